Context: an optimization exercise on an open-source flow, tuned for small area. The choices shown serve that exercise and are no tape-out recipe. In this exercise RTL edits were held to simulation tests only and were not proved equivalent to the original. Order is by start time. A run may have started before the one above it ended, and the first run may already hold edits. The series may have gaps, and a smaller design here may also do less where the tests do not look. Power and IR drop assume default switching activity.

==> design/flow/config.mk <==
export PLATFORM = sky130hd
export DESIGN_NAME = dialect_seq
export DESIGN_NICKNAME = dialect_seq
export VERILOG_FILES = /design/flow/design.v
export SDC_FILE = /design/flow/constraint.sdc
export NUM_CORES = 4
export LEC_CHECK = 0
export CAP_MARGIN = 20
export CORE_MARGIN = 2
export CORE_UTILIZATION = 40
export SLEW_MARGIN = 20
==> design/flow/constraint.sdc <==
create_clock -name core_clock -period 20.0 [get_ports {clk}]
set_input_delay 4.0000 -clock core_clock [delete_from_list [all_inputs] [get_ports {clk}]]
set_output_delay 4.0000 -clock core_clock [all_outputs]
set_load 0.01 [all_outputs]
==> design/flow/design.v <==
module dialect_seq (
    input  wire        clk,
    input  wire        rst,           
    input  wire        start,         
    input  wire        abort_req,         
    input  wire [11:0] entry,
    input  wire        stopreq,
    input  wire        token,
    input  wire [3:0]  port_num,
    input  wire [23:0] trib_cycle,
    input  wire [63:0] time_in,       
    output wire [11:0] imem_addr,
    input  wire [31:0] imem_rdata,
    output wire [12:0] dmem_addr,
    output wire [31:0] dmem_wdata,
    output wire [3:0]  dmem_be,
    input  wire [31:0] dmem_rdata,
    input  wire        rxd,
    output reg         txd,
    output reg         de,
    output reg  [2:0]  exec_state,
    output wire [11:0] pc_out,
    output reg  [3:0]  trap_code,
    output reg  [31:0] trap_word,
    output reg  [31:0] trap_arg,
    input  wire [3:0]  reg_sel,
    output wire [31:0] reg_data
);
    localparam [2:0] ST_IDLE = 3'd0, ST_EXEC = 3'd1, ST_WAIT = 3'd2,
                     ST_STOP = 3'd3, ST_TRAP = 3'd4;
    localparam [3:0] T_ILLEGAL = 4'd1, T_BOUND = 4'd2, T_PC = 4'd3,
                     T_DMEM = 4'd4, T_USER = 4'd8, T_OPERAND = 4'd9;
    localparam [5:0] OP_ADD = 6'h01, OP_SUB = 6'h02, OP_AND = 6'h03,
                     OP_OR = 6'h04, OP_XOR = 6'h05, OP_SHL = 6'h06,
                     OP_SHR = 6'h07, OP_ADDI = 6'h09, OP_ANDI = 6'h0A,
                     OP_ORI = 6'h0B, OP_XORI = 6'h0C, OP_SHLI = 6'h0D,
                     OP_SHRI = 6'h0E, OP_LI = 6'h0F, OP_LDW = 6'h10,
                     OP_LDB = 6'h11, OP_STW = 6'h12, OP_STB = 6'h13,
                     OP_CHKR = 6'h17, OP_BEQ = 6'h18, OP_BNE = 6'h19,
                     OP_BLTU = 6'h1A, OP_BGEU = 6'h1B, OP_JMP = 6'h1C,
                     OP_CALL = 6'h1D, OP_JR = 6'h1E, OP_CHK = 6'h1F,
                     OP_DE = 6'h24, OP_DRAIN = 6'h25, OP_WEDGE = 6'h26,
                     OP_WAIT = 6'h27, OP_TXL = 6'h28, OP_RXL = 6'h29,
                     OP_MFS = 6'h3C, OP_HALT = 6'h3D, OP_NOP = 6'h3E,
                     OP_EXT = 6'h3F;
    reg [31:0] w [1:15];
    reg [11:0] pc;            
    reg        ext_valid;     
    reg [13:0] ext_hi;
    reg        second;        
    reg [31:0] wait_cnt;      
    reg [31:0] time_hi;       
    reg        rx_s1, rx_s2, rx_s3;
    wire active = (exec_state == ST_EXEC) || (exec_state == ST_WAIT);
    wire [12:0] ipc = ext_valid ? ({1'b0, pc} + 13'd1) : {1'b0, pc};
    assign imem_addr = ipc[11:0];
    assign pc_out    = pc;
    wire [31:0] word  = imem_rdata;
    wire [5:0]  op    = word[31:26];
    wire [3:0]  f_rd  = word[25:22];
    wire [3:0]  f_rs  = word[21:18];
    wire [3:0]  f_rt  = word[17:14];
    wire [17:0] imm18 = word[17:0];
    wire [13:0] low14 = word[13:0];
    wire [31:0] rs_val = (f_rs == 4'd0) ? 32'd0 : w[f_rs];
    wire [31:0] rt_val = (f_rt == 4'd0) ? 32'd0 : w[f_rt];
    wire [31:0] rd_val = (f_rd == 4'd0) ? 32'd0 : w[f_rd];
    wire zext = (op == OP_ANDI) || (op == OP_ORI) || (op == OP_XORI) ||
                (op == OP_CHK) || (op == OP_JMP) || (op == OP_CALL);
    wire [31:0] imm = ext_valid ? {ext_hi, imm18} :
                      zext      ? {14'd0, imm18} :
                                  {{14{imm18[17]}}, imm18};
    wire is_fmt_a = (op >= OP_ADD && op <= OP_SHR) || (op == OP_CHKR) ||
                    (op == OP_JR) || (op == OP_DRAIN) || (op == OP_RXL) ||
                    (op == OP_NOP);
    reg legal;
    always @* begin
        case (op)
            OP_ADD, OP_SUB, OP_AND, OP_OR, OP_XOR, OP_SHL, OP_SHR:
                legal = (low14 == 14'd0);
            OP_ADDI, OP_ANDI, OP_ORI, OP_XORI:
                legal = 1'b1;
            OP_SHLI, OP_SHRI:
                legal = (imm[31:5] == 27'd0);
            OP_LI:
                legal = (f_rs == 4'd0);
            OP_LDW, OP_LDB, OP_STW, OP_STB:
                legal = 1'b1;
            OP_CHKR:
                legal = (f_rd == 4'd0) && (low14 == 14'd0);
            OP_BEQ, OP_BNE, OP_BLTU, OP_BGEU:
                legal = 1'b1;
            OP_JMP, OP_CALL:
                legal = (word[25:18] == 8'd0);
            OP_JR:
                legal = (f_rd == 4'd0) && (f_rt == 4'd0) && (low14 == 14'd0);
            OP_CHK:
                legal = (f_rd == 4'd0);
            OP_DE, OP_TXL:
                legal = (f_rd == 4'd0) && (f_rs == 4'd0) && (imm[31:1] == 31'd0);
            OP_DRAIN, OP_NOP:
                legal = (word[25:0] == 26'd0);
            OP_WEDGE:
                legal = 1'b1;
            OP_WAIT:
                legal = (f_rd == 4'd0);
            OP_RXL:
                legal = (f_rs == 4'd0) && (f_rt == 4'd0) && (low14 == 14'd0);
            OP_MFS:
                legal = (f_rs == 4'd0) && (imm[31:3] == 29'd0);
            OP_HALT:
                legal = (f_rd == 4'd0) && (f_rs == 4'd0);
            OP_EXT:
                legal = !ext_valid && (word[25:14] == 12'd0);
            default:
                legal = 1'b0;
        endcase
        if (ext_valid && is_fmt_a)
            legal = 1'b0;
    end
    wire [31:0] sum_rr   = rs_val + rt_val;
    wire [31:0] diff_rr  = rs_val - rt_val;
    wire [31:0] sum_ri   = rs_val + imm;
    wire [31:0] shl_rr   = rs_val << rt_val[4:0];
    wire [31:0] shr_rr   = rs_val >> rt_val[4:0];
    wire [31:0] shl_ri   = rs_val << imm[4:0];
    wire [31:0] shr_ri   = rs_val >> imm[4:0];
    wire [31:0] daddr    = rs_val + imm;
    wire        is_word  = (op == OP_LDW) || (op == OP_STW);
    wire        daddr_bad = (daddr > 32'h0000_1FFF) || (is_word && daddr[1:0] != 2'b00);
    assign dmem_addr = daddr[12:0];
    wire [31:0] ld_byte_sh = dmem_rdata >> {daddr[1:0], 3'b000};
    wire [31:0] ld_byte    = {24'd0, ld_byte_sh[7:0]};
    wire [31:0] br_target = {20'd0, ipc[11:0]} + imm;
    wire [31:0] seq_next  = {19'd0, ipc} + 32'd1;
    reg         br_taken;
    always @* begin
        case (op)
            OP_BEQ:  br_taken = (rs_val == rt_val);
            OP_BNE:  br_taken = (rs_val != rt_val);
            OP_BLTU: br_taken = (rs_val <  rt_val);
            OP_BGEU: br_taken = (rs_val >= rt_val);
            default: br_taken = 1'b0;
        endcase
    end
    reg [31:0] mfs_val;
    always @* begin
        case (imm[2:0])
            3'd0: mfs_val = time_in[31:0];
            3'd1: mfs_val = time_hi;
            3'd2: mfs_val = {31'd0, stopreq};
            3'd3: mfs_val = {31'd0, token};
            3'd4: mfs_val = {28'd0, port_num};
            3'd5: mfs_val = 32'd0;
            3'd6: mfs_val = {8'd0, trib_cycle};
            default: mfs_val = 32'd254;
        endcase
    end
    wire rise = rx_s2 && !rx_s3;
    wire fall = !rx_s2 && rx_s3;
    wire edge_hit = (imm[0] && rise) || (imm[1] && fall);
    wire [31:0] wait_len = rs_val + imm;
    reg        done;          
    reg        go_second;     
    reg        go_wait;       
    reg        do_ext;        
    reg        trap;
    reg [3:0]  tcode;
    reg [31:0] targ;
    reg        halt_clean;
    reg        wr_en;
    reg [31:0] wr_val;
    reg [31:0] next_pc;
    reg        st_en;
    reg        set_de, set_txd, latch_hi;
    always @* begin
        done       = 1'b0;
        go_second  = 1'b0;
        go_wait    = 1'b0;
        do_ext     = 1'b0;
        trap       = 1'b0;
        tcode      = 4'd0;
        targ       = 32'd0;
        halt_clean = 1'b0;
        wr_en      = 1'b0;
        wr_val     = 32'd0;
        next_pc    = seq_next;
        st_en      = 1'b0;
        set_de     = 1'b0;
        set_txd    = 1'b0;
        latch_hi   = 1'b0;
        if (!legal) begin
            trap  = 1'b1;
            tcode = T_ILLEGAL;
            targ  = word;
        end else begin
            done = 1'b1;
            case (op)
                OP_ADD:  begin wr_en = 1'b1; wr_val = sum_rr; end
                OP_SUB:  begin wr_en = 1'b1; wr_val = diff_rr; end
                OP_AND:  begin wr_en = 1'b1; wr_val = rs_val & rt_val; end
                OP_OR:   begin wr_en = 1'b1; wr_val = rs_val | rt_val; end
                OP_XOR:  begin wr_en = 1'b1; wr_val = rs_val ^ rt_val; end
                OP_SHL:  begin wr_en = 1'b1; wr_val = shl_rr; end
                OP_SHR:  begin wr_en = 1'b1; wr_val = shr_rr; end
                OP_ADDI: begin wr_en = 1'b1; wr_val = sum_ri; end
                OP_ANDI: begin wr_en = 1'b1; wr_val = rs_val & imm; end
                OP_ORI:  begin wr_en = 1'b1; wr_val = rs_val | imm; end
                OP_XORI: begin wr_en = 1'b1; wr_val = rs_val ^ imm; end
                OP_SHLI: begin wr_en = 1'b1; wr_val = shl_ri; end
                OP_SHRI: begin wr_en = 1'b1; wr_val = shr_ri; end
                OP_LI:   begin wr_en = 1'b1; wr_val = imm; end
                OP_LDW, OP_LDB, OP_STW, OP_STB: begin
                    if (daddr_bad) begin
                        trap = 1'b1; tcode = T_DMEM; targ = daddr;
                    end else if (op == OP_LDW) begin
                        wr_en = 1'b1; wr_val = dmem_rdata;
                    end else if (op == OP_LDB) begin
                        wr_en = 1'b1; wr_val = ld_byte;
                    end else begin
                        st_en = 1'b1;
                    end
                end
                OP_CHK: begin
                    if (rs_val >= imm) begin
                        trap = 1'b1; tcode = T_BOUND; targ = rs_val;
                    end
                end
                OP_CHKR: begin
                    if (rs_val >= rt_val) begin
                        trap = 1'b1; tcode = T_BOUND; targ = rs_val;
                    end
                end
                OP_BEQ, OP_BNE, OP_BLTU, OP_BGEU: begin
                    if (br_taken) next_pc = br_target;
                end
                OP_JMP:  next_pc = imm;
                OP_CALL: begin
                    next_pc = imm;
                    wr_en   = 1'b1;
                    wr_val  = seq_next;
                end
                OP_JR:   next_pc = rs_val;
                OP_DE:   set_de = 1'b1;
                OP_TXL:  set_txd = 1'b1;
                OP_DRAIN, OP_NOP: ;
                OP_RXL:  begin wr_en = 1'b1; wr_val = {31'd0, rx_s2}; end
                OP_MFS: begin
                    wr_en  = 1'b1;
                    wr_val = mfs_val;
                    if (imm[2:0] == 3'd0) latch_hi = 1'b1;
                end
                OP_WAIT: begin
                    if (wait_cnt != wait_len) begin
                        done = 1'b0; go_wait = 1'b1;
                    end
                end
                OP_WEDGE: begin
                    if (imm[1:0] == 2'b00) begin
                        trap = 1'b1; tcode = T_OPERAND; targ = imm;
                    end else if (wait_cnt == rs_val) begin
                        wr_en = 1'b1; wr_val = 32'hFFFF_FFFF;
                    end else if (edge_hit) begin
                        wr_en = 1'b1; wr_val = wait_cnt;
                    end else begin
                        done = 1'b0; go_wait = 1'b1;
                    end
                end
                OP_HALT: begin
                    if (imm == 32'd0 && stopreq) begin
                        halt_clean = 1'b1;
                    end else begin
                        trap = 1'b1; tcode = T_USER; targ = imm;
                    end
                end
                OP_EXT: begin
                    done   = 1'b0;
                    do_ext = 1'b1;
                    if (ipc == 13'd4095) begin
                        trap = 1'b1; tcode = T_PC; targ = 32'd4096;
                    end
                end
                default: ;
            endcase
            if (!trap && ((op == OP_JMP) || (op == OP_CALL) || (op == OP_JR) || br_taken)
                && !second) begin
                done = 1'b0; go_second = 1'b1;
            end
            if (!trap && !halt_clean && (done || go_second) && next_pc > 32'd4095) begin
                trap = 1'b1; tcode = T_PC; targ = next_pc;
                done = 1'b0; go_second = 1'b0;
            end
            if (trap) begin
                done = 1'b0; go_wait = 1'b0; do_ext = 1'b0;
                wr_en = 1'b0; st_en = 1'b0; set_de = 1'b0; set_txd = 1'b0;
                latch_hi = 1'b0;
            end
            if (halt_clean) done = 1'b0;
        end
    end
    wire commit = active && done;
    assign dmem_be    = (commit && st_en) ?
                        ((op == OP_STW) ? 4'b1111 : (4'b0001 << daddr[1:0])) : 4'b0000;
    assign dmem_wdata = (op == OP_STW) ? rd_val : {4{rd_val[7:0]}};
    assign reg_data = (reg_sel == 4'd0) ? 32'd0 : w[reg_sel];
    integer i;
    always @(posedge clk) begin
        if (rst) begin
            rx_s1 <= 1'b0;
            rx_s2 <= 1'b0;
            rx_s3 <= 1'b0;
        end else begin
            rx_s1 <= rxd;
            rx_s2 <= rx_s1;
            rx_s3 <= rx_s2;
        end
    end
    always @(posedge clk) begin
        if (rst) begin
            for (i = 1; i < 16; i = i + 1) w[i] <= 32'd0;
            pc         <= 12'd0;
            ext_valid  <= 1'b0;
            ext_hi     <= 14'd0;
            second     <= 1'b0;
            wait_cnt   <= 32'd0;
            time_hi    <= 32'd0;
            exec_state <= ST_IDLE;
            trap_code  <= 4'd0;
            trap_word  <= 32'd0;
            trap_arg   <= 32'd0;
            txd        <= 1'b1;
            de         <= 1'b0;
        end else begin
            if (commit) begin
                if (wr_en && f_rd != 4'd0) w[f_rd] <= wr_val;
                if (op == OP_CALL) w[15] <= wr_val;
                if (latch_hi) time_hi <= time_in[63:32];
                if (set_de)  de  <= imm[0];
                if (set_txd) txd <= imm[0];
                pc        <= next_pc[11:0];
                ext_valid <= 1'b0;
                second    <= 1'b0;
                wait_cnt  <= 32'd0;
                exec_state <= ST_EXEC;
            end
            if (active && go_second) second <= 1'b1;
            if (active && go_wait) begin
                wait_cnt   <= wait_cnt + 32'd1;
                exec_state <= ST_WAIT;
            end
            if (active && do_ext) begin
                ext_valid <= 1'b1;
                ext_hi    <= word[13:0];
            end
            if (start) begin
                for (i = 1; i < 16; i = i + 1) w[i] <= 32'd0;
                pc         <= entry;
                ext_valid  <= 1'b0;
                second     <= 1'b0;
                wait_cnt   <= 32'd0;
                    time_hi    <= 32'd0;
                exec_state <= ST_EXEC;
                trap_code  <= 4'd0;
                trap_word  <= 32'd0;
                trap_arg   <= 32'd0;
            end else if (abort_req) begin
                if (active) begin
                    exec_state <= ST_IDLE;
                    ext_valid  <= 1'b0;
                    second     <= 1'b0;
                    wait_cnt   <= 32'd0;
                    de         <= 1'b0;
                end
            end else if (active && trap) begin
                exec_state <= ST_TRAP;
                trap_code  <= tcode;
                trap_word  <= word;
                trap_arg   <= targ;
                ext_valid  <= 1'b0;
                second     <= 1'b0;
                wait_cnt   <= 32'd0;
                de         <= 1'b0;
            end else if (active && halt_clean) begin
                exec_state <= ST_STOP;
                de         <= 1'b0;
            end
        end
    end
endmodule
==> design/flow/run.sh <==
#!/bin/bash
# synth_recipe.tcl (not shown) runs the flow's synth.tcl, then flattens the netlist and writes it again
# the make line also repeats each setting of config.mk as NAME=value (left out here)
make -C /OpenROAD-flow-scripts/flow DESIGN_CONFIG=/design/flow/config.mk WORK_HOME=/design/flow/orfs CLKGATE_MAP_FILE= SYNTH_SCRIPT=/design/flow/synth_recipe.tcl finish
==> results of run 1 <==
## metal layers
metal | global-route usage [%] | wire length, um
met1 | 51.4 | 116000
met3 | 13.6 | 44000
met2 | 62.5 | 142000
met4 | 36.3 | 35400
met5 | 0 | 56
## worst max-delay path: stages
cell	delay, ns
buf_6	0.55
buf_4	0.75
and2_1	0.85
a221oi_1	0.30
a21oi_4	0.54
inv_1	0.30
ha_1	0.51
nand4_1	0.25
nor4_1	0.64
nand2_1	0.17
or2_2	0.34
mux2i_1	0.13
nand3b_1	0.61
nand2_1	0.82
o21a_1	0.22
o21ai_0	0.10
and4bb_2	0.38
nand2_1	0.23
nor2_2	0.20
nand3_1	0.22
a21oi_1	0.23
clkdlybuf4s50_1	0.57
## cell type report
cell class              count  area (sq um)
repair buffers            583          5310
fillers                 14319         81000
diodes                     18          45.0
well taps                2016          2520
inverters                 207           779
flip-flops and latches    680         18700
clock buffers              96          2120
clock inverters            53           543
multi-input cells        4692         38900
## stage by stage
step	instances	setup slack, ns	hold WS (ns)
2_1_floorplan	6171	5.51	0.414
3_3_place_gp	8174	3.56	0.425
3_5_place_dp	8175	3.30	0.424
4_1_cts	8324	3.31	0.442
5_1_grt	8328	2.88	0.451
6_report	8345	2.97	0.445
## placed cells by master, fill, tap and decap left out, drive strengths merged, types with 26 or more instances in the layout
cell           netlist  routed
nor2               936     936
mux4               540     540
edfxtp             512     512
nand2              415     415
o21ai              341     341
clkdlybuf4s50        0     340
a21oi              323     323
mux2i              292     292
buf                190     241
inv                204     210
dfxtp              168     168
ha                 144     144
xnor2              116     116
clkbuf             402      98
nand3               97      97
nor3                90      90
a221oi              85      85
a31oi               79      79
nor2b               79      79
a211oi              67      67
o211ai              63      63
nand2b              62      62
mux2                58      58
a22oi               58      58
nand4               48      48
o22ai               48      48
or2                 43      43
a21o                41      41
xor2                38      38
clkinv               3      38
and2                37      37
o221ai              35      35
nor4                34      34
conb                 1      32
and3                32      32
o31ai               32      32
o21a                30      30
a221o               26      26
## state kept, by name (all words and copies together), names as in the netlist
| register | count |
|---|---|
| de | 1 |
| exec_state | 3 |
| ext_hi | 14 |
| ext_valid | 1 |
| pc | 12 |
| rx_s1 | 1 |
| rx_s2 | 1 |
| rx_s3 | 1 |
| second | 1 |
| time_hi | 32 |
| trap_arg | 32 |
| trap_code | 4 |
| trap_word | 32 |
| txd | 1 |
| w | 512 |
| wait_cnt | 32 |
## worst paths after layout
| kind | from | to | depth (start not counted) |
|---|---|---|---|
| worst max-delay path | imem_rdata[18] | dmem_be[2] | 22 |
| worst min-delay path | rx_s1$_SDFF_PP0_ | rx_s2$_SDFF_PP0_ | 1 |
| worst max register to register | w[15][10]$_DFFE_PP_ | w[7][16]$_SDFFCE_PN0P_ | 19 |
| worst min register to register | rx_s1$_SDFF_PP0_ | rx_s2$_SDFF_PP0_ | 1 |
## logic make-up (layout without fill, tap and decap cells)
| family | after synthesis | count (layout) | share of synthesized area (%) |
|---|---|---|---|
| AO/OA/AOI/OAI | 1496 | 1496 | 16.6 |
| XOR/XNOR | 159 | 159 | 2.43 |
| adder cells (fa/ha/maj) | 148 | 148 | 3.12 |
| buffers and inverters | 799 | 939 | 5.64 |
| flip-flops | 680 | 680 | 31.0 |
| multiplexers | 890 | 890 | 26.1 |
| other | 1 | 50 | 0.00621 |
| AND/OR/NAND/NOR | 1967 | 1967 | 15.1 |
## power breakdown
group | total, mW | switching [mW] | internal (mW)
combinational | 1.62 | 1.06 | 0.564
clock | 1.52 | 0.682 | 0.836
sequential | 1.62 | 0.0543 | 1.57
total | 4.76 | 1.80 | 2.96
==> flow_metrics.env, run 1 <==
export IMPL_status="complete, no violations"
export IMPL_grt_ovfl_total=0
export IMPL_postSynthAreaPerCell_sq_um=9.84
export IMPL_fin_crit_sh_pct=85.1
export IMPL_yosysTopAreaCell="edfxtp_1"
export IMPL_clock_fmax_mhz=58.7
export IMPL_fin_util_pct=46.0
export IMPL_insertion_delay_ns=0.75
export IMPL_grt_pass1_wl_mm=459
export IMPL_max_cap_violations=0
export IMPL_hp_class="flop to flop"
export IMPL_clkSlewWorstSetupHoldPaths_ns=0.07
export IMPL_p_leak_nw=24.5
export IMPL_drc=0
export IMPL_cts_tree="built"
export IMPL_cts_sinks=680
export IMPL_std_cell_rows=142
export IMPL_peakVddDrop_uv=75.8
export IMPL_synth_common_cells="841 x nor2_1, 540 x mux4_2, 512 x edfxtp_1"
export IMPL_grt_pass1_vias=56309
export IMPL_clock_path_buffers=3
export IMPL_powerDensity_mw_per_mm2=69.1
export IMPL_place_area_sq_mm=0.0662
export IMPL_cp_end_kind="output port"
export IMPL_cts_root_buffer="clkbuf_16"
export IMPL_postRouteAntennaNets=0
export IMPL_ys_top_cells_by_area="edfxtp_1 25%, mux4_2 20%, dfxtp_1 5.6%"
export IMPL_required_ns=16.00
export IMPL_syn_area_sq_mm=0.0604
export IMPL_routabilityCongestion=1.12
export IMPL_grt_use_total_pct=42.9
export IMPL_period_needed_ns=17.03
export IMPL_via_per_inst=7.19
export IMPL_synth_edf_count=512
export IMPL_worstPathArrival_ns=13.03
export IMPL_rsz0062_at_grt="no"
export IMPL_drive_above_1_share_pct=19.4
export IMPL_startpoint_type="input pin"
export IMPL_die_y_um=393
export IMPL_yosys_warnings=1
export IMPL_slew_violations=0
export IMPL_synth_seq_cells=680
export IMPL_firstDrtPassIters=8
export IMPL_num_vias=60024
export IMPL_hold_buffers=0
export IMPL_synth_main_ff_cell="edfxtp_1"
export IMPL_r2r_slack_ns=9.91
export IMPL_drt_iter0_drc=9711
export IMPL_setup_violations=0
export IMPL_finalHoldViolations=0
export IMPL_slew_headroom_pct=17.1
export IMPL_cp_max_fo=51
export IMPL_yosysSeqAreaShare_pct=31.0
export IMPL_die_x_um=393
export IMPL_ioPinCount=357
export IMPL_wl_per_cell_um=40.4
export IMPL_cts_resized=0
export IMPL_yosysUniqueCellTypes=104
export IMPL_fin_nets=6572
export IMPL_grt_max_degree=105
export IMPL_initial_core_util_pct=40.3
export IMPL_numCtsBuffers=81
export IMPL_finalWirelength_mm=337
export IMPL_htreeDepth=3
export IMPL_crit_type="input pin to output port"
export IMPL_finalSetupTns_ns=0
export IMPL_cts_setup_buffers=0
export IMPL_dp_hpwl_mm=234
export IMPL_area_growth_pct=14.1
export IMPL_worstMarginPinSlew_ns=1.24
export IMPL_yosys_area_top_type_share_pct=25.5
export IMPL_async_reset_ff_share_pct=0
export IMPL_clock_skew_ns=0.0805
export IMPL_syn_instance_count=6140
export IMPL_fp_coreArea_sq_mm=0.150
export IMPL_finalInstanceArea_sq_mm=0.0689
export IMPL_io_buffers=356
export IMPL_antenna_found_initial=21
export IMPL_yosysMostFrequentCell="nor2_1"
export IMPL_die_area_sq_mm=0.154
export IMPL_totalPowerFinal_mw=4.76
==> run 2: changes to the inputs <==
==> design/flow/design.v (replaced) <==
module dialect_seq (
    input  wire        clk,
    input  wire        rst,           
    input  wire        start,         
    input  wire        abort_req,         
    input  wire [11:0] entry,
    input  wire        stopreq,
    input  wire        token,
    input  wire [3:0]  port_num,
    input  wire [23:0] trib_cycle,
    input  wire [63:0] time_in,       
    output wire [11:0] imem_addr,
    input  wire [31:0] imem_rdata,
    output wire [12:0] dmem_addr,
    output wire [31:0] dmem_wdata,
    output wire [3:0]  dmem_be,
    input  wire [31:0] dmem_rdata,
    input  wire        rxd,
    output reg         txd,
    output reg         de,
    output reg  [2:0]  exec_state,
    output wire [11:0] pc_out,
    output reg  [3:0]  trap_code,
    output reg  [31:0] trap_word,
    output reg  [31:0] trap_arg,
    input  wire [3:0]  reg_sel,
    output wire [31:0] reg_data
);
    localparam [2:0] ST_IDLE = 3'd0, ST_EXEC = 3'd1, ST_WAIT = 3'd2,
                     ST_STOP = 3'd3, ST_TRAP = 3'd4;
    localparam [3:0] T_ILLEGAL = 4'd1, T_BOUND = 4'd2, T_PC = 4'd3,
                     T_DMEM = 4'd4, T_USER = 4'd8, T_OPERAND = 4'd9;
    localparam [5:0] OP_ADD = 6'h01, OP_SUB = 6'h02, OP_AND = 6'h03,
                     OP_OR = 6'h04, OP_XOR = 6'h05, OP_SHL = 6'h06,
                     OP_SHR = 6'h07, OP_ADDI = 6'h09, OP_ANDI = 6'h0A,
                     OP_ORI = 6'h0B, OP_XORI = 6'h0C, OP_SHLI = 6'h0D,
                     OP_SHRI = 6'h0E, OP_LI = 6'h0F, OP_LDW = 6'h10,
                     OP_LDB = 6'h11, OP_STW = 6'h12, OP_STB = 6'h13,
                     OP_CHKR = 6'h17, OP_BEQ = 6'h18, OP_BNE = 6'h19,
                     OP_BLTU = 6'h1A, OP_BGEU = 6'h1B, OP_JMP = 6'h1C,
                     OP_CALL = 6'h1D, OP_JR = 6'h1E, OP_CHK = 6'h1F,
                     OP_DE = 6'h24, OP_DRAIN = 6'h25, OP_WEDGE = 6'h26,
                     OP_WAIT = 6'h27, OP_TXL = 6'h28, OP_RXL = 6'h29,
                     OP_MFS = 6'h3C, OP_HALT = 6'h3D, OP_NOP = 6'h3E,
                     OP_EXT = 6'h3F;
    reg [31:0] w [1:15];
    reg [11:0] pc;            
    reg        ext_valid;     
    reg [13:0] ext_hi;
    reg        second;        
    reg [31:0] wait_cnt;      
    reg [31:0] time_hi;       
    reg        rx_s1, rx_s2, rx_s3;
    wire active = (exec_state == ST_EXEC) || (exec_state == ST_WAIT);
    wire [11:0] ipc = pc + {11'd0, ext_valid};
    assign imem_addr = ipc;
    assign pc_out    = pc;
    wire [31:0] word  = imem_rdata;
    wire [5:0]  op    = word[31:26];
    wire [3:0]  f_rd  = word[25:22];
    wire [3:0]  f_rs  = word[21:18];
    wire [3:0]  f_rt  = word[17:14];
    wire [17:0] imm18 = word[17:0];
    wire [13:0] low14 = word[13:0];
    wire o_add  = op == OP_ADD,  o_sub  = op == OP_SUB,  o_and  = op == OP_AND;
    wire o_or   = op == OP_OR,   o_xor  = op == OP_XOR,  o_shl  = op == OP_SHL;
    wire o_shr  = op == OP_SHR,  o_addi = op == OP_ADDI, o_andi = op == OP_ANDI;
    wire o_ori  = op == OP_ORI,  o_xori = op == OP_XORI, o_shli = op == OP_SHLI;
    wire o_shri = op == OP_SHRI, o_li   = op == OP_LI,   o_ldw  = op == OP_LDW;
    wire o_ldb  = op == OP_LDB,  o_stw  = op == OP_STW,  o_stb  = op == OP_STB;
    wire o_chkr = op == OP_CHKR, o_beq  = op == OP_BEQ,  o_bne  = op == OP_BNE;
    wire o_bltu = op == OP_BLTU, o_bgeu = op == OP_BGEU, o_jmp  = op == OP_JMP;
    wire o_call = op == OP_CALL, o_jr   = op == OP_JR,   o_chk  = op == OP_CHK;
    wire o_de   = op == OP_DE,   o_drain= op == OP_DRAIN,o_wedge= op == OP_WEDGE;
    wire o_wait = op == OP_WAIT, o_txl  = op == OP_TXL,  o_rxl  = op == OP_RXL;
    wire o_mfs  = op == OP_MFS,  o_halt = op == OP_HALT, o_nop  = op == OP_NOP;
    wire o_ext  = op == OP_EXT;
    wire o_branch = o_beq | o_bne | o_bltu | o_bgeu;
    wire o_mem    = o_ldw | o_ldb | o_stw | o_stb;
    wire o_store  = o_stw | o_stb;
    wire [3:0] ra = f_rs;
    wire [3:0] rb = o_store ? f_rd : f_rt;
    reg [31:0] rs_val, rb_val, rsel_val;
    integer k;
    always @* begin
        rs_val   = 32'd0;
        rb_val   = 32'd0;
        rsel_val = 32'd0;
        for (k = 1; k < 16; k = k + 1) begin
            rs_val   = rs_val   | (w[k] & {32{ra == k}});
            rb_val   = rb_val   | (w[k] & {32{rb == k}});
            rsel_val = rsel_val | (w[k] & {32{reg_sel == k}});
        end
    end
    assign reg_data = rsel_val;
    wire zext = o_andi | o_ori | o_xori | o_chk | o_jmp | o_call;
    wire [13:0] imm_hi = ext_valid ? ext_hi : (zext ? 14'd0 : {14{imm18[17]}});
    wire [31:0] imm = {imm_hi, imm18};
    wire is_fmt_a = o_add | o_sub | o_and | o_or | o_xor | o_shl | o_shr |
                    o_chkr | o_jr | o_drain | o_rxl | o_nop;
    wire low14_z = (low14 == 14'd0);
    wire rd_z = (f_rd == 4'd0);
    wire rs_z = (f_rs == 4'd0);
    wire rt_z = (f_rt == 4'd0);
    wire imm_hi_z = (imm_hi == 14'd0);
    wire legal_op =
        ((o_add | o_sub | o_and | o_or | o_xor | o_shl | o_shr) & low14_z) |
        o_addi | o_andi | o_ori | o_xori |
        ((o_shli | o_shri) & imm_hi_z & (imm18[17:5] == 13'd0)) |
        (o_li & rs_z) |
        o_mem |
        (o_chkr & rd_z & low14_z) |
        o_branch |
        ((o_jmp | o_call) & rd_z & rs_z) |
        (o_jr & rd_z & rt_z & low14_z) |
        (o_chk & rd_z) |
        ((o_de | o_txl) & rd_z & rs_z & imm_hi_z & (imm18[17:1] == 17'd0)) |
        ((o_drain | o_nop) & rd_z & rs_z & rt_z & low14_z) |
        o_wedge |
        (o_wait & rd_z) |
        (o_rxl & rs_z & rt_z & low14_z) |
        (o_mfs & rs_z & imm_hi_z & (imm18[17:3] == 15'd0)) |
        (o_halt & rd_z & rs_z) |
        (o_ext & !ext_valid & rd_z & rs_z & rt_z);
    wire legal = legal_op & !(ext_valid & is_fmt_a);
    wire use_rt = is_fmt_a | o_branch;
    wire [31:0] b_val = use_rt ? rb_val : (o_wedge ? 32'd0 : imm);
    wire sub = o_sub | o_chkr | o_chk | o_branch;
    wire [32:0] sum33 = {1'b0, rs_val} + {1'b0, b_val ^ {32{sub}}} + {32'd0, sub};
    wire [31:0] sum = sum33[31:0];
    wire geu = sum33[32];             
    wire eq  = (sum == 32'd0);        
    wire shl = o_shl | o_shli;
    reg [31:0] sh_in, sh_out;
    integer m;
    always @* begin
        for (m = 0; m < 32; m = m + 1) sh_in[m] = shl ? rs_val[31-m] : rs_val[m];
    end
    wire [31:0] sh_r = sh_in >> b_val[4:0];
    always @* begin
        for (m = 0; m < 32; m = m + 1) sh_out[m] = shl ? sh_r[31-m] : sh_r[m];
    end
    wire is_word  = o_ldw | o_stw;
    wire daddr_bad = (sum[31:13] != 19'd0) || (is_word && sum[1:0] != 2'b00);
    assign dmem_addr = sum[12:0];
    reg [7:0] ld_b;
    always @* begin
        case (sum[1:0])
            2'd0: ld_b = dmem_rdata[7:0];
            2'd1: ld_b = dmem_rdata[15:8];
            2'd2: ld_b = dmem_rdata[23:16];
            default: ld_b = dmem_rdata[31:24];
        endcase
    end
    wire br_taken = (o_beq & eq) | (o_bne & !eq) | (o_bltu & !geu) | (o_bgeu & geu);
    wire jump     = o_jmp | o_call | o_jr;
    wire take_br = o_branch & br_taken;
    wire [31:0] pc_b = take_br ? imm : 32'd1;
    wire [31:0] pc_sum = {20'd0, ipc} + pc_b;
    wire [31:0] next_pc = jump ? sum : pc_sum;
    wire pc_bad = (next_pc[31:12] != 20'd0);
    reg [31:0] mfs_val;
    always @* begin
        case (imm18[2:0])
            3'd0: mfs_val = time_in[31:0];
            3'd1: mfs_val = time_hi;
            3'd2: mfs_val = {31'd0, stopreq};
            3'd3: mfs_val = {31'd0, token};
            3'd4: mfs_val = {28'd0, port_num};
            3'd5: mfs_val = 32'd0;
            3'd6: mfs_val = {8'd0, trib_cycle};
            default: mfs_val = 32'd254;
        endcase
    end
    wire rise = rx_s2 && !rx_s3;
    wire fall = !rx_s2 && rx_s3;
    wire edge_hit = (imm18[0] && rise) || (imm18[1] && fall);
    wire cnt_hit = (wait_cnt == sum);
    wire wedge_op_bad = (imm18[1:0] == 2'b00);
    wire halt_clean = o_halt & (imm_hi_z & (imm18 == 18'd0)) & stopreq;
    wire t_dmem  = o_mem & daddr_bad;
    wire t_bound = (o_chk | o_chkr) & geu;
    wire t_user  = o_halt & !halt_clean;
    wire t_oper  = o_wedge & wedge_op_bad;
    wire t_extpc = o_ext & (ipc == 12'hFFF);
    wire t_inst  = t_dmem | t_bound | t_user | t_oper | t_extpc;
    wire waiting = (o_wait & !cnt_hit) | (o_wedge & !wedge_op_bad & !cnt_hit & !edge_hit);
    wire ending  = legal & !t_inst & !waiting & !o_ext & !halt_clean;
    wire t_pc    = ending & pc_bad;
    wire trap    = !legal | t_inst | t_pc;
    wire two     = (jump | take_br) & !second;
    wire done    = ending & !pc_bad & !two;
    wire go_second = ending & !pc_bad & two;
    wire go_wait = legal & waiting;
    wire do_ext  = legal & o_ext & !t_extpc;
    wire commit = active & done;
    reg [3:0]  tcode;
    reg [31:0] targ;
    always @* begin
        if (!legal)            begin tcode = T_ILLEGAL; targ = word;    end
        else if (t_bound)      begin tcode = T_BOUND;   targ = rs_val;  end
        else if (t_dmem)       begin tcode = T_DMEM;    targ = sum;     end
        else if (t_user)       begin tcode = T_USER;    targ = sum;     end
        else if (t_oper)       begin tcode = T_OPERAND; targ = imm;     end
        else                   begin tcode = T_PC;      targ = next_pc; end
    end
    reg [31:0] wr_val;
    always @* begin
        wr_val = 32'd0;
        if (o_add | o_sub | o_addi | o_li) wr_val = sum;
        if (o_and | o_andi) wr_val = rs_val & b_val;
        if (o_or | o_ori)   wr_val = rs_val | b_val;
        if (o_xor | o_xori) wr_val = rs_val ^ b_val;
        if (o_shl | o_shr | o_shli | o_shri) wr_val = sh_out;
        if (o_ldw) wr_val = dmem_rdata;
        if (o_ldb) wr_val = {24'd0, ld_b};
        if (o_call) wr_val = {19'd0, pc_sum[12:0]};
        if (o_rxl) wr_val = {31'd0, rx_s2};
        if (o_mfs) wr_val = mfs_val;
        if (o_wedge) wr_val = cnt_hit ? 32'hFFFF_FFFF : wait_cnt;
    end
    wire writes = o_add | o_sub | o_and | o_or | o_xor | o_shl | o_shr |
                  o_addi | o_andi | o_ori | o_xori | o_shli | o_shri | o_li |
                  o_ldw | o_ldb | o_call | o_rxl | o_mfs | o_wedge;
    wire [3:0] wr_idx = o_call ? 4'd15 : f_rd;
    wire       wr_go  = commit & writes;
    assign dmem_be    = (commit & o_store) ?
                        (o_stw ? 4'b1111 : (4'b0001 << sum[1:0])) : 4'b0000;
    assign dmem_wdata = o_stw ? rb_val : {4{rb_val[7:0]}};
    wire clr = rst | start;
    wire [31:0] w_d = clr ? 32'd0 : wr_val;
    genvar g;
    generate
        for (g = 1; g < 16; g = g + 1) begin : regs
            always @(posedge clk)
                if (clr | (wr_go & (wr_idx == g))) w[g] <= w_d;
        end
    endgenerate
    always @(posedge clk) begin
        if (rst) begin
            rx_s1 <= 1'b0;
            rx_s2 <= 1'b0;
            rx_s3 <= 1'b0;
        end else begin
            rx_s1 <= rxd;
            rx_s2 <= rx_s1;
            rx_s3 <= rx_s2;
        end
    end
    always @(posedge clk)
        if (active & do_ext) ext_hi <= word[13:0];
    wire stop_now = start | (abort_req & active);
    always @(posedge clk) begin
        if (rst | stop_now | !active | !go_wait) wait_cnt <= 32'd0;
        else wait_cnt <= wait_cnt + 32'd1;
    end
    always @(posedge clk) begin
        if (clr) time_hi <= 32'd0;
        else if (commit & o_mfs & (imm18[2:0] == 3'd0)) time_hi <= time_in[63:32];
    end
    always @(posedge clk) begin
        if (clr) begin
            trap_code <= 4'd0;
            trap_word <= 32'd0;
            trap_arg  <= 32'd0;
        end else if (active & trap & !abort_req) begin
            trap_code <= tcode;
            trap_word <= word;
            trap_arg  <= targ;
        end
    end
    always @(posedge clk) begin
        if (rst) begin
            pc         <= 12'd0;
            ext_valid  <= 1'b0;
            second     <= 1'b0;
            exec_state <= ST_IDLE;
            txd        <= 1'b1;
            de         <= 1'b0;
        end else begin
            if (commit) begin
                if (o_de)  de  <= imm18[0];
                if (o_txl) txd <= imm18[0];
                pc        <= next_pc[11:0];
                ext_valid <= 1'b0;
                second    <= 1'b0;
                exec_state <= ST_EXEC;
            end
            if (active && go_second) second <= 1'b1;
            if (active && go_wait) exec_state <= ST_WAIT;
            if (active && do_ext) ext_valid <= 1'b1;
            if (start) begin
                pc         <= entry;
                ext_valid  <= 1'b0;
                second     <= 1'b0;
                exec_state <= ST_EXEC;
            end else if (abort_req) begin
                if (active) begin
                    exec_state <= ST_IDLE;
                    ext_valid  <= 1'b0;
                    second     <= 1'b0;
                    de         <= 1'b0;
                end
            end else if (active && trap) begin
                exec_state <= ST_TRAP;
                ext_valid  <= 1'b0;
                second     <= 1'b0;
                de         <= 1'b0;
            end else if (active && halt_clean) begin
                exec_state <= ST_STOP;
                de         <= 1'b0;
            end
        end
    end
endmodule
==> run 2 against run 1 <==
Compared with the run above:
- cell count down 20%
- sequential cell count down 32
- critical path depth up 21
- non-clock buffer count up 344
- die area down 29%
- synthesized cell count down 26%
- power down 9.1%
- via count down 20%
- critical endpoint is now dmem_be[0]
- largest power group unchanged
- highest routed layer unchanged
==> flow_metrics.env, run 2 <==
export IMPL_die_area_sq_mm=0.110
export IMPL_path_common_cell="buf_4"
export IMPL_slowest_stage="clkdlybuf4s50_1"
export IMPL_drive_above_1_share_pct=16.7
export IMPL_die_y_um=331
export IMPL_min_delay_path_depth=1
export IMPL_hp_class="flop to flop"
export IMPL_fin_util_pct=51.2
export IMPL_rr_endpoint="w[11][25]$_DFFE_PP_"
export IMPL_finalWirelength_mm=264
export IMPL_clkSlewWorstSetupHoldPaths_ns=0.06
export IMPL_startpoint_type="input pin"
export IMPL_rsz0062_at_grt="no"
export IMPL_whs_endpoint="rx_s2$_SDFF_PP0_"
export IMPL_cts_tree="built"
export IMPL_multi_input_area_sq_mm=0.0239
export IMPL_status="complete, no violations"
export IMPL_die_x_um=331
export IMPL_cts_sinks=648
export IMPL_wl_per_cell_um=39.8
export IMPL_yosysUniqueCellTypes=98
export IMPL_reg2reg_depth=43
export IMPL_crit_type="input pin to output port"
export IMPL_syn_instance_count=4521
export IMPL_io_buffers=356
export IMPL_postRouteAntennaNets=0
export IMPL_clock_skew_ns=0.0527
export IMPL_peakVddDrop_uv=79.1
export IMPL_yosys_area_top_type_share_pct=34.6
export IMPL_std_cell_rows=120
export IMPL_htreeDepth=3
export IMPL_cp_max_fo=9
export IMPL_yosys_warnings=2
export IMPL_postSynthAreaPerCell_sq_um=9.49
export IMPL_grt_max_degree=78
export IMPL_yosysTopAreaCell="edfxtp_1"
export IMPL_cts_root_buffer="clkbuf_16"
export IMPL_grt_pass1_wl_mm=359
export IMPL_slew_headroom_pct=14.3
export IMPL_fin_crit_sh_pct=98.1
export IMPL_grt_pass1_vias=44021
export IMPL_numCtsBuffers=74
export IMPL_drc=0
export IMPL_synth_common_cells="494 x edfxtp_1, 448 x a22oi_1, 438 x nor2_1"
export IMPL_ff_latch_area_sq_mm=0.0179
export IMPL_drt_iter0_drc=10709
export IMPL_worstMarginPinSlew_ns=1.29
export IMPL_layout_commonest_cell="buf_4"
export IMPL_yosysSeqAreaShare_pct=41.8
export IMPL_via_per_inst=7.24
export IMPL_final_cell_mix="535 x buf_4, 494 x edfxtp_1, 445 x a22oi_1, 418 x nor2_1, 354 x clkdlybuf4s50_1"
export IMPL_period_needed_ns=19.62
export IMPL_area_growth_pct=27.5
export IMPL_synth_edf_count=494
export IMPL_max_cap_violations=0
export IMPL_finalSetupTns_ns=0
export IMPL_finalHoldViolations=0
export IMPL_insertion_delay_ns=0.69
export IMPL_fp_coreArea_sq_mm=0.107
export IMPL_required_ns=16.00
export IMPL_syn_area_sq_mm=0.0429
export IMPL_fillCellCount=9918
export IMPL_clock_fmax_mhz=51.0
export IMPL_clock_path_buffers=3
export IMPL_worstPathArrival_ns=15.62
export IMPL_r2r_start="w[4][1]$_DFFE_PP_"
export IMPL_regMostFlops="w"
export IMPL_num_vias=48032
export IMPL_dp_hpwl_mm=191
export IMPL_routabilityCongestion=1.07
export IMPL_setup_violations=0
export IMPL_antenna_found_initial=15
export IMPL_synth_main_ff_cell="edfxtp_1"
export IMPL_initial_core_util_pct=40.2
export IMPL_async_reset_ff_share_pct=0
export IMPL_firstDrtPassIters=11
export IMPL_grt_ovfl_total=0
export IMPL_r2r_slack_ns=7.54
export IMPL_dp_slack_ns=-0.0234
export IMPL_min_delay_start="rx_s1$_SDFF_PP0_"
export IMPL_fin_nets=5454
export IMPL_slew_violations=0
export IMPL_largest_reg_flops=480
export IMPL_powerDensity_mw_per_mm2=79.2
export IMPL_totalPowerFinal_mw=4.33
export IMPL_synth_seq_cells=648
export IMPL_yosysMostFrequentCell="edfxtp_1"
export IMPL_ys_top_cells_by_area="edfxtp_1 35%, a22oi_1 7.8%, dfxtp_1 7.2%"
export IMPL_cp_end_kind="output port"
export IMPL_p_leak_nw=21.0
export IMPL_worst_slack_ns=0.382
export IMPL_slowest_delay_ns=0.67
export IMPL_grt_use_total_pct=46.2
export IMPL_ioPinCount=357
[run 2: layout make-up]
type                            instances  share of cell area [%]
Clock inverter                         44                   0.762
Clock buffer                           88                    3.58
Tap cell                             1403                    3.21
Multi-Input combinational cell       3398                    43.7
Sequential cell                       648                    32.8
Timing Repair Buffer                  927                    15.1
Inverter                              114                   0.783
Antenna cell                           15                  0.0686
[run 2: worst max-delay path: cells and delay by family]
kind,cells,cell delay [ns]
AO/OA/AOI/OAI,17,3.90
XOR/XNOR,1,0.11
AND/OR/NAND/NOR,13,3.81
adder cells (fa/ha/maj),3,1.00
buffers and inverters,9,2.74
[run 2: timing repair]
| action | 4_1_cts | 5_1_grt |
|---|---|---|
| gates cloned | 0 | 2 |
| pin swaps | 0 | 11 |
| hold buffers | 0 | 0 |
| setup endpoints to repair | 4 | 4 |
| setup buffers | 1 | 20 |
| gates resized for setup | 3 | 33 |
[run 2: where the power goes]
part | internal [mW] | total [mW] | switching, mW
sequential | 1.52 | 1.60 | 0.0740
clock | 0.748 | 1.36 | 0.609
combinational | 0.475 | 1.37 | 0.899
total | 2.75 | 4.33 | 1.58
[run 2: per-layer routing]
metal | routed length (um) | global-route usage [%] | up-vias | share of wire (%)
li1 | - | - | 19132 | -
met1 | 103000 | 63.4 | 23400 | 39
met2 | 104000 | 64.0 | 4605 | 39
met3 | 42000 | 17.1 | 891 | 16
met4 | 15500 | 21.5 | 4 | 5.8
met5 | 25 | 0.130 | - | 0.0095
[run 2: worst max-delay path by stage]
stage | to | slack, ns | startpoint
2_1_floorplan | dmem_be[0] | 0.05 | imem_rdata[29]
3_3_place_gp | dmem_be[1] | -0.05 | imem_rdata[30]
3_5_place_dp | dmem_be[0] | -0.02 | imem_rdata[30]
4_1_cts | dmem_be[0] | 0.08 | imem_rdata[30]
5_1_grt | dmem_be[0] | 0.02 | imem_rdata[27]
6_report | dmem_be[0] | 0.38 | imem_rdata[18]
[run 2: through the flow]
stage / hold slack (ns) / cell area [sq um] / cells
6_report: 0.455 / 54700 / 6637
5_1_grt: 0.466 / 54600 / 6622
4_1_cts: 0.457 / 54300 / 6597
3_5_place_dp: 0.446 / 51900 / 6464
3_3_place_gp: 0.443 / 51900 / 6463
2_1_floorplan: 0.414 / 42900 / 4521
[run 2: cell families (layout without fill, tap and decap cells)]
logic type	count (synthesis)	count (layout)	share of synthesized area [%]
simple gates	1368	1368	15.6
other cells	0	15	0
buf+inv	477	1173	4.34
mux	268	268	6.54
fa+ha+maj	112	112	3.30
xor+xnor	140	140	2.86
compound gates	1508	1510	25.6
flops	648	648	41.8
==> run 3: changes to the inputs <==
--- a/design/flow/design.v
+++ b/design/flow/design.v
@@ -80,18 +80,25 @@
     wire o_store  = o_stw | o_stb;
     wire [3:0] ra = f_rs;
     wire [3:0] rb = o_store ? f_rd : f_rt;
-    reg [31:0] rs_val, rb_val, rsel_val;
-    integer k;
-    always @* begin
-        rs_val   = 32'd0;
-        rb_val   = 32'd0;
-        rsel_val = 32'd0;
-        for (k = 1; k < 16; k = k + 1) begin
-            rs_val   = rs_val   | (w[k] & {32{ra == k}});
-            rb_val   = rb_val   | (w[k] & {32{rb == k}});
-            rsel_val = rsel_val | (w[k] & {32{reg_sel == k}});
+    wire [14:0] sel_a, sel_b, sel_c;
+    wire [31:0] rs_val, rb_val, rsel_val;
+    genvar g, j;
+    generate
+        for (g = 1; g < 16; g = g + 1) begin : dec
+            assign sel_a[g-1] = (ra == g);
+            assign sel_b[g-1] = (rb == g);
+            assign sel_c[g-1] = (reg_sel == g);
         end
-    end
+        for (j = 0; j < 32; j = j + 1) begin : rbit
+            wire [14:0] col;
+            for (g = 1; g < 16; g = g + 1) begin : colb
+                assign col[g-1] = w[g][j];
+            end
+            dialect_seq_sel15 u_a (.d(col), .s(sel_a), .y(rs_val[j]));
+            dialect_seq_sel15 u_b (.d(col), .s(sel_b), .y(rb_val[j]));
+            dialect_seq_sel15 u_c (.d(col), .s(sel_c), .y(rsel_val[j]));
+        end
+    endgenerate
     assign reg_data = rsel_val;
     wire zext = o_andi | o_ori | o_xori | o_chk | o_jmp | o_call;
     wire [13:0] imm_hi = ext_valid ? ext_hi : (zext ? 14'd0 : {14{imm18[17]}});
@@ -126,20 +133,13 @@
     wire use_rt = is_fmt_a | o_branch;
     wire [31:0] b_val = use_rt ? rb_val : (o_wedge ? 32'd0 : imm);
     wire sub = o_sub | o_chkr | o_chk | o_branch;
-    wire [32:0] sum33 = {1'b0, rs_val} + {1'b0, b_val ^ {32{sub}}} + {32'd0, sub};
-    wire [31:0] sum = sum33[31:0];
-    wire geu = sum33[32];             
+    wire [31:0] sum;
+    wire geu;                         
+    dialect_seq_addsub u_add (.a(rs_val), .b(b_val), .sub(sub), .s(sum), .co(geu));
     wire eq  = (sum == 32'd0);        
     wire shl = o_shl | o_shli;
-    reg [31:0] sh_in, sh_out;
-    integer m;
-    always @* begin
-        for (m = 0; m < 32; m = m + 1) sh_in[m] = shl ? rs_val[31-m] : rs_val[m];
-    end
-    wire [31:0] sh_r = sh_in >> b_val[4:0];
-    always @* begin
-        for (m = 0; m < 32; m = m + 1) sh_out[m] = shl ? sh_r[31-m] : sh_r[m];
-    end
+    wire [31:0] sh_out;
+    dialect_seq_shift u_sh (.x(rs_val), .n(b_val[4:0]), .left(shl), .y(sh_out));
     wire is_word  = o_ldw | o_stw;
     wire daddr_bad = (sum[31:13] != 19'd0) || (is_word && sum[1:0] != 2'b00);
     assign dmem_addr = sum[12:0];
@@ -155,27 +155,21 @@
     wire br_taken = (o_beq & eq) | (o_bne & !eq) | (o_bltu & !geu) | (o_bgeu & geu);
     wire jump     = o_jmp | o_call | o_jr;
     wire take_br = o_branch & br_taken;
-    wire [31:0] pc_b = take_br ? imm : 32'd1;
-    wire [31:0] pc_sum = {20'd0, ipc} + pc_b;
-    wire [31:0] next_pc = jump ? sum : pc_sum;
+    wire [12:0] seq_next  = {1'b0, ipc} + 13'd1;
+    wire [31:0] br_target;
+    dialect_seq_brt u_brt (.pc(ipc), .imm(imm), .t(br_target));
+    wire [31:0] next_pc = jump ? sum : take_br ? br_target : {19'd0, seq_next};
     wire pc_bad = (next_pc[31:12] != 20'd0);
-    reg [31:0] mfs_val;
-    always @* begin
-        case (imm18[2:0])
-            3'd0: mfs_val = time_in[31:0];
-            3'd1: mfs_val = time_hi;
-            3'd2: mfs_val = {31'd0, stopreq};
-            3'd3: mfs_val = {31'd0, token};
-            3'd4: mfs_val = {28'd0, port_num};
-            3'd5: mfs_val = 32'd0;
-            3'd6: mfs_val = {8'd0, trib_cycle};
-            default: mfs_val = 32'd254;
-        endcase
-    end
+    wire [31:0] mfs_val;
+    dialect_seq_mfs u_mfs (.sel(imm18[2:0]), .tlo(time_in[31:0]), .thi(time_hi),
+        .stopreq(stopreq), .token(token), .port_num(port_num), .trib_cycle(trib_cycle),
+        .y(mfs_val));
     wire rise = rx_s2 && !rx_s3;
     wire fall = !rx_s2 && rx_s3;
     wire edge_hit = (imm18[0] && rise) || (imm18[1] && fall);
-    wire cnt_hit = (wait_cnt == sum);
+    wire cnt_hit;
+    wire [31:0] cnt_inc;
+    dialect_seq_cnt u_cnt (.c(wait_cnt), .v(sum), .hit(cnt_hit), .inc(cnt_inc));
     wire wedge_op_bad = (imm18[1:0] == 2'b00);
     wire halt_clean = o_halt & (imm_hi_z & (imm18 == 18'd0)) & stopreq;
     wire t_dmem  = o_mem & daddr_bad;
@@ -195,41 +189,37 @@
     wire do_ext  = legal & o_ext & !t_extpc;
     wire commit = active & done;
     reg [3:0]  tcode;
-    reg [31:0] targ;
-    always @* begin
-        if (!legal)            begin tcode = T_ILLEGAL; targ = word;    end
-        else if (t_bound)      begin tcode = T_BOUND;   targ = rs_val;  end
-        else if (t_dmem)       begin tcode = T_DMEM;    targ = sum;     end
-        else if (t_user)       begin tcode = T_USER;    targ = sum;     end
-        else if (t_oper)       begin tcode = T_OPERAND; targ = imm;     end
-        else                   begin tcode = T_PC;      targ = next_pc; end
-    end
-    reg [31:0] wr_val;
     always @* begin
-        wr_val = 32'd0;
-        if (o_add | o_sub | o_addi | o_li) wr_val = sum;
-        if (o_and | o_andi) wr_val = rs_val & b_val;
-        if (o_or | o_ori)   wr_val = rs_val | b_val;
-        if (o_xor | o_xori) wr_val = rs_val ^ b_val;
-        if (o_shl | o_shr | o_shli | o_shri) wr_val = sh_out;
-        if (o_ldw) wr_val = dmem_rdata;
-        if (o_ldb) wr_val = {24'd0, ld_b};
-        if (o_call) wr_val = {19'd0, pc_sum[12:0]};
-        if (o_rxl) wr_val = {31'd0, rx_s2};
-        if (o_mfs) wr_val = mfs_val;
-        if (o_wedge) wr_val = cnt_hit ? 32'hFFFF_FFFF : wait_cnt;
-    end
+        if (!legal)            tcode = T_ILLEGAL;
+        else if (t_bound)      tcode = T_BOUND;
+        else if (t_dmem)       tcode = T_DMEM;
+        else if (t_user)       tcode = T_USER;
+        else if (t_oper)       tcode = T_OPERAND;
+        else                   tcode = T_PC;
+    end
+    wire [31:0] targ;
+    dialect_seq_targ u_targ (.word(word), .rs(rs_val), .sum(sum), .imm(imm), .npc(next_pc),
+        .s_word(!legal), .s_rs(legal & t_bound), .s_sum(legal & (t_dmem | t_user)),
+        .s_imm(legal & t_oper), .s_npc(legal & !(t_bound | t_dmem | t_user | t_oper)),
+        .y(targ));
+    wire [31:0] wr_val;
+    dialect_seq_wb u_wb (.sum(sum), .a(rs_val), .b(b_val), .sh(sh_out), .ld(dmem_rdata),
+        .ldb(ld_b), .seq(seq_next), .rx(rx_s2), .mfs(mfs_val), .cnt(wait_cnt), .hit(cnt_hit),
+        .s_sum(o_add | o_sub | o_addi | o_li), .s_and(o_and | o_andi), .s_or(o_or | o_ori),
+        .s_xor(o_xor | o_xori), .s_sh(o_shl | o_shr | o_shli | o_shri), .s_ld(o_ldw),
+        .s_ldb(o_ldb), .s_seq(o_call), .s_rx(o_rxl), .s_mfs(o_mfs), .s_cnt(o_wedge),
+        .y(wr_val));
     wire writes = o_add | o_sub | o_and | o_or | o_xor | o_shl | o_shr |
                   o_addi | o_andi | o_ori | o_xori | o_shli | o_shri | o_li |
                   o_ldw | o_ldb | o_call | o_rxl | o_mfs | o_wedge;
     wire [3:0] wr_idx = o_call ? 4'd15 : f_rd;
     wire       wr_go  = commit & writes;
-    assign dmem_be    = (commit & o_store) ?
+    wire st_go = active & legal & o_store & !daddr_bad & (ipc != 12'hFFF);
+    assign dmem_be    = st_go ?
                         (o_stw ? 4'b1111 : (4'b0001 << sum[1:0])) : 4'b0000;
     assign dmem_wdata = o_stw ? rb_val : {4{rb_val[7:0]}};
     wire clr = rst | start;
     wire [31:0] w_d = clr ? 32'd0 : wr_val;
-    genvar g;
     generate
         for (g = 1; g < 16; g = g + 1) begin : regs
             always @(posedge clk)
@@ -252,7 +242,7 @@
     wire stop_now = start | (abort_req & active);
     always @(posedge clk) begin
         if (rst | stop_now | !active | !go_wait) wait_cnt <= 32'd0;
-        else wait_cnt <= wait_cnt + 32'd1;
+        else wait_cnt <= cnt_inc;
     end
     always @(posedge clk) begin
         if (clr) time_hi <= 32'd0;
@@ -313,3 +303,119 @@
         end
     end
 endmodule
+module dialect_seq_sel15 (
+    input  wire [14:0] d,
+    input  wire [14:0] s,
+    output wire        y
+);
+    assign y = |(d & s);
+endmodule
+module dialect_seq_addsub (
+    input  wire [31:0] a,
+    input  wire [31:0] b,
+    input  wire        sub,
+    output wire [31:0] s,
+    output wire        co
+);
+    assign {co, s} = {1'b0, a} + {1'b0, b ^ {32{sub}}} + {32'd0, sub};
+endmodule
+module dialect_seq_shift (
+    input  wire [31:0] x,
+    input  wire [4:0]  n,
+    input  wire        left,
+    output reg  [31:0] y
+);
+    reg [31:0] xi;
+    wire [31:0] r = xi >> n;
+    integer m;
+    always @* begin
+        for (m = 0; m < 32; m = m + 1) xi[m] = left ? x[31-m] : x[m];
+        for (m = 0; m < 32; m = m + 1) y[m] = left ? r[31-m] : r[m];
+    end
+endmodule
+module dialect_seq_brt (
+    input  wire [11:0] pc,
+    input  wire [31:0] imm,
+    output wire [31:0] t
+);
+    assign t = {20'd0, pc} + imm;
+endmodule
+module dialect_seq_mfs (
+    input  wire [2:0]  sel,
+    input  wire [31:0] tlo,
+    input  wire [31:0] thi,
+    input  wire        stopreq,
+    input  wire        token,
+    input  wire [3:0]  port_num,
+    input  wire [23:0] trib_cycle,
+    output reg  [31:0] y
+);
+    always @* begin
+        case (sel)
+            3'd0: y = tlo;
+            3'd1: y = thi;
+            3'd2: y = {31'd0, stopreq};
+            3'd3: y = {31'd0, token};
+            3'd4: y = {28'd0, port_num};
+            3'd5: y = 32'd0;
+            3'd6: y = {8'd0, trib_cycle};
+            default: y = 32'd254;
+        endcase
+    end
+endmodule
+module dialect_seq_cnt (
+    input  wire [31:0] c,
+    input  wire [31:0] v,
+    output wire        hit,
+    output wire [31:0] inc
+);
+    assign hit = (c == v);
+    assign inc = c + 32'd1;
+endmodule
+module dialect_seq_targ (
+    input  wire [31:0] word,
+    input  wire [31:0] rs,
+    input  wire [31:0] sum,
+    input  wire [31:0] imm,
+    input  wire [31:0] npc,
+    input  wire        s_word,
+    input  wire        s_rs,
+    input  wire        s_sum,
+    input  wire        s_imm,
+    input  wire        s_npc,
+    output wire [31:0] y
+);
+    assign y = ({32{s_word}} & word) | ({32{s_rs}} & rs) | ({32{s_sum}} & sum) |
+               ({32{s_imm}} & imm) | ({32{s_npc}} & npc);
+endmodule
+module dialect_seq_wb (
+    input  wire [31:0] sum,
+    input  wire [31:0] a,
+    input  wire [31:0] b,
+    input  wire [31:0] sh,
+    input  wire [31:0] ld,
+    input  wire [7:0]  ldb,
+    input  wire [12:0] seq,
+    input  wire        rx,
+    input  wire [31:0] mfs,
+    input  wire [31:0] cnt,
+    input  wire        hit,
+    input  wire        s_sum,
+    input  wire        s_and,
+    input  wire        s_or,
+    input  wire        s_xor,
+    input  wire        s_sh,
+    input  wire        s_ld,
+    input  wire        s_ldb,
+    input  wire        s_seq,
+    input  wire        s_rx,
+    input  wire        s_mfs,
+    input  wire        s_cnt,
+    output wire [31:0] y
+);
+    assign y = ({32{s_sum}} & sum) | ({32{s_and}} & (a & b)) | ({32{s_or}} & (a | b)) |
+               ({32{s_xor}} & (a ^ b)) | ({32{s_sh}} & sh) | ({32{s_ld}} & ld) |
+               ({32{s_ldb}} & {24'd0, ldb}) | ({32{s_seq}} & {19'd0, seq}) |
+               ({32{s_rx}} & {31'd0, rx}) | ({32{s_mfs}} & mfs) |
+               ({32{s_cnt}} & (hit ? 32'hFFFF_FFFF : cnt));
+endmodule
--- a/design/flow/config.mk
+++ b/design/flow/config.mk
@@ -9,3 +9,4 @@
 export CORE_MARGIN = 2
 export CORE_UTILIZATION = 40
 export SLEW_MARGIN = 20
+export SYNTH_HIERARCHICAL = 1
==> run 3 against run 2 <==
Compared with the run above:
- still clean
- synthesized cell count is 9.0% lower
- sequential power hardly changed
- design area decreased by 5.6%
- critical path depth shrank 15
- sequential share of layout area is 1.9 points higher
- sequential cell count stayed put
- critical endpoint is now dmem_be[2]
- highest routed layer unchanged
==> flow_metrics.env, run 3 <==
export IMPL_cts_setup_buffers=0
export IMPL_via_per_inst=7.06
export IMPL_intPower_mw=2.75
export IMPL_yosys_area_top_type_share_pct=34.3
export IMPL_syn_area_sq_mm=0.0432
export IMPL_path_common_cell="nand2_1"
export IMPL_clock_path_buffers=3
export IMPL_crit_type="input pin to output port"
export IMPL_synth_edf_count=494
export IMPL_numCtsBuffers=76
export IMPL_r2r_start="ext_valid$_SDFF_PP0_"
export IMPL_firstDrtPassIters=13
export IMPL_die_area_sq_mm=0.111
export IMPL_worstPathArrival_ns=12.59
export IMPL_fp_coreArea_sq_mm=0.107
export IMPL_rsz0062_at_grt="no"
export IMPL_placed_cells=5826
export IMPL_cts_resized=0
export IMPL_layout_commonest_cell="edfxtp_1"
export IMPL_hold_buffers=0
export IMPL_cp_max_fo=32
export IMPL_grt_pass1_wl_mm=291
export IMPL_die_x_um=333
export IMPL_yosysTopAreaCell="edfxtp_1"
export IMPL_postRouteAntennaNets=0
export IMPL_yosysUniqueCellTypes=129
export IMPL_drive_above_1_share_pct=11.7
export IMPL_largest_reg_flops=480
export IMPL_min_delay_start="rx_s1$_SDFF_PP0_"
export IMPL_final_cell_mix="494 x edfxtp_1, 447 x a22oi_1, 355 x clkdlybuf4s50_1, 243 x nand2_1, 224 x nor2_1"
export IMPL_slew_headroom_pct=18.5
export IMPL_path_delay_family="simple AND/OR/NAND/NOR gates"
export IMPL_period_needed_ns=16.59
export IMPL_synth_seq_cells=648
export IMPL_finalWirelength_mm=210
export IMPL_dp_slack_ns=3.68
export IMPL_htreeDepth=3
export IMPL_worst_slack_ns=3.41
export IMPL_grt_pass1_vias=38809
export IMPL_yosysMostFrequentCell="edfxtp_1"
export IMPL_std_cell_rows=120
export IMPL_totalPowerFinal_mw=4.16
export IMPL_place_area_sq_mm=0.0491
export IMPL_area_growth_pct=19.5
export IMPL_dp_hpwl_mm=142
export IMPL_synth_common_cells="494 x edfxtp_1, 447 x a22oi_1, 265 x nor2_1"
export IMPL_fin_util_pct=48.2
export IMPL_slowest_delay_ns=0.90
export IMPL_drc=0
export IMPL_slew_violations=0
export IMPL_swShare_pct=34.0
export IMPL_io_buffers=356
export IMPL_num_vias=42119
export IMPL_holdWs_ns=0.448
export IMPL_grt_use_total_pct=36.3
export IMPL_p_leak_nw=18.7
export IMPL_clock_fmax_mhz=60.3
export IMPL_p_sw_mw=1.41
export IMPL_instances_no_fill=5966
export IMPL_postSynthAreaPerCell_sq_um=10.5
export IMPL_p_seq_share_pct=37.9
export IMPL_clock_skew_ns=0.0300
export IMPL_grt_max_degree=73
export IMPL_comb_power_share_pct=27.3
export IMPL_synth_main_ff_cell="edfxtp_1"
export IMPL_powerDensity_mw_per_mm2=80.6
export IMPL_cp_end_kind="output port"
export IMPL_ys_top_cells_by_area="edfxtp_1 34%, a22oi_1 7.8%, dfxtp_1 7.1%"
export IMPL_yosysSeqAreaShare_pct=41.5
export IMPL_hp_class="flop to flop"
export IMPL_syn_instance_count=4114
export IMPL_wl_per_cell_um=35.1
export IMPL_finalSetupTns_ns=0
export IMPL_grt_ovfl_total=0
export IMPL_status="complete, no violations"
export IMPL_worstMarginPinSlew_ns=1.22
export IMPL_slowest_stage="a31oi_1"
export IMPL_startpoint_type="input pin"
export IMPL_cts_root_buffer="clkbuf_16"
export IMPL_peakVddDrop_uv=65.9
export IMPL_antenna_found_initial=9
export IMPL_routabilityCongestion=1.00
export IMPL_initial_core_util_pct=40.4
export IMPL_drt_iter0_drc=8654
export IMPL_fin_crit_sh_pct=83.0
export IMPL_ioPinCount=357
export IMPL_max_cap_violations=0
export IMPL_cts_sinks=648
export IMPL_fin_nets=4797
export IMPL_die_y_um=333
export IMPL_clkPwrFrac_pct=34.8
export IMPL_yosys_warnings=10
export IMPL_cts_tree="built"
export IMPL_regMostFlops="w"
export IMPL_async_reset_ff_share_pct=0
export IMPL_setup_violations=0
export IMPL_path_buf_inv=4
export IMPL_insertion_delay_ns=0.68
export IMPL_finalHoldViolations=0
export IMPL_required_ns=16.00
export IMPL_cp_startpoint="imem_rdata[30]"
export IMPL_finalInstanceArea_sq_mm=0.0516
export IMPL_clkSlewWorstSetupHoldPaths_ns=0.05
[run 3: cell type report]
type	count	area, sq um
Inverter	161	604
Fill cell	9843	55400
Clock buffer	95	2050
Clock inverter	41	508
Multi-Input combinational cell	3094	24000
Sequential cell	648	17900
Timing Repair Buffer	521	4830
Tap cell	1403	1760
Antenna cell	3	7.51
[run 3: final timing paths]
check                        to  slack, ns  depth (start not counted)
max                  dmem_be[2]       3.41                         28
min            rx_s2$_SDFF_PP0_       0.45                          1
max reg2reg  w[3][15]$_DFFE_PP_       9.88                         27
min reg2reg    rx_s2$_SDFF_PP0_       0.45                          1
[run 3: Yosys stat by module (local to each module, per instance), excerpt]
| module | cell area, sq um | flops+latches | copies in the design | cells |
|---|---|---|---|---|
| dialect_seq_wb | 2840 | 0 | 1 | 363 |
| dialect_seq_shift | 3300 | 0 | 1 | 393 |
| dialect_seq_brt | 1060 | 0 | 1 | 142 |
| dialect_seq_targ | 786 | 0 | 1 | 111 |
| dialect_seq | 24600 | 648 | 1 | 1709 |
| dialect_seq_addsub | 2100 | 0 | 1 | 300 |
| dialect_seq_cnt | 1060 | 0 | 1 | 138 |
[run 3: layer usage]
layer / global-route usage, % / vias to the layer above / share of wire (%)
met4: 18.6 / 10 / 6.1
met2: 51.5 / 3328 / 41
met1: 49.9 / 20638 / 39
met3: 10.5 / 602 / 14
met5: 0 / - / 0.028
li1: - / 17541 / -
[run 3: power groups by stage]
stage	Clock (mW)	Sequential, mW	Combinational (mW)
after CTS	1.46	1.58	1.09
after global routing	1.51	1.59	1.16
after floorplan	0	1.59	0.567
after detailed placement	0	1.60	1.09
after global placement	0	1.60	1.09
final	1.45	1.58	1.14
[run 3: worst register-to-register path, cell delays in order (launching register included)]
cell and delay [ns]:
dfxtp_1 0.29, buf_4 0.20, or4_1 0.93, a211oi_1 1.10
a21o_1 0.31, xor2_1 0.36, ha_1 0.40, a21oi_1 0.25
o211ai_1 0.12, o211ai_1 0.22, and3_1 0.22, nand3_1 0.08
a31oi_1 0.25, xnor2_1 0.18, buf_4 0.22, xor2_1 0.10
nor4_1 0.46, nand4_1 0.23, nor2_2 0.31, nand4b_1 0.16
a2111oi_0 0.09, nor4_1 0.45, o211ai_1 0.23, nor4_4 0.40
and2_1 0.69, nand3_1 0.53, o41ai_2 0.36, buf_4 0.56
[run 3: cell families after synthesis]
group           share of synthesized area [%]
buf+inv                                  4.52
mux                                      7.55
simple gates                             14.1
compound gates                           25.6
fa+ha+maj                                3.39
xor+xnor                                 3.41
flops                                    41.5
==> run 4: changes to the inputs <==
--- a/design/flow/design.v
+++ b/design/flow/design.v
@@ -78,14 +78,14 @@
     wire o_branch = o_beq | o_bne | o_bltu | o_bgeu;
     wire o_mem    = o_ldw | o_ldb | o_stw | o_stb;
     wire o_store  = o_stw | o_stb;
-    wire [3:0] ra = f_rs;
+    wire o_jump   = o_jmp | o_call | o_jr;
     wire [3:0] rb = o_store ? f_rd : f_rt;
     wire [14:0] sel_a, sel_b, sel_c;
     wire [31:0] rs_val, rb_val, rsel_val;
     genvar g, j;
     generate
         for (g = 1; g < 16; g = g + 1) begin : dec
-            assign sel_a[g-1] = (ra == g);
+            assign sel_a[g-1] = (f_rs == g);
             assign sel_b[g-1] = (rb == g);
             assign sel_c[g-1] = (reg_sel == g);
         end
@@ -130,40 +130,28 @@
         (o_halt & rd_z & rs_z) |
         (o_ext & !ext_valid & rd_z & rs_z & rt_z);
     wire legal = legal_op & !(ext_valid & is_fmt_a);
-    wire use_rt = is_fmt_a | o_branch;
-    wire [31:0] b_val = use_rt ? rb_val : (o_wedge ? 32'd0 : imm);
+    wire use_rt  = is_fmt_a | o_branch;
+    wire use_imm = !use_rt & !o_wedge;
+    wire [31:0] b_val = ({32{use_rt}} & rb_val) | ({32{use_imm}} & imm);
     wire sub = o_sub | o_chkr | o_chk | o_branch;
-    wire [31:0] sum;
+    wire [31:0] sum, prop, gen;
     wire geu;                         
-    dialect_seq_addsub u_add (.a(rs_val), .b(b_val), .sub(sub), .s(sum), .co(geu));
-    wire eq  = (sum == 32'd0);        
-    wire shl = o_shl | o_shli;
+    dialect_seq_addsub u_add (.a(rs_val), .b(b_val), .sub(sub), .s(sum), .co(geu),
+                              .p(prop), .g(gen));
+    wire eq = (sum == 32'd0);         
     wire [31:0] sh_out;
-    dialect_seq_shift u_sh (.x(rs_val), .n(b_val[4:0]), .left(shl), .y(sh_out));
-    wire is_word  = o_ldw | o_stw;
+    dialect_seq_shift u_sh (.x(rs_val), .n(b_val[4:0]), .left(o_shl | o_shli), .y(sh_out));
+    wire is_word   = o_ldw | o_stw;
     wire daddr_bad = (sum[31:13] != 19'd0) || (is_word && sum[1:0] != 2'b00);
     assign dmem_addr = sum[12:0];
-    reg [7:0] ld_b;
-    always @* begin
-        case (sum[1:0])
-            2'd0: ld_b = dmem_rdata[7:0];
-            2'd1: ld_b = dmem_rdata[15:8];
-            2'd2: ld_b = dmem_rdata[23:16];
-            default: ld_b = dmem_rdata[31:24];
-        endcase
-    end
     wire br_taken = (o_beq & eq) | (o_bne & !eq) | (o_bltu & !geu) | (o_bgeu & geu);
-    wire jump     = o_jmp | o_call | o_jr;
-    wire take_br = o_branch & br_taken;
-    wire [12:0] seq_next  = {1'b0, ipc} + 13'd1;
+    wire take_br  = o_branch & br_taken;
+    wire [12:0] seq_next = {1'b0, ipc} + 13'd1;
+    wire seq_ovf = seq_next[12];
     wire [31:0] br_target;
     dialect_seq_brt u_brt (.pc(ipc), .imm(imm), .t(br_target));
-    wire [31:0] next_pc = jump ? sum : take_br ? br_target : {19'd0, seq_next};
-    wire pc_bad = (next_pc[31:12] != 20'd0);
-    wire [31:0] mfs_val;
-    dialect_seq_mfs u_mfs (.sel(imm18[2:0]), .tlo(time_in[31:0]), .thi(time_hi),
-        .stopreq(stopreq), .token(token), .port_num(port_num), .trib_cycle(trib_cycle),
-        .y(mfs_val));
+    wire two    = o_jump | take_br;                  
+    wire two_bad = o_jump ? (sum[31:12] != 20'd0) : (br_target[31:12] != 20'd0);
     wire rise = rx_s2 && !rx_s3;
     wire fall = !rx_s2 && rx_s3;
     wire edge_hit = (imm18[0] && rise) || (imm18[1] && fall);
@@ -176,50 +164,69 @@
     wire t_bound = (o_chk | o_chkr) & geu;
     wire t_user  = o_halt & !halt_clean;
     wire t_oper  = o_wedge & wedge_op_bad;
-    wire t_extpc = o_ext & (ipc == 12'hFFF);
+    wire t_extpc = o_ext & seq_ovf;
     wire t_inst  = t_dmem | t_bound | t_user | t_oper | t_extpc;
     wire waiting = (o_wait & !cnt_hit) | (o_wedge & !wedge_op_bad & !cnt_hit & !edge_hit);
-    wire ending  = legal & !t_inst & !waiting & !o_ext & !halt_clean;
-    wire t_pc    = ending & pc_bad;
-    wire trap    = !legal | t_inst | t_pc;
-    wire two     = (jump | take_br) & !second;
-    wire done    = ending & !pc_bad & !two;
-    wire go_second = ending & !pc_bad & two;
-    wire go_wait = legal & waiting;
-    wire do_ext  = legal & o_ext & !t_extpc;
+    wire ok1     = legal & !t_inst & !waiting & !o_ext & !halt_clean;
+    wire t_pc    = ok1 & (two ? two_bad : seq_ovf);
+    wire trap    = !second & (!legal | t_inst | t_pc);
+    wire done    = second | (ok1 & !two & !seq_ovf);
+    wire go_second = !second & ok1 & two & !two_bad;
+    wire go_wait = !second & legal & waiting;
+    wire do_ext  = !second & legal & o_ext & !seq_ovf;
     wire commit = active & done;
-    reg [3:0]  tcode;
-    always @* begin
-        if (!legal)            tcode = T_ILLEGAL;
-        else if (t_bound)      tcode = T_BOUND;
-        else if (t_dmem)       tcode = T_DMEM;
-        else if (t_user)       tcode = T_USER;
-        else if (t_oper)       tcode = T_OPERAND;
-        else                   tcode = T_PC;
-    end
+    wire clr    = rst | start;
+    wire tp_word = !legal;
+    wire tp_rs   = legal & t_bound;
+    wire tp_imm  = legal & t_oper;
+    wire tp_pc   = legal & !t_bound & !t_dmem & !t_user & !t_oper;
+    wire tp_sum  = legal & (t_dmem | t_user | (tp_pc & two & o_jump));
+    wire tp_brt  = tp_pc & two & !o_jump;
+    wire tp_seq  = tp_pc & !two;
+    wire [3:0] tcode = tp_word ? T_ILLEGAL : tp_rs ? T_BOUND : t_dmem ? T_DMEM :
+                       t_user ? T_USER : tp_imm ? T_OPERAND : T_PC;
     wire [31:0] targ;
-    dialect_seq_targ u_targ (.word(word), .rs(rs_val), .sum(sum), .imm(imm), .npc(next_pc),
-        .s_word(!legal), .s_rs(legal & t_bound), .s_sum(legal & (t_dmem | t_user)),
-        .s_imm(legal & t_oper), .s_npc(legal & !(t_bound | t_dmem | t_user | t_oper)),
+    dialect_seq_targ u_targ (.word(word), .rs(rs_val), .sum(sum), .imm(imm), .brt(br_target),
+        .seq(seq_next),
+        .s_word(tp_word & !clr), .s_rs(tp_rs & !clr), .s_sum(tp_sum & !clr),
+        .s_imm(tp_imm & !clr), .s_brt(tp_brt & !clr), .s_seq(tp_seq & !clr),
         .y(targ));
-    wire [31:0] wr_val;
-    dialect_seq_wb u_wb (.sum(sum), .a(rs_val), .b(b_val), .sh(sh_out), .ld(dmem_rdata),
-        .ldb(ld_b), .seq(seq_next), .rx(rx_s2), .mfs(mfs_val), .cnt(wait_cnt), .hit(cnt_hit),
-        .s_sum(o_add | o_sub | o_addi | o_li), .s_and(o_and | o_andi), .s_or(o_or | o_ori),
-        .s_xor(o_xor | o_xori), .s_sh(o_shl | o_shr | o_shli | o_shri), .s_ld(o_ldw),
-        .s_ldb(o_ldb), .s_seq(o_call), .s_rx(o_rxl), .s_mfs(o_mfs), .s_cnt(o_wedge),
-        .y(wr_val));
-    wire writes = o_add | o_sub | o_and | o_or | o_xor | o_shl | o_shr |
-                  o_addi | o_andi | o_ori | o_xori | o_shli | o_shri | o_li |
-                  o_ldw | o_ldb | o_call | o_rxl | o_mfs | o_wedge;
-    wire [3:0] wr_idx = o_call ? 4'd15 : f_rd;
-    wire       wr_go  = commit & writes;
-    wire st_go = active & legal & o_store & !daddr_bad & (ipc != 12'hFFF);
-    assign dmem_be    = st_go ?
-                        (o_stw ? 4'b1111 : (4'b0001 << sum[1:0])) : 4'b0000;
-    assign dmem_wdata = o_stw ? rb_val : {4{rb_val[7:0]}};
-    wire clr = rst | start;
-    wire [31:0] w_d = clr ? 32'd0 : wr_val;
+    wire nclr = !clr;
+    wire [1:0] ba = sum[1:0];
+    wire [31:0] w_d;
+    dialect_seq_wb u_wb (.sum(sum), .p(prop), .g(gen), .sh(sh_out), .ld(dmem_rdata),
+        .seq(seq_next), .rx(rx_s2), .tlo(time_in[31:0]), .thi(time_hi),
+        .stopreq(stopreq), .token(token), .port_num(port_num), .trib_cycle(trib_cycle),
+        .cnt(wait_cnt),
+        .s_sum(nclr & (o_add | o_sub | o_addi | o_li)),
+        .s_p(nclr & (o_or | o_ori | o_xor | o_xori)),
+        .s_g(nclr & (o_or | o_ori | o_and | o_andi)),
+        .s_sh(nclr & (o_shl | o_shr | o_shli | o_shri)),
+        .s_ldw(nclr & o_ldw),
+        .s_ldb0(nclr & (o_ldw | (o_ldb & (ba == 2'd0)))),
+        .s_ldb1(nclr & o_ldb & (ba == 2'd1)),
+        .s_ldb2(nclr & o_ldb & (ba == 2'd2)),
+        .s_ldb3(nclr & o_ldb & (ba == 2'd3)),
+        .s_seq(nclr & o_call),
+        .s_rx(nclr & o_rxl),
+        .s_m0(nclr & o_mfs & (imm18[2:0] == 3'd0)),
+        .s_m1(nclr & o_mfs & (imm18[2:0] == 3'd1)),
+        .s_m2(nclr & o_mfs & (imm18[2:0] == 3'd2)),
+        .s_m3(nclr & o_mfs & (imm18[2:0] == 3'd3)),
+        .s_m4(nclr & o_mfs & (imm18[2:0] == 3'd4)),
+        .s_m6(nclr & o_mfs & (imm18[2:0] == 3'd6)),
+        .s_m7(nclr & o_mfs & (imm18[2:0] == 3'd7)),
+        .s_cnt(nclr & o_wedge & !cnt_hit),
+        .s_ones(nclr & o_wedge & cnt_hit),
+        .y(w_d));
+    wire wr1 = o_add | o_sub | o_and | o_or | o_xor | o_shl | o_shr |
+               o_addi | o_andi | o_ori | o_xori | o_shli | o_shri | o_li |
+               o_ldw | o_ldb | o_rxl | o_mfs | o_wedge;
+    wire wr_go = active & (second ? o_call : (ok1 & wr1 & !seq_ovf));
+    wire [3:0] wr_idx = second ? 4'd15 : f_rd;
+    wire st_go = active & !second & legal & o_store & !daddr_bad & !seq_ovf;
+    assign dmem_be    = st_go ? (o_stw ? 4'b1111 : (4'b0001 << ba)) : 4'b0000;
+    assign dmem_wdata = {o_stw ? rb_val[31:8] : {3{rb_val[7:0]}}, rb_val[7:0]};
     generate
         for (g = 1; g < 16; g = g + 1) begin : regs
             always @(posedge clk)
@@ -239,23 +246,16 @@
     end
     always @(posedge clk)
         if (active & do_ext) ext_hi <= word[13:0];
-    wire stop_now = start | (abort_req & active);
-    always @(posedge clk) begin
-        if (rst | stop_now | !active | !go_wait) wait_cnt <= 32'd0;
-        else wait_cnt <= cnt_inc;
-    end
-    always @(posedge clk) begin
-        if (clr) time_hi <= 32'd0;
-        else if (commit & o_mfs & (imm18[2:0] == 3'd0)) time_hi <= time_in[63:32];
-    end
+    wire cnt_go = active & go_wait & !clr & !abort_req;
+    always @(posedge clk)
+        wait_cnt <= cnt_inc & {32{cnt_go}};
+    always @(posedge clk)
+        if (clr | (commit & o_mfs & (imm18[2:0] == 3'd0)))
+            time_hi <= time_in[63:32] & {32{nclr}};
     always @(posedge clk) begin
-        if (clr) begin
-            trap_code <= 4'd0;
-            trap_word <= 32'd0;
-            trap_arg  <= 32'd0;
-        end else if (active & trap & !abort_req) begin
-            trap_code <= tcode;
-            trap_word <= word;
+        if (clr | (active & trap & !abort_req)) begin
+            trap_code <= tcode & {4{nclr}};
+            trap_word <= word & {32{nclr}};
             trap_arg  <= targ;
         end
     end
@@ -271,7 +271,8 @@
             if (commit) begin
                 if (o_de)  de  <= imm18[0];
                 if (o_txl) txd <= imm18[0];
-                pc        <= next_pc[11:0];
+                pc        <= !second ? seq_next[11:0] :
+                             o_jump  ? sum[11:0] : br_target[11:0];
                 ext_valid <= 1'b0;
                 second    <= 1'b0;
                 exec_state <= ST_EXEC;
@@ -296,72 +297,124 @@
                 ext_valid  <= 1'b0;
                 second     <= 1'b0;
                 de         <= 1'b0;
-            end else if (active && halt_clean) begin
+            end else if (active && halt_clean && !second) begin
                 exec_state <= ST_STOP;
                 de         <= 1'b0;
             end
         end
     end
 endmodule
+module dialect_seq_aoi222 (
+    input  wire a0, b0, a1, b1, a2, b2,
+    output wire y
+);
+    assign y = ~((a0 & b0) | (a1 & b1) | (a2 & b2));
+endmodule
+module dialect_seq_aoi221 (
+    input  wire a0, b0, a1, b1, c,
+    output wire y
+);
+    assign y = ~((a0 & b0) | (a1 & b1) | c);
+endmodule
+module dialect_seq_aoi22 (
+    input  wire a0, b0, a1, b1,
+    output wire y
+);
+    assign y = ~((a0 & b0) | (a1 & b1));
+endmodule
 module dialect_seq_sel15 (
     input  wire [14:0] d,
     input  wire [14:0] s,
     output wire        y
 );
-    assign y = |(d & s);
+    wire [4:0] n;
+    genvar k;
+    generate
+        for (k = 0; k < 5; k = k + 1) begin : grp
+            dialect_seq_aoi222 u (.a0(d[3*k]), .b0(s[3*k]), .a1(d[3*k+1]), .b1(s[3*k+1]),
+                                  .a2(d[3*k+2]), .b2(s[3*k+2]), .y(n[k]));
+        end
+    endgenerate
+    dialect_seq_nand5 u_n (.a(n), .y(y));
+endmodule
+module dialect_seq_nand5 (
+    input  wire [4:0] a,
+    output wire       y
+);
+    assign y = ~&a;
 endmodule
 module dialect_seq_addsub (
     input  wire [31:0] a,
     input  wire [31:0] b,
     input  wire        sub,
     output wire [31:0] s,
-    output wire        co
+    output wire        co,
+    output wire [31:0] p,
+    output wire [31:0] g
 );
-    assign {co, s} = {1'b0, a} + {1'b0, b ^ {32{sub}}} + {32'd0, sub};
+    wire [31:0] bx = b ^ {32{sub}};
+    assign p = a ^ bx;
+    assign g = a & bx;
+    assign {co, s} = {1'b0, a} + {1'b0, bx} + {32'd0, sub};
 endmodule
 module dialect_seq_shift (
     input  wire [31:0] x,
     input  wire [4:0]  n,
     input  wire        left,
-    output reg  [31:0] y
+    output wire [31:0] y
 );
-    reg [31:0] xi;
-    wire [31:0] r = xi >> n;
-    integer m;
-    always @* begin
-        for (m = 0; m < 32; m = m + 1) xi[m] = left ? x[31-m] : x[m];
-        for (m = 0; m < 32; m = m + 1) y[m] = left ? r[31-m] : r[m];
-    end
+    wire [31:0] l0 = x;       
+    wire [31:0] l1, l2, l3, l4, l5;
+    wire [4:0] k_, r_, f_;    
+    assign k_ = ~n;
+    assign r_ = n & {5{~left}};
+    assign f_ = n & {5{left}};
+    dialect_seq_shlev #(.K(1),  .INV(0)) u1 (.d(l0), .k(k_[0]), .r(r_[0]), .f(f_[0]), .y(l1));
+    dialect_seq_shlev #(.K(2),  .INV(1)) u2 (.d(l1), .k(k_[1]), .r(r_[1]), .f(f_[1]), .y(l2));
+    dialect_seq_shlev #(.K(4),  .INV(0)) u3 (.d(l2), .k(k_[2]), .r(r_[2]), .f(f_[2]), .y(l3));
+    dialect_seq_shlev #(.K(8),  .INV(1)) u4 (.d(l3), .k(k_[3]), .r(r_[3]), .f(f_[3]), .y(l4));
+    dialect_seq_shlev #(.K(16), .INV(0)) u5 (.d(l4), .k(k_[4]), .r(r_[4]), .f(f_[4]), .y(l5));
+    assign y = ~l5;
+endmodule
+module dialect_seq_shlev #(
+    parameter K = 1,
+    parameter INV = 0
+) (
+    input  wire [31:0] d,
+    input  wire        k,
+    input  wire        r,
+    input  wire        f,
+    output wire [31:0] y
+);
+    genvar i;
+    generate
+        for (i = 0; i < 32; i = i + 1) begin : b
+            if (i + K <= 31 && i - K >= 0) begin : both
+                dialect_seq_aoi222 u (.a0(k), .b0(d[i]), .a1(r), .b1(d[i+K]), .a2(f), .b2(d[i-K]), .y(y[i]));
+            end else if (i + K <= 31) begin : ronly
+                if (INV) begin : v
+                    dialect_seq_aoi221 u (.a0(k), .b0(d[i]), .a1(r), .b1(d[i+K]), .c(f), .y(y[i]));
+                end else begin : t
+                    dialect_seq_aoi22 u (.a0(k), .b0(d[i]), .a1(r), .b1(d[i+K]), .y(y[i]));
+                end
+            end else begin : fonly
+                if (INV) begin : v
+                    dialect_seq_aoi221 u (.a0(k), .b0(d[i]), .a1(f), .b1(d[i-K]), .c(r), .y(y[i]));
+                end else begin : t
+                    dialect_seq_aoi22 u (.a0(k), .b0(d[i]), .a1(f), .b1(d[i-K]), .y(y[i]));
+                end
+            end
+        end
+    endgenerate
 endmodule
 module dialect_seq_brt (
     input  wire [11:0] pc,
     input  wire [31:0] imm,
     output wire [31:0] t
 );
-    assign t = {20'd0, pc} + imm;
-endmodule
-module dialect_seq_mfs (
-    input  wire [2:0]  sel,
-    input  wire [31:0] tlo,
-    input  wire [31:0] thi,
-    input  wire        stopreq,
-    input  wire        token,
-    input  wire [3:0]  port_num,
-    input  wire [23:0] trib_cycle,
-    output reg  [31:0] y
-);
-    always @* begin
-        case (sel)
-            3'd0: y = tlo;
-            3'd1: y = thi;
-            3'd2: y = {31'd0, stopreq};
-            3'd3: y = {31'd0, token};
-            3'd4: y = {28'd0, port_num};
-            3'd5: y = 32'd0;
-            3'd6: y = {8'd0, trib_cycle};
-            default: y = 32'd254;
-        endcase
-    end
+    wire c12;
+    assign {c12, t[11:0]} = {1'b0, pc} + {1'b0, imm[11:0]};
+    assign t[31:12] = imm[31:12] + {19'd0, c12};
 endmodule
 module dialect_seq_cnt (
     input  wire [31:0] c,
@@ -377,45 +430,63 @@
     input  wire [31:0] rs,
     input  wire [31:0] sum,
     input  wire [31:0] imm,
-    input  wire [31:0] npc,
+    input  wire [31:0] brt,
+    input  wire [12:0] seq,
     input  wire        s_word,
     input  wire        s_rs,
     input  wire        s_sum,
     input  wire        s_imm,
-    input  wire        s_npc,
+    input  wire        s_brt,
+    input  wire        s_seq,
     output wire [31:0] y
 );
     assign y = ({32{s_word}} & word) | ({32{s_rs}} & rs) | ({32{s_sum}} & sum) |
-               ({32{s_imm}} & imm) | ({32{s_npc}} & npc);
+               ({32{s_imm}} & imm) | ({32{s_brt}} & brt) | ({32{s_seq}} & {19'd0, seq});
 endmodule
 module dialect_seq_wb (
     input  wire [31:0] sum,
-    input  wire [31:0] a,
-    input  wire [31:0] b,
+    input  wire [31:0] p,
+    input  wire [31:0] g,
     input  wire [31:0] sh,
     input  wire [31:0] ld,
-    input  wire [7:0]  ldb,
     input  wire [12:0] seq,
     input  wire        rx,
-    input  wire [31:0] mfs,
+    input  wire [31:0] tlo,
+    input  wire [31:0] thi,
+    input  wire        stopreq,
+    input  wire        token,
+    input  wire [3:0]  port_num,
+    input  wire [23:0] trib_cycle,
     input  wire [31:0] cnt,
-    input  wire        hit,
     input  wire        s_sum,
-    input  wire        s_and,
-    input  wire        s_or,
-    input  wire        s_xor,
+    input  wire        s_p,
+    input  wire        s_g,
     input  wire        s_sh,
-    input  wire        s_ld,
-    input  wire        s_ldb,
+    input  wire        s_ldw,
+    input  wire        s_ldb0,
+    input  wire        s_ldb1,
+    input  wire        s_ldb2,
+    input  wire        s_ldb3,
     input  wire        s_seq,
     input  wire        s_rx,
-    input  wire        s_mfs,
+    input  wire        s_m0,
+    input  wire        s_m1,
+    input  wire        s_m2,
+    input  wire        s_m3,
+    input  wire        s_m4,
+    input  wire        s_m6,
+    input  wire        s_m7,
     input  wire        s_cnt,
+    input  wire        s_ones,
     output wire [31:0] y
 );
-    assign y = ({32{s_sum}} & sum) | ({32{s_and}} & (a & b)) | ({32{s_or}} & (a | b)) |
-               ({32{s_xor}} & (a ^ b)) | ({32{s_sh}} & sh) | ({32{s_ld}} & ld) |
-               ({32{s_ldb}} & {24'd0, ldb}) | ({32{s_seq}} & {19'd0, seq}) |
-               ({32{s_rx}} & {31'd0, rx}) | ({32{s_mfs}} & mfs) |
-               ({32{s_cnt}} & (hit ? 32'hFFFF_FFFF : cnt));
+    wire [31:0] ldv = {({24{s_ldw}} & ld[31:8]),
+                       ({8{s_ldb0}} & ld[7:0]) | ({8{s_ldb1}} & ld[15:8]) |
+                       ({8{s_ldb2}} & ld[23:16]) | ({8{s_ldb3}} & ld[31:24])};
+    assign y = ({32{s_sum}} & sum) | ({32{s_p}} & p) | ({32{s_g}} & g) |
+               ({32{s_sh}} & sh) | ldv | ({32{s_seq}} & {19'd0, seq}) |
+               ({32{s_rx}} & {31'd0, rx}) | ({32{s_m0}} & tlo) | ({32{s_m1}} & thi) |
+               ({32{s_m2}} & {31'd0, stopreq}) | ({32{s_m3}} & {31'd0, token}) |
+               ({32{s_m4}} & {28'd0, port_num}) | ({32{s_m6}} & {8'd0, trib_cycle}) |
+               ({32{s_m7}} & 32'd254) | ({32{s_cnt}} & cnt) | {32{s_ones}};
 endmodule
==> run 4 against run 3 <==
Compared with the run above:
- non-clock buffer count fell by 34
- count of clock-buffer cells in the layout down 5
- still clean on timing, DRC and antenna
- maximum frequency down 6.1%
- die area down 11%
- critical path depth down 2
- sequential cell count is the same
- combinational power decreased by 11%
- highest routed layer unchanged
- hold slack better by 0.057 ns
==> flow_metrics.env, run 4 <==
export IMPL_yosys_area_top_type_share_pct=46.2
export IMPL_period_needed_ns=17.67
export IMPL_fin_crit_sh_pct=88.4
export IMPL_drc=0
export IMPL_cts_tree="built"
export IMPL_intPower_mw=2.64
export IMPL_status="complete, no violations"
export IMPL_rsz0062_at_grt="no"
export IMPL_cts_resized=0
export IMPL_postSynthAreaPerCell_sq_um=11.4
export IMPL_cts_setup_buffers=0
export IMPL_cts_sinks=648
export IMPL_fp_coreArea_sq_mm=0.0953
export IMPL_grt_pass1_wl_mm=267
export IMPL_num_vias=39207
export IMPL_instances_no_fill=5112
export IMPL_slew_headroom_pct=11.5
export IMPL_io_buffers=356
export IMPL_p_seq_share_pct=41.2
export IMPL_htreeDepth=3
export IMPL_p_leak_nw=16.3
export IMPL_finalWirelength_mm=196
export IMPL_cp_end_kind="output port"
export IMPL_hp_class="flop to flop"
export IMPL_largest_reg_flops=480
export IMPL_grt_max_degree=65
export IMPL_initial_core_util_pct=40.5
export IMPL_die_area_sq_mm=0.0991
export IMPL_insertion_delay_ns=0.68
export IMPL_die_y_um=315
export IMPL_wl_per_cell_um=38.3
export IMPL_worst_slack_ns=2.33
export IMPL_dp_hpwl_mm=132
export IMPL_worstMarginPinSlew_ns=1.32
export IMPL_ioPinCount=357
export IMPL_hold_buffers=0
export IMPL_finalHoldViolations=0
export IMPL_cts_root_buffer="clkbuf_16"
export IMPL_required_ns=16.00
export IMPL_finalSetupTns_ns=0
export IMPL_cp_max_fo=32
export IMPL_clock_path_buffers=3
export IMPL_via_per_inst=7.67
export IMPL_firstDrtPassIters=22
export IMPL_synth_seq_cells=648
export IMPL_ys_top_cells_by_area="edfxtp_1 46%, a222oi_1 16%, dfxtp_1 2.8%"
export IMPL_grt_pass1_vias=35091
export IMPL_clock_skew_ns=0.0428
export IMPL_area_growth_pct=21.4
export IMPL_drive_above_1_share_pct=11.4
export IMPL_die_x_um=315
export IMPL_yosysMostFrequentCell="a222oi_1"
export IMPL_layout_commonest_cell="a222oi_1"
export IMPL_grt_ovfl_total=0
export IMPL_fillCellCount=8693
export IMPL_yosysSeqAreaShare_pct=49.0
export IMPL_crit_type="input pin to output port"
export IMPL_peakVddDrop_uv=64.0
export IMPL_drt_iter0_drc=11981
export IMPL_numCtsBuffers=72
export IMPL_max_cap_violations=0
export IMPL_totalPowerFinal_mw=3.98
export IMPL_fin_util_pct=49.2
export IMPL_routabilityCongestion=1.01
export IMPL_yosysTopAreaCell="edfxtp_1"
export IMPL_worstPathArrival_ns=13.67
export IMPL_p_sw_mw=1.34
export IMPL_fin_nets=4020
export IMPL_setup_violations=0
export IMPL_placed_cells=4978
export IMPL_antenna_found_initial=3
export IMPL_grt_use_total_pct=37.6
export IMPL_syn_area_sq_mm=0.0386
export IMPL_startpoint_type="input pin"
export IMPL_regMostFlops="w"
export IMPL_slew_violations=0
export IMPL_comb_power_share_pct=25.6
export IMPL_yosys_warnings=8
export IMPL_clkPwrFrac_pct=33.2
export IMPL_swShare_pct=33.8
export IMPL_std_cell_rows=113
export IMPL_synth_main_ff_cell="edfxtp_1"
export IMPL_dp_slack_ns=2.69
export IMPL_clkSlewWorstSetupHoldPaths_ns=0.06
export IMPL_postRouteAntennaNets=0
export IMPL_clock_fmax_mhz=56.6
export IMPL_synth_common_cells="613 x a222oi_1, 594 x edfxtp_1, 280 x nand2_1"
export IMPL_syn_instance_count=3379
export IMPL_async_reset_ff_share_pct=0
export IMPL_yosysUniqueCellTypes=100
export IMPL_final_cell_mix="613 x a222oi_1, 594 x edfxtp_1, 356 x clkdlybuf4s50_1, 280 x nand2_1, 185 x nand3_1"
export IMPL_synth_edf_count=594
export IMPL_powerDensity_mw_per_mm2=84.9
-- run 4: changes by cell type in the layout (fill, tap and decap cells not counted), sizes merged, moves of 91 or more --
cell / delta
a222oi: +459
a22oi: -310
mux2i: -196
nor2: -124
a22o: -110
nand3: +107
dfxtp: -100
edfxtp: +100
nand4: -91
-- run 4: cells by family after synthesis --
kind of cell	synth area share, %
adder cells (fa/ha/maj)	1.72
flip-flops	49.0
multiplexers	0.162
AND/OR/NAND/NOR	14.9
AO/OA/AOI/OAI	27.8
buffers and inverters	2.58
XOR/XNOR	3.86
-- run 4: area by class of cell --
cell class | count | area [sq um] | share of cell area, %
clock buffers | 90 | 1900 | 4.05
flip-flops and latches | 648 | 18900 | 40.4
multi-input cells | 2511 | 19200 | 40.9
diodes | 3 | 7.51 | 0.0160
inverters | 69 | 259 | 0.552
well taps | 1265 | 1580 | 3.38
repair buffers | 487 | 4620 | 9.85
clock inverters | 39 | 410 | 0.875
-- run 4: through the flow --
stage	area, sq um	hold slack (ns)
2_1_floorplan	38600	0.414
3_5_place_dp	44500	0.491
4_1_cts	46800	0.503
6_report	46900	0.506
5_1_grt	46900	0.505
3_3_place_gp	44500	0.484
-- run 4: Yosys stat by module (local to each module, per instance), excerpt --
module / flops+latches / copies in the design / area [sq um] / cells inside
dialect_seq_addsub: 0 / 1 / 2170 / 299
dialect_seq_aoi221: 0 / 20 / 15.0 / 1
dialect_seq_shift: 0 / 1 / 201 / 47
dialect_seq_nand5: 0 / 96 / 11.3 / 2
dialect_seq_aoi22: 0 / 42 / 12.5 / 1
dialect_seq_cnt: 0 / 1 / 955 / 131
dialect_seq_aoi222: 0 / 578 / 10.0 / 1
dialect_seq_brt: 0 / 1 / 973 / 133
dialect_seq: 648 / 1 / 23900 / 1568
dialect_seq_wb: 0 / 1 / 1830 / 244
dialect_seq_targ: 0 / 1 / 855 / 125
-- run 4: layer usage --
layer / share of wire [%] / global-route usage [%] / up-vias
met4: 6.4 / 19.0 / 2
met5: 0.0066 / 0 / -
met3: 16 / 12.4 / 688
met1: 37 / 51.1 / 18948
met2: 41 / 53.3 / 3863
li1: - / - / 15706
-- run 4: power groups by stage --
stage          Sequential, mW  Combinational (mW)  Clock [mW]
2_1_floorplan            1.65               0.495           0
3_3_place_gp             1.66               0.966           0
3_5_place_dp             1.66               0.965           0
4_1_cts                  1.64               0.969        1.32
5_1_grt                  1.65                1.04        1.38
6_report                 1.64                1.02        1.32
-- run 4: path summary, 6_finish.rpt --
check	slack [ns]	startpoint	endpoint	depth (start not counted)
max	2.33	imem_rdata[30]	dmem_be[0]	26
min	0.51	rx_s1$_SDFF_PP0_	rx_s2$_SDFF_PP0_	1
max reg2reg	10.35	ext_valid$_SDFF_PN0_	w[9][4]$_DFFE_PP_	25
min reg2reg	0.51	rx_s1$_SDFF_PP0_	rx_s2$_SDFF_PP0_	1
-- run 4: critical path, cell delays in order --
cell and delay [ns]:
clkdlybuf4s50_1 1.03, nand2b_1 0.22, nor3_1 0.40, nand2_1 0.46
nor3b_1 0.31, a31oi_1 0.19, nor2_4 1.10, a222oi_1 0.19
and3_1 0.28, nand3_1 0.24, nand2_1 0.10, o21ai_0 0.33
mux2_2 0.44, fa_1 0.40, a21o_1 0.22, a221oi_2 0.35
o21a_1 0.27, o2111ai_1 0.22, nand2_1 0.19, xnor2_1 0.17
nor4_1 0.46, nand4_1 0.37, nor3_1 0.35, or4b_1 0.63
a21oi_1 0.19, clkdlybuf4s50_1 0.56
==> run 5: changes to the inputs <==
--- a/design/flow/design.v
+++ b/design/flow/design.v
@@ -22,7 +22,7 @@
     output wire [11:0] pc_out,
     output reg  [3:0]  trap_code,
     output reg  [31:0] trap_word,
-    output reg  [31:0] trap_arg,
+    output wire [31:0] trap_arg,
     input  wire [3:0]  reg_sel,
     output wire [31:0] reg_data
 );
@@ -51,11 +51,12 @@
     reg [31:0] wait_cnt;      
     reg [31:0] time_hi;       
     reg        rx_s1, rx_s2, rx_s3;
-    wire active = (exec_state == ST_EXEC) || (exec_state == ST_WAIT);
+    wire active  = (exec_state == ST_EXEC) || (exec_state == ST_WAIT);
+    wire trapped = (exec_state == ST_TRAP);
     wire [11:0] ipc = pc + {11'd0, ext_valid};
     assign imem_addr = ipc;
     assign pc_out    = pc;
-    wire [31:0] word  = imem_rdata;
+    wire [31:0] word  = trapped ? trap_word : imem_rdata;
     wire [5:0]  op    = word[31:26];
     wire [3:0]  f_rd  = word[25:22];
     wire [3:0]  f_rs  = word[21:18];
@@ -176,21 +177,18 @@
     wire do_ext  = !second & legal & o_ext & !seq_ovf;
     wire commit = active & done;
     wire clr    = rst | start;
-    wire tp_word = !legal;
-    wire tp_rs   = legal & t_bound;
-    wire tp_imm  = legal & t_oper;
-    wire tp_pc   = legal & !t_bound & !t_dmem & !t_user & !t_oper;
-    wire tp_sum  = legal & (t_dmem | t_user | (tp_pc & two & o_jump));
-    wire tp_brt  = tp_pc & two & !o_jump;
-    wire tp_seq  = tp_pc & !two;
-    wire [3:0] tcode = tp_word ? T_ILLEGAL : tp_rs ? T_BOUND : t_dmem ? T_DMEM :
-                       t_user ? T_USER : tp_imm ? T_OPERAND : T_PC;
-    wire [31:0] targ;
+    wire [3:0] tcode = !legal ? T_ILLEGAL : t_bound ? T_BOUND : t_dmem ? T_DMEM :
+                       t_user ? T_USER : t_oper ? T_OPERAND : T_PC;
+    wire tc_pc = (trap_code == T_PC);
     dialect_seq_targ u_targ (.word(word), .rs(rs_val), .sum(sum), .imm(imm), .brt(br_target),
         .seq(seq_next),
-        .s_word(tp_word & !clr), .s_rs(tp_rs & !clr), .s_sum(tp_sum & !clr),
-        .s_imm(tp_imm & !clr), .s_brt(tp_brt & !clr), .s_seq(tp_seq & !clr),
-        .y(targ));
+        .s_word(trapped & (trap_code == T_ILLEGAL)),
+        .s_rs(trapped & (trap_code == T_BOUND)),
+        .s_sum(trapped & ((trap_code == T_DMEM) | (trap_code == T_USER) | (tc_pc & o_jump))),
+        .s_imm(trapped & (trap_code == T_OPERAND)),
+        .s_brt(trapped & tc_pc & take_br),
+        .s_seq(trapped & tc_pc & !o_jump & !take_br),
+        .y(trap_arg));
     wire nclr = !clr;
     wire [1:0] ba = sum[1:0];
     wire [31:0] w_d;
@@ -255,8 +253,7 @@
     always @(posedge clk) begin
         if (clr | (active & trap & !abort_req)) begin
             trap_code <= tcode & {4{nclr}};
-            trap_word <= word & {32{nclr}};
-            trap_arg  <= targ;
+            trap_word <= imem_rdata & {32{nclr}};
         end
     end
     always @(posedge clk) begin
@@ -293,8 +290,7 @@
                     de         <= 1'b0;
                 end
             end else if (active && trap) begin
-                exec_state <= ST_TRAP;
-                ext_valid  <= 1'b0;
+                exec_state <= ST_TRAP;       
                 second     <= 1'b0;
                 de         <= 1'b0;
             end else if (active && halt_clean && !second) begin
==> design/flow/flow/run.sh (new file) <==
#!/bin/bash
# Layout flow: the standard flow (standard.sh), with two changes:
# - synthesis maps logic with an area-recovering ABC script (no buffering or
#   upsizing inside ABC; the placer's repair sizes cells for timing);
# - the port buffers are buf_1 cells.
# Each tool writes its log under orfs/logs; make's output goes to make.log.
set -euo pipefail
W=$(pwd)
rm -rf "$W/scripts"
cp -r "$FLOW_HOME/scripts" "$W/scripts"
cp "$W/flow/abc_area.script" "$W/scripts/abc_speed.script"
bash "$W/standard.sh" SCRIPTS_DIR="$W/scripts" \
    BUFFER_PORTS_ARGS="-buffer_cell sky130_fd_sc_hd__buf_1" finish > "$W/make.log" 2>&1
==> design/flow/flow/abc_area.script (new file) <==
&get -n
&st
&dch
&nf
&st
&syn2
&if -g -K 6
&synch2
&nf
&st
&syn2
&if -g -K 6
&synch2
&nf
&st
&syn2
&if -g -K 6
&synch2
&nf -R 1000
&put
==> design/flow/standard.sh (new file) <==
#!/bin/bash
# synth_recipe.tcl (not shown) runs the flow's synth.tcl, then flattens the netlist and writes it again
# the make line also repeats each setting of config.mk as NAME=value (left out here)
make -C /OpenROAD-flow-scripts/flow DESIGN_CONFIG=/design/flow/config.mk WORK_HOME=/design/flow/orfs CLKGATE_MAP_FILE= SYNTH_SCRIPT=/design/flow/synth_recipe.tcl "${@:-finish}"
--- a/design/flow/config.mk
+++ b/design/flow/config.mk
@@ -8,5 +8,8 @@
 export CAP_MARGIN = 20
 export CORE_MARGIN = 2
 export CORE_UTILIZATION = 40
+export CTS_BUF_LIST = sky130_fd_sc_hd__clkbuf_8
+export CTS_CLUSTER_DIAMETER = 50
+export CTS_CLUSTER_SIZE = 15
 export SLEW_MARGIN = 20
 export SYNTH_HIERARCHICAL = 1
removed: design/flow/run.sh
==> run 5 against run 4 <==
Compared with the run above:
- power fell by 8.1%
- critical endpoint is now trap_arg[0]
- sequential power fell by 4%
- via count rose by 1.6%
- cell count fell by 0.37%
- first-iteration DRC count fell by 4.9%
- still clean on timing, DRC and antenna
==> flow_metrics.env, run 5 <==
export IMPL_status="complete, no violations"
export IMPL_cp_num_cells=44
export IMPL_insertion_delay_ns=0.81
export IMPL_dp_hpwl_mm=139
export IMPL_grt_max_degree=62
export IMPL_postRouteAntennaNets=0
export IMPL_crit_type="input pin to output port"
export IMPL_io_buffers=356
export IMPL_grt_pass1_vias=35885
export IMPL_yosysTopAreaCell="edfxtp_1"
export IMPL_htreeDepth=3
export IMPL_min_delay_path_depth=1
export IMPL_postSynthAreaPerCell_sq_um=11.2
export IMPL_fin_util_pct=47.4
export IMPL_place_area_sq_mm=0.0409
export IMPL_firstDrtPassIters=17
export IMPL_path_common_cell="nand2_1"
export IMPL_path_buf_inv=6
export IMPL_startpoint_type="input pin"
export IMPL_die_area_sq_mm=0.0937
export IMPL_yosysUniqueCellTypes=57
export IMPL_antenna_found_initial=23
export IMPL_drive_above_1_share_pct=9.58
export IMPL_die_x_um=306
export IMPL_swShare_pct=38.2
export IMPL_p_leak_nw=14.9
export IMPL_fin_crit_sh_pct=96.6
export IMPL_slowest_delay_ns=0.60
export IMPL_layout_commonest_cell="a222oi_1"
export IMPL_clkPwrFrac_pct=29.9
export IMPL_drt_iter0_drc=11394
export IMPL_async_reset_ff_share_pct=0
export IMPL_clkSlewWorstSetupHoldPaths_ns=0.08
export IMPL_clock_path_buffers=3
export IMPL_p_seq_share_pct=43.0
export IMPL_die_y_um=306
export IMPL_syn_area_sq_mm=0.0365
export IMPL_powerDensity_mw_per_mm2=85.5
export IMPL_clock_skew_ns=0.0721
export IMPL_finalSetupTns_ns=0
export IMPL_slowest_stage="a2111oi_1"
export IMPL_via_per_inst=7.82
export IMPL_initial_core_util_pct=40.4
export IMPL_hp_class="flop to flop"
export IMPL_period_needed_ns=19.32
export IMPL_setup_violations=0
export IMPL_worstPathArrival_ns=15.32
export IMPL_cts_tree="built"
export IMPL_hold_buffers=0
export IMPL_ioPinCount=357
export IMPL_num_vias=39824
export IMPL_drc=0
export IMPL_area_growth_pct=17.3
export IMPL_synth_seq_cells=616
export IMPL_cp_max_fo=27
export IMPL_p_sw_mw=1.40
export IMPL_grt_pass1_wl_mm=278
export IMPL_slew_violations=0
export IMPL_ys_top_cells_by_area="edfxtp_1 46%, a222oi_1 17%, nand2_1 3.1%"
export IMPL_finalHoldViolations=0
export IMPL_finalInstanceArea_sq_mm=0.0428
export IMPL_wl_per_cell_um=40.2
export IMPL_grt_use_total_pct=41.6
export IMPL_yosys_warnings=8
export IMPL_peakVddDrop_uv=61.0
export IMPL_path_delay_family="simple AND/OR/NAND/NOR gates"
export IMPL_required_ns=16.00
export IMPL_reg2reg_depth=44
export IMPL_fillCellCount=8505
export IMPL_routabilityCongestion=1.05
export IMPL_regMostFlops="w"
export IMPL_cts_sinks=616
export IMPL_clock_fmax_mhz=51.8
export IMPL_largest_reg_flops=480
export IMPL_final_cell_mix="613 x a222oi_1, 562 x edfxtp_1, 356 x buf_1, 298 x nand2_1, 180 x nand3_1"
export IMPL_comb_power_share_pct=27.0
export IMPL_numCtsBuffers=80
export IMPL_intPower_mw=2.26
export IMPL_worstMarginPinSlew_ns=1.30
export IMPL_cts_root_buffer="clkbuf_8"
export IMPL_fin_nets=4068
export IMPL_synth_common_cells="613 x a222oi_1, 562 x edfxtp_1, 299 x nand2_1"
export IMPL_yosysMostFrequentCell="a222oi_1"
export IMPL_slew_headroom_pct=10.7
export IMPL_cp_end_kind="output port"
export IMPL_finalWirelength_mm=205
export IMPL_synth_main_ff_cell="edfxtp_1"
export IMPL_yosysSeqAreaShare_pct=49.2
export IMPL_fp_coreArea_sq_mm=0.0903
export IMPL_syn_instance_count=3259
export IMPL_std_cell_rows=110
export IMPL_yosys_area_top_type_share_pct=46.2
export IMPL_synth_edf_count=562
export IMPL_grt_ovfl_total=0
export IMPL_rsz0062_at_grt="no"
export IMPL_max_cap_violations=0
==> run 5: changes by cell type in the layout (fill, tap and decap cells not counted), sizes merged, moves of 16 or more <==
cell,previous run,this run
nor2,145,168
a211oi,10,35
nor3,54,70
xor2,90,112
o31ai,10,26
inv,71,24
a21oi,85,101
clkdlybuf4s50,356,0
buf,131,503
mux2i,4,37
clkinv,31,115
edfxtp,594,562
nand2,280,299
==> run 5: worst paths after layout <==
| check | start | to | slack, ns |
|---|---|---|---|
| setup / recovery | imem_rdata[29] | trap_arg[0] | 0.68 |
| hold / removal | rx_s1$_SDFF_PP0_ | rx_s2$_SDFF_PP0_ | 0.45 |
| setup reg to reg | exec_state[1]$_SDFF_PN0_ | w[13][28]$_DFFE_PP_ | 6.24 |
| hold reg to reg | rx_s1$_SDFF_PP0_ | rx_s2$_SDFF_PP0_ | 0.45 |
==> run 5: cell families after synthesis <==
logic type / synth area share, %
adder cells (fa/ha/maj): 1.82
buffers and inverters: 1.06
AND/OR/NAND/NOR: 15.0
multiplexers: 1.20
flip-flops: 49.2
XOR/XNOR: 4.32
AO/OA/AOI/OAI: 27.4
==> run 5: through the flow <==
step,hold slack (ns),power [mW],instances,setup WS [ns]
finish,0.454,3.66,5093,0.680
CTS,0.461,3.60,5077,0.751
floorplan,0.414,2.06,3259,1.73
detailed placement,0.455,2.52,4930,0.790
global placement,0.431,2.53,4929,1.31
global route,0.471,3.73,5089,0.111
==> run 5: per-module statistics from Yosys (local to each module, per instance), excerpt <==
module	area, sq um	copies in the design	flip-flops and latches	cells inside
dialect_seq_aoi22	7.51	42	0	1
dialect_seq_wb	1580	1	0	211
dialect_seq_cnt	875	1	0	126
dialect_seq_shift	189	1	0	47
dialect_seq	23300	1	616	1587
dialect_seq_aoi221	8.76	20	0	1
dialect_seq_brt	783	1	0	106
dialect_seq_aoi222	10.0	578	0	1
dialect_seq_nand5	11.3	96	0	2
dialect_seq_targ	762	1	0	109
dialect_seq_addsub	1720	1	0	241
==> run 5: repair_timing <==
action                     CTS  global route
setup endpoints to repair    0            27
resized for setup            0             2
setup buffers                0             0
==> run 5: area by class of cell <==
class	instances	area, sq um	share of cell area [%]
Timing Repair Buffer	504	2450	5.73
Sequential cell	616	18000	41.9
Multi-Input combinational cell	2548	18700	43.8
Clock buffer	80	1100	2.57
Clock inverter	67	727	1.70
Inverter	87	327	0.763
Tap cell	1176	1470	3.44
Antenna cell	15	37.5	0.0877
==> run 5: metal layers <==
layer	up-vias	global-route usage [%]	routed length, um
met2	4001	59.2	83100
met5	-	1.29	317
met4	26	24.1	14800
li1	15705	-	-
met3	865	16.2	33100
met1	19227	53.6	73200
==> run 5: power groups by stage <==
| stage | clock network, mW | registers (mW) | logic [mW] |
|---|---|---|---|
| final | 1.10 | 1.57 | 0.989 |
| after global routing | 1.14 | 1.58 | 1.00 |
| after CTS | 1.10 | 1.57 | 0.928 |
| after detailed placement | 0 | 1.60 | 0.924 |
| after global placement | 0 | 1.60 | 0.931 |
| after floorplan | 0 | 1.58 | 0.485 |

-- what the ideal ports hide --
How much do the figures lean on ideal ports? The routed layouts below were timed once more, with nothing changed but the port constraints. Step 1 assumes that a clkbuf_16 drives the clock port and a buf_2 every other input. Step 2 moves the port delays by t, midway between the first and last clock arrival at a register: inputs arrive t later, outputs are due t later. That takes back most of the time a late clock gives input paths. a / b / c = ideal / step 1 / step 2; a / b = the first two.
run	t, ns	slack for setup (ns)	worst setup path after step 2	worst slew at a driven data input, ns	cell pins on the clock port's net
run 1	0.801	2.972 / 2.917 / 2.917	input to output	0.11	1
run 2	0.739	0.382 / 0.336 / 0.336	input to output	0.11	1
run 3	0.748	3.407 / 3.381 / 3.381	input to output	0.07	1
run 4	0.724	2.327 / 2.234 / 2.234	input to output	0.09	1
run 5	0.837	0.680 / 0.660 / 0.660	input to output	0.14	1
After both steps setup and hold are still met in every run listed. The setup slack of run 4, which loses most, moves by -0.093 ns with the drivers and by -0.093 ns with both steps.
